Context: an optimization exercise on an open-source flow, tuned for small area, a short achievable clock period and few clock cycles per item. The choices shown serve that exercise and are no tape-out recipe. Function was checked by simulation only, so behaviour that the tests miss may differ from the original. Order is by start time. A run may have started before the one above it ended, and the first run may already hold edits. The series may have gaps, and a smaller design here may also do less where the tests do not look.

**design/flow/config.mk**
```make
export PLATFORM = sky130hd
export DESIGN_NAME = voirbo_tyu
export DESIGN_NICKNAME = voirbo_tyu
export VERILOG_FILES = /design/flow/design.v
export SDC_FILE = /design/flow/constraint.sdc
export NUM_CORES = 4
export LEC_CHECK = 0
export CAP_MARGIN = 20
export CORE_MARGIN = 2
export CORE_UTILIZATION = 20
export PLACE_DENSITY = 0.35
export SLEW_MARGIN = 20
```
**design/flow/design.v**
```verilog
module tyu_opnd (
    input  wire [7:0]  tag,
    input  wire [63:0] pay,
    output wire        is_empty,
    output wire        is_pending,
    output wire        is_fault,
    output wire        reserved,     
    output wire        misaligned,   
    output wire        is_fix,
    output wire        is_flo,
    output wire        is_rat,
    output wire        is_char,
    output wire        is_nil,
    output wire        is_bool,
    output wire        is_unbound,
    output wire        is_oct,
    output wire        is_obj,
    output wire        is_big,
    output wire        is_lref
);
    assign is_empty   = (tag == 8'h00);
    assign is_fix     = (tag == 8'h04);
    assign is_flo     = (tag == 8'h08);
    assign is_rat     = (tag == 8'h0C);
    assign is_char    = (tag == 8'h10);
    assign is_nil     = (tag == 8'h14);
    assign is_bool    = (tag == 8'h15);
    assign is_unbound = (tag == 8'h16);
    assign is_oct     = (tag == 8'h18);
    assign is_pending = (tag == 8'h20);
    assign is_fault   = (tag == 8'h24);
    assign is_lref    = (tag >= 8'h40) && (tag <= 8'h57);
    assign is_obj     = (tag[7:2] == 6'h11);
    assign is_big     = (tag[7:2] == 6'h13);
    wire defined = is_empty | is_fix | is_flo | is_rat | is_char | is_nil | is_bool |
                   is_unbound | is_oct | is_pending | is_fault |
                   (tag == 8'h28) | (tag == 8'h2C) | (tag == 8'h2D) | (tag == 8'h30) |
                   (tag == 8'h34) | (tag == 8'h38) | is_lref | (tag == 8'h58) |
                   (tag == 8'h80) | (tag == 8'h84);
    wire [31:0] den = pay[31:0];
    wire char_bad = (pay[63:21] != 43'd0) ||
                    ((pay[20:0] >= 21'h00D800) && (pay[20:0] <= 21'h00DFFF)) ||
                    (pay[20:0] > 21'h10FFFF);
    wire noncanon = (is_rat && (den < 32'd2)) ||
                    (is_char && char_bad) ||
                    (is_nil && (pay != 64'd0)) ||
                    (is_bool && (pay[63:1] != 63'd0)) ||
                    (is_unbound && (pay[63:32] != 32'd0)) ||
                    (is_lref && (pay[63:48] != 16'd0));
    assign reserved   = !defined || noncanon;
    assign misaligned = is_lref && (pay[3:0] != 4'd0);
endmodule
module voirbo_tyu (
    input  wire        clk,
    input  wire        rst,
    input  wire        in_valid,
    output wire        in_ready,
    input  wire [5:0]  in_op,
    input  wire        in_ovf_en,
    input  wire        in_divz_en,
    input  wire [7:0]  in_a_tag,
    input  wire [63:0] in_a,
    input  wire [7:0]  in_b_tag,
    input  wire [63:0] in_b,
    input  wire [7:0]  in_c_tag,
    input  wire [63:0] in_c,
    output reg         out_valid,
    output reg  [1:0]  out_status,
    output reg  [7:0]  out_tag,
    output reg  [63:0] out_pay,
    output reg  [63:0] out_hi,
    output reg  [15:0] out_code
);
    localparam OP_ADD = 6'h00, OP_SUB = 6'h01, OP_MUL = 6'h02, OP_QUO = 6'h03,
               OP_REM = 6'h04, OP_ADDW = 6'h05, OP_SUBW = 6'h06, OP_MULW = 6'h07,
               OP_NEG = 6'h08, OP_ABS = 6'h09, OP_ZEROP = 6'h0A, OP_NUMEQ = 6'h0B,
               OP_LT = 6'h0C, OP_LE = 6'h0D, OP_GT = 6'h0E, OP_GE = 6'h0F,
               OP_AND = 6'h10, OP_OR = 6'h11, OP_XOR = 6'h12, OP_LNOT = 6'h13,
               OP_SHL = 6'h14, OP_SHR = 6'h15, OP_SHRL = 6'h16, OP_BYTE = 6'h17,
               OP_SETBYTE = 6'h18, OP_BITS = 6'h19, OP_POPCNT = 6'h1A, OP_CLZ = 6'h1B,
               OP_TOOCT = 6'h1C, OP_OCT2F = 6'h1D, OP_OCT2N = 6'h1E, OP_CHAR2N = 6'h1F,
               OP_N2CHAR = 6'h20, OP_TYPECODE = 6'h21, OP_EQ = 6'h22;
    localparam ST_OK = 2'd0, ST_FAULT = 2'd1, ST_PROMOTE = 2'd2, ST_DEFER = 2'd3;
    localparam F_EMPTY_READ = 16'h0101, F_TAG_RESERVED = 16'h0102, F_TYPE = 16'h0103,
               F_UNBOUND = 16'h0106, F_MISALIGNED = 16'h0107, F_BOUNDS = 16'h0108,
               F_OVERFLOW = 16'h0201, F_DIVZERO = 16'h0202, F_ILLEGAL_OP = 16'h0302;
    localparam T_FIX = 8'h04, T_FLO = 8'h08, T_RAT = 8'h0C, T_CHAR = 8'h10,
               T_BOOL = 8'h15, T_OCT = 8'h18, T_FAULT = 8'h24;
    localparam S_IDLE = 2'd0, S_MUL = 2'd1, S_DIV = 2'd2, S_FIN = 2'd3;
    wire a_empty, a_pend, a_fault, a_res, a_mis, a_fix, a_flo, a_rat, a_char, a_nil,
         a_bool, a_unb, a_oct, a_obj, a_big, a_lref;
    wire b_empty, b_pend, b_fault, b_res, b_mis, b_fix, b_flo, b_rat, b_char, b_nil,
         b_bool, b_unb, b_oct, b_obj, b_big, b_lref;
    wire c_empty, c_pend, c_fault, c_res, c_mis, c_fix, c_flo, c_rat, c_char, c_nil,
         c_bool, c_unb, c_oct, c_obj, c_big, c_lref;
    tyu_opnd u_opa (.tag(in_a_tag), .pay(in_a), .is_empty(a_empty), .is_pending(a_pend),
        .is_fault(a_fault), .reserved(a_res), .misaligned(a_mis), .is_fix(a_fix),
        .is_flo(a_flo), .is_rat(a_rat), .is_char(a_char), .is_nil(a_nil), .is_bool(a_bool),
        .is_unbound(a_unb), .is_oct(a_oct), .is_obj(a_obj), .is_big(a_big), .is_lref(a_lref));
    tyu_opnd u_opb (.tag(in_b_tag), .pay(in_b), .is_empty(b_empty), .is_pending(b_pend),
        .is_fault(b_fault), .reserved(b_res), .misaligned(b_mis), .is_fix(b_fix),
        .is_flo(b_flo), .is_rat(b_rat), .is_char(b_char), .is_nil(b_nil), .is_bool(b_bool),
        .is_unbound(b_unb), .is_oct(b_oct), .is_obj(b_obj), .is_big(b_big), .is_lref(b_lref));
    tyu_opnd u_opc (.tag(in_c_tag), .pay(in_c), .is_empty(c_empty), .is_pending(c_pend),
        .is_fault(c_fault), .reserved(c_res), .misaligned(c_mis), .is_fix(c_fix),
        .is_flo(c_flo), .is_rat(c_rat), .is_char(c_char), .is_nil(c_nil), .is_bool(c_bool),
        .is_unbound(c_unb), .is_oct(c_oct), .is_obj(c_obj), .is_big(c_big), .is_lref(c_lref));
    wire a_num = a_fix | a_flo | a_rat | a_big | a_obj;
    wire b_num = b_fix | b_flo | b_rat | b_big | b_obj;
    reg [1:0] nops;
    reg       legal;
    always @* begin
        legal = 1'b1;
        case (in_op)
            OP_NEG, OP_ABS, OP_ZEROP, OP_LNOT, OP_POPCNT, OP_CLZ, OP_TOOCT, OP_OCT2F,
            OP_OCT2N, OP_CHAR2N, OP_N2CHAR, OP_TYPECODE: nops = 2'd1;
            OP_SETBYTE, OP_BITS: nops = 2'd3;
            default: begin
                nops = 2'd2;
                if (in_op > OP_EQ) legal = 1'b0;
            end
        endcase
    end
    wire ub = (nops != 2'd1);
    wire uc = (nops == 2'd3);
    wire [63:0] a = in_a;
    wire [63:0] b = in_b;
    wire [63:0] c = in_c;
    localparam [63:0] MINFIX = 64'h8000_0000_0000_0000;
    wire [64:0] sum65  = {a[63], a} + {b[63], b};
    wire [64:0] diff65 = {a[63], a} - {b[63], b};
    wire sum_ovf  = (sum65[64] != sum65[63]);
    wire diff_ovf = (diff65[64] != diff65[63]);
    wire [63:0] nega = 64'd0 - a;
    wire lt_s = ($signed(a) < $signed(b));
    wire eq_v = (a == b);
    wire cnt_in_range = ($signed(b) >= -64'sd65535) && ($signed(b) <= 64'sd65535);
    wire cnt_0_63     = (b[63:6] == 58'd0);
    wire signed [17:0] cnt_s = (in_op == OP_SHR) ? -$signed(b[17:0]) : $signed(b[17:0]);
    wire        sh_left  = !cnt_s[17];
    wire        sh_big   = sh_left && (cnt_s > 18'sd63);
    wire signed [17:0] rcnt = -cnt_s;
    wire [5:0]  ramt = (rcnt > 18'sd63) ? 6'd63 : rcnt[5:0];
    wire [127:0] shl_ext = {{64{a[63]}}, a} << cnt_s[5:0];
    wire shl_fits = (shl_ext[127:63] == {65{1'b0}}) || (shl_ext[127:63] == {65{1'b1}});
    wire [63:0] sra_res = $signed(a) >>> ramt;
    wire byte_idx_ok  = (b[63:3] == 61'd0);
    wire byte_val_ok  = (c[63:8] == 56'd0);
    wire [63:0] byte_res = (a >> {b[2:0], 3'b000}) & 64'hFF;
    reg  [63:0] setbyte_res;
    always @* begin
        setbyte_res = a;
        setbyte_res[b[2:0]*8 +: 8] = c[7:0];
    end
    wire bits_p_ok = (b[63:6] == 58'd0);
    wire bits_s_ok = (c[63:7] == 57'd0) && (c[6:0] != 7'd0) && (c[6:0] <= 7'd64);
    wire [7:0] bits_end = {2'b00, b[5:0]} + {1'b0, c[6:0]};
    wire bits_ok = bits_p_ok && bits_s_ok && (bits_end <= 8'd64);
    wire [63:0] bits_mask = (c[6:0] == 7'd64) ? {64{1'b1}} : ((64'd1 << c[5:0]) - 64'd1);
    wire [63:0] bits_res = (a >> b[5:0]) & bits_mask;
    reg [3:0] byte_cnt [0:7];
    reg [6:0] popcnt;
    reg [6:0] clz;
    reg [7:0] lead_byte;
    reg [3:0] lead_idx;
    reg [3:0] lz8;
    integer i, j;
    always @* begin
        for (i = 0; i < 8; i = i + 1) begin
            byte_cnt[i] = 4'd0;
            for (j = 0; j < 8; j = j + 1)
                byte_cnt[i] = byte_cnt[i] + {3'd0, a[8*i+j]};
        end
        popcnt = {3'd0, byte_cnt[0]} + {3'd0, byte_cnt[1]} + {3'd0, byte_cnt[2]} +
                 {3'd0, byte_cnt[3]} + {3'd0, byte_cnt[4]} + {3'd0, byte_cnt[5]} +
                 {3'd0, byte_cnt[6]} + {3'd0, byte_cnt[7]};
        lead_idx  = 4'd8;
        lead_byte = 8'd0;
        for (i = 0; i < 8; i = i + 1) begin
            if (a[8*i +: 8] != 8'd0) begin
                lead_idx  = i[3:0];
                lead_byte = a[8*i +: 8];
            end
        end
        lz8 = 4'd8;
        for (j = 0; j < 8; j = j + 1)
            if (lead_byte[j]) lz8 = 4'd7 - j[3:0];
        if (lead_idx == 4'd8) clz = 7'd64;
        else                  clz = {1'b0, 3'd7 - lead_idx[2:0], 3'b000} + {3'd0, lz8};
    end
    wire char_ok = ((a <= 64'h0000_D7FF) || ((a >= 64'h0000_E000) && (a <= 64'h0010_FFFF)));
    wire eq_tag = (a_lref && b_lref) ? (in_a_tag[7:2] == in_b_tag[7:2]) : (in_a_tag == in_b_tag);
    reg [1:0]  d_status;
    reg [7:0]  d_tag;
    reg [63:0] d_pay;
    reg [63:0] d_hi;
    reg [15:0] d_code;
    reg        d_mul;    
    reg        d_div;    
    always @* begin
        d_status = ST_OK;
        d_tag    = 8'd0;
        d_pay    = 64'd0;
        d_hi     = 64'd0;
        d_code   = 16'd0;
        d_mul    = 1'b0;
        d_div    = 1'b0;
        if (!legal) begin
            d_status = ST_FAULT; d_code = F_ILLEGAL_OP;
        end else if ((uc && c_pend) || (ub && b_pend) || a_pend) begin
            d_status = ST_DEFER;
        end else if ((uc && c_fault) || (ub && b_fault) || a_fault) begin
            d_status = ST_FAULT;
            if (uc && c_fault)      d_code = c[63:48];
            else if (ub && b_fault) d_code = b[63:48];
            else                    d_code = a[63:48];
        end else if ((uc && c_empty) || (ub && b_empty) || a_empty) begin
            d_status = ST_FAULT; d_code = F_EMPTY_READ;
        end else if ((uc && (c_res || c_mis)) || (ub && (b_res || b_mis)) || a_res || a_mis) begin
            d_status = ST_FAULT;
            if (uc && (c_res || c_mis))      d_code = c_res ? F_TAG_RESERVED : F_MISALIGNED;
            else if (ub && (b_res || b_mis)) d_code = b_res ? F_TAG_RESERVED : F_MISALIGNED;
            else                             d_code = a_res ? F_TAG_RESERVED : F_MISALIGNED;
        end else if (in_op != OP_TYPECODE && ((uc && c_unb) || (ub && b_unb) || a_unb)) begin
            d_status = ST_FAULT; d_code = F_UNBOUND;
        end else begin
            d_status = ST_FAULT; d_code = F_TYPE;
            case (in_op)
                OP_ADD, OP_SUB: begin
                    if (a_fix && b_fix) begin
                        if ((in_op == OP_ADD) ? sum_ovf : diff_ovf) begin
                            if (in_ovf_en) begin
                                d_status = ST_FAULT; d_code = F_OVERFLOW;
                            end else begin
                                d_status = ST_PROMOTE; d_code = 16'd0; d_tag = T_FIX;
                                d_pay = (in_op == OP_ADD) ? sum65[63:0] : diff65[63:0];
                                d_hi  = {64{(in_op == OP_ADD) ? sum65[64] : diff65[64]}};
                            end
                        end else begin
                            d_status = ST_OK; d_code = 16'd0; d_tag = T_FIX;
                            d_pay = (in_op == OP_ADD) ? sum65[63:0] : diff65[63:0];
                        end
                    end else if (a_num && b_num) begin
                        d_status = ST_DEFER; d_code = 16'd0;
                    end
                end
                OP_MUL: begin
                    if (a_fix && b_fix) begin
                        d_mul = 1'b1; d_status = ST_OK; d_code = 16'd0;
                    end else if (a_num && b_num) begin
                        d_status = ST_DEFER; d_code = 16'd0;
                    end
                end
                OP_QUO, OP_REM: begin
                    if ((a_fix || a_big) && (b_fix || b_big)) begin
                        d_code = 16'd0;
                        if (b_fix && b == 64'd0) begin
                            if (in_divz_en) begin
                                d_status = ST_FAULT; d_code = F_DIVZERO;
                            end else begin
                                d_status = ST_OK; d_tag = T_FAULT; d_pay = {F_DIVZERO, 48'd0};
                            end
                        end else if (a_big || b_big) begin
                            d_status = ST_DEFER;
                        end else if (in_op == OP_QUO && a == MINFIX && b == {64{1'b1}}) begin
                            if (in_ovf_en) begin
                                d_status = ST_FAULT; d_code = F_OVERFLOW;
                            end else begin
                                d_status = ST_PROMOTE; d_tag = T_FIX; d_pay = MINFIX;
                            end
                        end else begin
                            d_status = ST_OK; d_div = 1'b1;
                        end
                    end
                end
                OP_ADDW, OP_SUBW, OP_MULW: begin
                    if (a_fix && b_fix) begin
                        d_status = ST_OK; d_code = 16'd0; d_tag = T_FIX;
                        if (in_op == OP_ADDW)      d_pay = sum65[63:0];
                        else if (in_op == OP_SUBW) d_pay = diff65[63:0];
                        else                       d_mul = 1'b1;
                    end
                end
                OP_NEG, OP_ABS: begin
                    if (a_fix) begin
                        d_code = 16'd0; d_tag = T_FIX;
                        if (in_op == OP_ABS && !a[63]) begin
                            d_status = ST_OK; d_pay = a;
                        end else if (a == MINFIX) begin
                            if (in_ovf_en) begin
                                d_status = ST_FAULT; d_code = F_OVERFLOW; d_tag = 8'd0;
                            end else begin
                                d_status = ST_PROMOTE; d_pay = MINFIX;
                            end
                        end else begin
                            d_status = ST_OK; d_pay = nega;
                        end
                    end else if (a_flo) begin
                        d_status = ST_OK; d_code = 16'd0; d_tag = T_FLO;
                        d_pay = {(in_op == OP_NEG) ? ~a[63] : 1'b0, a[62:0]};
                    end else if (a_rat) begin
                        d_code = 16'd0;
                        if (a[63:32] == 32'h8000_0000) begin
                            d_status = ST_DEFER;
                        end else begin
                            d_status = ST_OK; d_tag = T_RAT;
                            if (in_op == OP_NEG || a[63]) d_pay = {32'd0 - a[63:32], a[31:0]};
                            else                          d_pay = a;
                        end
                    end else if (a_big || a_obj) begin
                        d_status = ST_DEFER; d_code = 16'd0;
                    end
                end
                OP_ZEROP: begin
                    if (a_fix || a_flo || a_rat) begin
                        d_status = ST_OK; d_code = 16'd0; d_tag = T_BOOL;
                        if (a_fix)      d_pay = {63'd0, a == 64'd0};
                        else if (a_flo) d_pay = {63'd0, a[62:0] == 63'd0};
                        else            d_pay = 64'd0;
                    end else if (a_big || a_obj) begin
                        d_status = ST_DEFER; d_code = 16'd0;
                    end
                end
                OP_NUMEQ, OP_LT, OP_LE, OP_GT, OP_GE: begin
                    if (a_fix && b_fix) begin
                        d_status = ST_OK; d_code = 16'd0; d_tag = T_BOOL;
                        case (in_op)
                            OP_NUMEQ: d_pay = {63'd0, eq_v};
                            OP_LT:    d_pay = {63'd0, lt_s};
                            OP_LE:    d_pay = {63'd0, lt_s | eq_v};
                            OP_GT:    d_pay = {63'd0, !(lt_s | eq_v)};
                            default:  d_pay = {63'd0, !lt_s};
                        endcase
                    end else if (a_num && b_num) begin
                        d_status = ST_DEFER; d_code = 16'd0;
                    end
                end
                OP_AND, OP_OR, OP_XOR: begin
                    if ((a_fix && b_fix) || (a_oct && b_oct)) begin
                        d_status = ST_OK; d_code = 16'd0; d_tag = in_a_tag;
                        if (in_op == OP_AND)     d_pay = a & b;
                        else if (in_op == OP_OR) d_pay = a | b;
                        else                     d_pay = a ^ b;
                    end
                end
                OP_LNOT: begin
                    if (a_fix || a_oct) begin
                        d_status = ST_OK; d_code = 16'd0; d_tag = in_a_tag; d_pay = ~a;
                    end
                end
                OP_SHL, OP_SHR: begin
                    if (b_fix && a_fix && cnt_in_range) begin
                        d_code = 16'd0; d_tag = T_FIX;
                        if (!sh_left) begin
                            d_status = ST_OK; d_pay = sra_res;
                        end else if (a == 64'd0) begin
                            d_status = ST_OK; d_pay = 64'd0;
                        end else if (!sh_big && shl_fits) begin
                            d_status = ST_OK; d_pay = shl_ext[63:0];
                        end else if (in_ovf_en) begin
                            d_status = ST_FAULT; d_code = F_OVERFLOW; d_tag = 8'd0;
                        end else if (!sh_big) begin
                            d_status = ST_PROMOTE; d_pay = shl_ext[63:0]; d_hi = shl_ext[127:64];
                        end else begin
                            d_status = ST_DEFER; d_tag = 8'd0;
                        end
                    end else if (b_fix && a_big && cnt_in_range) begin
                        d_status = ST_DEFER; d_code = 16'd0;
                    end else if (b_fix && a_oct && in_op == OP_SHL && cnt_0_63) begin
                        d_status = ST_OK; d_code = 16'd0; d_tag = T_OCT; d_pay = a << b[5:0];
                    end
                end
                OP_SHRL: begin
                    if (b_fix && (a_fix || a_oct) && cnt_0_63) begin
                        d_status = ST_OK; d_code = 16'd0; d_tag = in_a_tag; d_pay = a >> b[5:0];
                    end
                end
                OP_BYTE: begin
                    if ((a_fix || a_oct) && b_fix) begin
                        if (byte_idx_ok) begin
                            d_status = ST_OK; d_code = 16'd0; d_tag = T_FIX; d_pay = byte_res;
                        end else begin
                            d_code = F_BOUNDS;
                        end
                    end
                end
                OP_SETBYTE: begin
                    if ((a_fix || a_oct) && b_fix && c_fix) begin
                        if (byte_idx_ok && byte_val_ok) begin
                            d_status = ST_OK; d_code = 16'd0; d_tag = in_a_tag; d_pay = setbyte_res;
                        end else begin
                            d_code = F_BOUNDS;
                        end
                    end
                end
                OP_BITS: begin
                    if ((a_fix || a_oct) && b_fix && c_fix) begin
                        if (bits_ok) begin
                            d_status = ST_OK; d_code = 16'd0; d_tag = T_FIX; d_pay = bits_res;
                        end else begin
                            d_code = F_BOUNDS;
                        end
                    end
                end
                OP_POPCNT, OP_CLZ: begin
                    if (a_fix || a_oct) begin
                        d_status = ST_OK; d_code = 16'd0; d_tag = T_FIX;
                        d_pay = {57'd0, (in_op == OP_POPCNT) ? popcnt : clz};
                    end
                end
                OP_TOOCT: begin
                    if (a_fix || a_flo || a_rat || a_char || a_nil || a_bool || a_oct) begin
                        d_status = ST_OK; d_code = 16'd0; d_tag = T_OCT; d_pay = a;
                    end
                end
                OP_OCT2F, OP_OCT2N: begin
                    if (a_oct) begin
                        d_status = ST_OK; d_code = 16'd0; d_pay = a;
                        d_tag = (in_op == OP_OCT2F) ? T_FLO : T_FIX;
                    end
                end
                OP_CHAR2N: begin
                    if (a_char) begin
                        d_status = ST_OK; d_code = 16'd0; d_tag = T_FIX; d_pay = a;
                    end
                end
                OP_N2CHAR: begin
                    if (a_fix && char_ok) begin
                        d_status = ST_OK; d_code = 16'd0; d_tag = T_CHAR; d_pay = a;
                    end
                end
                OP_TYPECODE: begin
                    d_status = ST_OK; d_code = 16'd0; d_tag = T_FIX; d_pay = {58'd0, in_a_tag[7:2]};
                end
                OP_EQ: begin
                    d_status = ST_OK; d_code = 16'd0; d_tag = T_BOOL;
                    d_pay = {63'd0, eq_tag && (a == b)};
                end
                default: ;
            endcase
        end
    end
    reg [1:0]   state;
    reg [5:0]   cnt;
    reg [5:0]   r_op;
    reg         r_ovf_en;
    reg         r_neg;       
    reg         r_aneg;      
    reg [127:0] prod;        
    reg [63:0]  mcand;       
    reg [63:0]  drem;
    reg [63:0]  dquo;
    assign in_ready = (state == S_IDLE);
    wire accept = in_valid && in_ready;
    wire [63:0] amag = a[63] ? nega : a;
    wire [63:0] bmag = b[63] ? (64'd0 - b) : b;
    wire [64:0] mul_sum = {1'b0, prod[127:64]} + (prod[0] ? {1'b0, mcand} : 65'd0);
    wire [64:0] div_sh  = {drem, dquo[63]};
    wire [64:0] div_try = div_sh - {1'b0, mcand};
    wire        div_ge  = !div_try[64];
    wire [127:0] prod_s = r_neg ? (128'd0 - prod) : prod;
    wire prod_fits = (prod_s[127:63] == {65{1'b0}}) || (prod_s[127:63] == {65{1'b1}});
    wire [63:0] quo_s = r_neg ? (64'd0 - dquo) : dquo;
    wire [63:0] rem_s = r_aneg ? (64'd0 - drem) : drem;
    always @(posedge clk) begin
        if (rst) begin
            state     <= S_IDLE;
            out_valid <= 1'b0;
        end else begin
            out_valid <= 1'b0;
            case (state)
                S_IDLE: begin
                    if (accept) begin
                        r_op     <= in_op;
                        r_ovf_en <= in_ovf_en;
                        cnt      <= 6'd0;
                        if (d_mul) begin
                            state  <= S_MUL;
                            r_neg  <= a[63] ^ b[63];
                            prod   <= {64'd0, bmag};
                            mcand  <= amag;
                        end else if (d_div) begin
                            state  <= S_DIV;
                            r_neg  <= a[63] ^ b[63];
                            r_aneg <= a[63];
                            drem   <= 64'd0;
                            dquo   <= amag;
                            mcand  <= bmag;
                        end else begin
                            out_valid  <= 1'b1;
                            out_status <= d_status;
                            out_tag    <= d_tag;
                            out_pay    <= d_pay;
                            out_hi     <= d_hi;
                            out_code   <= d_code;
                        end
                    end
                end
                S_MUL: begin
                    prod <= {mul_sum, prod[63:1]};
                    cnt  <= cnt + 6'd1;
                    if (cnt == 6'd63) state <= S_FIN;
                end
                S_DIV: begin
                    drem <= div_ge ? div_try[63:0] : div_sh[63:0];
                    dquo <= {dquo[62:0], div_ge};
                    cnt  <= cnt + 6'd1;
                    if (cnt == 6'd63) state <= S_FIN;
                end
                default: begin  
                    state     <= S_IDLE;
                    out_valid <= 1'b1;
                    out_hi    <= 64'd0;
                    out_code  <= 16'd0;
                    out_tag   <= T_FIX;
                    out_status <= ST_OK;
                    case (r_op)
                        OP_MULW: out_pay <= prod_s[63:0];
                        OP_MUL: begin
                            if (prod_fits) begin
                                out_pay <= prod_s[63:0];
                            end else if (r_ovf_en) begin
                                out_status <= ST_FAULT;
                                out_code   <= F_OVERFLOW;
                                out_tag    <= 8'd0;
                                out_pay    <= 64'd0;
                            end else begin
                                out_status <= ST_PROMOTE;
                                out_pay    <= prod_s[63:0];
                                out_hi     <= prod_s[127:64];
                            end
                        end
                        OP_QUO:  out_pay <= quo_s;
                        default: out_pay <= rem_s;
                    endcase
                end
            endcase
        end
    end
endmodule
```
**design/flow/run.sh**
```bash
#!/bin/bash
# synth_recipe.tcl (not shown) runs the flow's synth.tcl, then flattens the netlist and writes it again
# the make line also repeats each setting of config.mk as NAME=value (left out here)
make -C /OpenROAD-flow-scripts/flow DESIGN_CONFIG=/design/flow/config.mk WORK_HOME=/design/flow/orfs CLKGATE_MAP_FILE= SYNTH_SCRIPT=/design/flow/synth_recipe.tcl finish
```
**design/flow/constraint.sdc**
```tcl
create_clock -name core_clock -period 14.0 [get_ports {clk}]
set_input_delay 2.8000 -clock core_clock [delete_from_list [all_inputs] [get_ports {clk}]]
set_output_delay 2.8000 -clock core_clock [all_outputs]
set_load 0.01 [all_outputs]
```
==> results.py, run 1 <==
metrics = {
    "run_status": {
        "status": "complete, no violations",
    },
    "synthesis": {
        "synthFlopType": "edfxtp_1",
        "yosys_warnings": 2,
        "ys_ff_latch": 492,
        "avgSynthCellArea_um2": 7.27,
        "yosys-top-cells-area": "edfxtp_1, a21oi_1, nor2_1",
        "async_reset_ff_frac": 0,
        "synthMostInstantiatedCell": "nor2_1",
        "synth_common_cells": "nor2_1, a21oi_1, nand2_1",
        "yosysTopAreaCell": "edfxtp_1",
        "synth_edf_count": 489,
        "synthCells": 11400,
        "ys_seq_area_frac": 0.178,
        "synth.distinct_cells": 118,
        "synth_area_um2": 83000,
        "synth_top_area_frac": 0.177,
    },
    "global_route": {
        "overflow": 0,
        "grt_pass1_wl_um": 1040000,
        "track_usage": 0.373,
        "grt_pass1_vias": 99100,
        "grt_max_degree": 111,
        "antenna_found_initial": 145,
    },
    "sta": {
        "finalSetupTns_ns": 0,
        "setup_violations": 0,
        "finalCriticalPeriod_ns": 11.94,
        "worst_pin_slew_ns": 1.40,
        "hold_viol_final": 0,
        "drv_slew": 0,
        "fin_crit_sh": 0.853,
        "slew_headroom": 0.0384,
        "skew_ns": 0.0672,
        "fmax_mhz": 83.7,
        "rsz0062_at_grt": "no",
    },
    "critical_path": {
        "worst_ep_required_time_ns": 14.42,
        "crit_start": "in_a[17]",
        "worstSetupEndpointType": "register",
        "r2r-end": "out_pay[16]",
        "critPathLaunchType": "input port",
        "cp_max_fo": 24,
        "r2r_start": "prod[54]",
        "r2r_cells": 17,
        "setup.worst_path.end": "out_pay[19]",
        "timing.reg2reg.setup_slack_ns": 5.70,
        "worst-setup-path-type": "in -> reg",
        "crit_arrival_ns": 12.36,
    },
    "clock_network": {
        "hold_buffers": 0,
        "cts.sinks": 492,
        "cts_tree": "done",
        "clk_latency_ns": 0.71,
        "cts_root_buf": "clkbuf_16",
        "cts_buffer_depth": 3,
        "cts_buffers": 68,
        "htreeDepth": 3,
        "cts_setup_buffers": 0,
        "clkTransAtPathRegs_ns": 0.06,
        "ctsResizeCount": 0,
    },
    "min_path": {
        "min_path_type": "reg -> reg",
    },
    "cells_and_area": {
        "drive_gt1_frac": 0.124,
        "area_growth_pct": 19.7,
        "fin_nets": 12400,
    },
    "detailed_routing": {
        "dr.pass1.iters": 8,
        "viasPerCell": 6.18,
        "wl_per_cell_um": 47.1,
        "drc": 0,
        "ant_nets": 0,
        "num_vias": 107000,
        "initialDrtViolationCount": 16400,
        "drt-total-wl_um": 817000,
    },
    "place": {
        "dp_hpwl_um": 665000,
        "place_congestion": 1.08,
        "io_buffers": 382,
    },
    "die": {
        "io_pins": 383,
        "dieHeight_um": 648,
        "start_util": 0.201,
        "fp-row-count": 236,
        "die_w_um": 648,
        "fp.coreArea_um2": 413000,
        "dieArea_um2": 420000,
    },
    "run": {
        "cap_violations": 0,
    },
}
sequential cells by signal, indices dropped and copies added, names as in the netlist:
signal / count
r_aneg: 1
prod: 128
state: 2
cnt: 6
out_tag: 8
mcand: 64
out_status: 2
dquo: 64
r_ovf_en: 1
r_op: 6
out_pay: 64
out_code: 16
r_neg: 1
out_valid: 1
out_hi: 64
drem: 64
final cells by class:
class / count / area [um2]
Antenna cell: 102 / 255
Clock buffer: 79 / 1780
Clock inverter: 42 / 450
Fill cell: 46700 / 314000
Inverter: 395 / 1500
Multi-Input combinational cell: 9585 / 63900
Sequential cell: 492 / 14700
Tap cell: 5474 / 6850
Timing Repair Buffer: 1170 / 9870
cells in the final DEF (no fill, tap or decap), types with 160 or more instances in the layout:
cell,n
a211oi_1,255
o22ai_1,230
inv_1,362
buf_4,767
ha_1,364
mux2i_1,303
xor2_1,208
o21ai_0,855
a21o_1,160
clkdlybuf4s50_1,362
edfxtp_1,489
nand3_1,245
nor3_1,298
a21oi_1,1127
xnor2_1,449
nor2_1,1330
nand2_1,994
worst max-delay path, stage by stage:
cell and delay (ns):
clkdlybuf4s50_1 0.75, buf_4 0.45, inv_1 0.22, ha_1 0.46
or4_1 0.67, or2_0 0.58, a2111oi_2 1.03, nor3_1 0.16
a21oi_1 0.70, a2111oi_0 0.36, buf_4 0.23, o21ba_2 0.23
or3_1 0.60, a211oi_2 0.54, o21ai_0 0.15, a221o_1 0.42
o311ai_4 0.33, buf_12 0.27, o221ai_1 0.32, nand2_1 0.39
o211ai_1 0.27, buf_4 0.26
through the flow:
stage                     cell area, um2  setup slack [ns]  cells   util  hold WS [ns]
after global placement             96400              1.12  17100  0.233         0.564
after floorplan                    83000              1.05  11400      -         0.514
after CTS                          98900              2.67  17200  0.239         0.571
after detailed placement           96700              1.95  17100  0.234         0.559
after global routing               99200              2.52  17300  0.240         0.604
final                              99400              2.06  17300  0.240         0.584
how the worst min path moves through the flow:
stage	endpoint	startpoint	cells after the start
6_report	state[1]	state[1]	2
3_3_place_gp	state[1]	state[1]	2
3_5_place_dp	state[1]	state[1]	2
4_1_cts	state[1]	state[1]	2
5_1_grt	state[1]	state[1]	2
2_1_floorplan	state[1]	state[1]	2
cell families after synthesis:
| group | after synthesis | share of synthesized area |
|---|---|---|
| and+or+nand+nor | 3941 | 0.225 |
| xor gates and xnor gates | 684 | 0.0721 |
| buffers and inverters | 1346 | 0.0643 |
| other | 1 | 0.0000452 |
| AOI/OAI and AO/OA | 3970 | 0.304 |
| DFF | 492 | 0.178 |
| adders and majority gates | 427 | 0.0696 |
| muxes | 560 | 0.0877 |
layer usage:
metal | GRT usage | routed length, um | vias up
met3 | 0.103 | 76800 | 1925
li1 | - | - | 43400
met1 | 0.456 | 322000 | 54400
met5 | 0 | 294 | -
met2 | 0.550 | 341000 | 7286
met4 | 0.294 | 76500 | 44
Testbench counts, summed over its fixed seeds: cycles 398,145, ops 32,000.
Power of run 1 is not shown: the default activity estimate is doubtful for this run.
==> inputs of run 2 (changes only) <==
==> design/flow/design.v (replaced) <==
module tyu_opnd (
    input  wire [7:0]  tag,
    input  wire [63:0] pay,
    output wire        is_empty,
    output wire        is_pending,
    output wire        is_fault,
    output wire        reserved,     
    output wire        misaligned,   
    output wire        is_fix,
    output wire        is_flo,
    output wire        is_rat,
    output wire        is_char,
    output wire        is_nil,
    output wire        is_bool,
    output wire        is_unbound,
    output wire        is_oct,
    output wire        is_obj,
    output wire        is_big,
    output wire        is_lref
);
    assign is_empty   = (tag == 8'h00);
    assign is_fix     = (tag == 8'h04);
    assign is_flo     = (tag == 8'h08);
    assign is_rat     = (tag == 8'h0C);
    assign is_char    = (tag == 8'h10);
    assign is_nil     = (tag == 8'h14);
    assign is_bool    = (tag == 8'h15);
    assign is_unbound = (tag == 8'h16);
    assign is_oct     = (tag == 8'h18);
    assign is_pending = (tag == 8'h20);
    assign is_fault   = (tag == 8'h24);
    assign is_lref    = (tag >= 8'h40) && (tag <= 8'h57);
    assign is_obj     = (tag[7:2] == 6'h11);
    assign is_big     = (tag[7:2] == 6'h13);
    wire defined = is_empty | is_fix | is_flo | is_rat | is_char | is_nil | is_bool |
                   is_unbound | is_oct | is_pending | is_fault |
                   (tag == 8'h28) | (tag == 8'h2C) | (tag == 8'h2D) | (tag == 8'h30) |
                   (tag == 8'h34) | (tag == 8'h38) | is_lref | (tag == 8'h58) |
                   (tag == 8'h80) | (tag == 8'h84);
    wire [31:0] den = pay[31:0];
    wire char_bad = (pay[63:21] != 43'd0) ||
                    ((pay[20:0] >= 21'h00D800) && (pay[20:0] <= 21'h00DFFF)) ||
                    (pay[20:0] > 21'h10FFFF);
    wire noncanon = (is_rat && (den < 32'd2)) ||
                    (is_char && char_bad) ||
                    (is_nil && (pay != 64'd0)) ||
                    (is_bool && (pay[63:1] != 63'd0)) ||
                    (is_unbound && (pay[63:32] != 32'd0)) ||
                    (is_lref && (pay[63:48] != 16'd0));
    assign reserved   = !defined || noncanon;
    assign misaligned = is_lref && (pay[3:0] != 4'd0);
endmodule
module voirbo_tyu (
    input  wire        clk,
    input  wire        rst,
    input  wire        in_valid,
    output wire        in_ready,
    input  wire [5:0]  in_op,
    input  wire        in_ovf_en,
    input  wire        in_divz_en,
    input  wire [7:0]  in_a_tag,
    input  wire [63:0] in_a,
    input  wire [7:0]  in_b_tag,
    input  wire [63:0] in_b,
    input  wire [7:0]  in_c_tag,
    input  wire [63:0] in_c,
    output reg         out_valid,
    output reg  [1:0]  out_status,
    output reg  [7:0]  out_tag,
    output reg  [63:0] out_pay,
    output reg  [63:0] out_hi,
    output reg  [15:0] out_code
);
    localparam OP_ADD = 6'h00, OP_SUB = 6'h01, OP_MUL = 6'h02, OP_QUO = 6'h03,
               OP_REM = 6'h04, OP_ADDW = 6'h05, OP_SUBW = 6'h06, OP_MULW = 6'h07,
               OP_NEG = 6'h08, OP_ABS = 6'h09, OP_ZEROP = 6'h0A, OP_NUMEQ = 6'h0B,
               OP_LT = 6'h0C, OP_LE = 6'h0D, OP_GT = 6'h0E, OP_GE = 6'h0F,
               OP_AND = 6'h10, OP_OR = 6'h11, OP_XOR = 6'h12, OP_LNOT = 6'h13,
               OP_SHL = 6'h14, OP_SHR = 6'h15, OP_SHRL = 6'h16, OP_BYTE = 6'h17,
               OP_SETBYTE = 6'h18, OP_BITS = 6'h19, OP_POPCNT = 6'h1A, OP_CLZ = 6'h1B,
               OP_TOOCT = 6'h1C, OP_OCT2F = 6'h1D, OP_OCT2N = 6'h1E, OP_CHAR2N = 6'h1F,
               OP_N2CHAR = 6'h20, OP_TYPECODE = 6'h21, OP_EQ = 6'h22;
    localparam ST_OK = 2'd0, ST_FAULT = 2'd1, ST_PROMOTE = 2'd2, ST_DEFER = 2'd3;
    localparam F_EMPTY_READ = 16'h0101, F_TAG_RESERVED = 16'h0102, F_TYPE = 16'h0103,
               F_UNBOUND = 16'h0106, F_MISALIGNED = 16'h0107, F_BOUNDS = 16'h0108,
               F_OVERFLOW = 16'h0201, F_DIVZERO = 16'h0202, F_ILLEGAL_OP = 16'h0302;
    localparam T_FIX = 8'h04, T_FLO = 8'h08, T_RAT = 8'h0C, T_CHAR = 8'h10,
               T_BOOL = 8'h15, T_OCT = 8'h18, T_FAULT = 8'h24;
    localparam [63:0] MINFIX = 64'h8000_0000_0000_0000;
    function [6:0] sigbits;
        input [63:0] x;
        integer k;
        begin
            sigbits = 7'd0;
            for (k = 0; k < 64; k = k + 1)
                if (x[k]) sigbits = k + 1;
        end
    endfunction
    wire a_empty, a_pend, a_fault, a_res, a_mis, a_fix, a_flo, a_rat, a_char, a_nil,
         a_bool, a_unb, a_oct, a_obj, a_big, a_lref;
    wire b_empty, b_pend, b_fault, b_res, b_mis, b_fix, b_flo, b_rat, b_char, b_nil,
         b_bool, b_unb, b_oct, b_obj, b_big, b_lref;
    wire c_empty, c_pend, c_fault, c_res, c_mis, c_fix, c_flo, c_rat, c_char, c_nil,
         c_bool, c_unb, c_oct, c_obj, c_big, c_lref;
    tyu_opnd u_opa (.tag(in_a_tag), .pay(in_a), .is_empty(a_empty), .is_pending(a_pend),
        .is_fault(a_fault), .reserved(a_res), .misaligned(a_mis), .is_fix(a_fix),
        .is_flo(a_flo), .is_rat(a_rat), .is_char(a_char), .is_nil(a_nil), .is_bool(a_bool),
        .is_unbound(a_unb), .is_oct(a_oct), .is_obj(a_obj), .is_big(a_big), .is_lref(a_lref));
    tyu_opnd u_opb (.tag(in_b_tag), .pay(in_b), .is_empty(b_empty), .is_pending(b_pend),
        .is_fault(b_fault), .reserved(b_res), .misaligned(b_mis), .is_fix(b_fix),
        .is_flo(b_flo), .is_rat(b_rat), .is_char(b_char), .is_nil(b_nil), .is_bool(b_bool),
        .is_unbound(b_unb), .is_oct(b_oct), .is_obj(b_obj), .is_big(b_big), .is_lref(b_lref));
    tyu_opnd u_opc (.tag(in_c_tag), .pay(in_c), .is_empty(c_empty), .is_pending(c_pend),
        .is_fault(c_fault), .reserved(c_res), .misaligned(c_mis), .is_fix(c_fix),
        .is_flo(c_flo), .is_rat(c_rat), .is_char(c_char), .is_nil(c_nil), .is_bool(c_bool),
        .is_unbound(c_unb), .is_oct(c_oct), .is_obj(c_obj), .is_big(c_big), .is_lref(c_lref));
    wire [6:0] s1_ua = sigbits(in_a ^ {64{in_a[63]}});
    wire [6:0] s1_ub = sigbits(in_b ^ {64{in_b[63]}});
    wire s1_fixfix = a_fix & b_fix;
    wire s1_bzero  = (in_b == 64'd0);
    wire s1_amin   = (in_a == MINFIX);
    wire s1_bm1    = (in_b == {64{1'b1}});
    wire s1_mul  = ((in_op == OP_MUL) | (in_op == OP_MULW)) & s1_fixfix;
    wire s1_swap = (s1_ub > s1_ua);
    wire [6:0] s1_umin  = s1_swap ? s1_ua : s1_ub;
    wire [6:0] s1_mcnt7 = (s1_umin + 7'd8) >> 3;
    wire signed [8:0] s1_q  = $signed({2'b00, s1_ua}) + $signed({8'd0, in_a[63]}) + 9'sd1 -
                              $signed({2'b00, s1_ub});
    wire signed [8:0] s1_q2 = (s1_q + 9'sd1) & ~9'sd1;
    wire [5:0] s1_dcnt = (s1_q2 >= 9'sd64) ? 6'd32 : s1_q2[6:1];
    wire s1_div = ((in_op == OP_QUO) | (in_op == OP_REM)) & s1_fixfix & !s1_bzero &
                  !((in_op == OP_QUO) & s1_amin & s1_bm1) & (s1_q > 9'sd0);
    wire s1_char_ok = ((in_a <= 64'h0000_D7FF) ||
                       ((in_a >= 64'h0000_E000) && (in_a <= 64'h0010_FFFF)));
    wire s1_cnt_rng = (in_b[63:16] == 48'd0) ||
                      ((in_b[63:16] == {48{1'b1}}) && (in_b[15:0] != 16'd0));
    reg        r_full, r_first;
    reg [5:0]  r_cnt;
    reg        r_mul, r_div;
    reg [5:0]  r_op;
    reg        r_ovf, r_divz;
    reg [7:0]  r_at, r_bt;
    reg [63:0] r_a, r_b;
    reg [6:0]  r_ua;
    reg        r_ares, r_amis, r_bres, r_bmis;
    reg        r_cpend, r_cfault, r_cempty, r_cres, r_cmis, r_cunb, r_cfix;
    reg [15:0] r_ccode;
    reg [7:0]  r_c8;
    reg        r_chi8z, r_chi7z;
    reg        r_char_ok, r_cnt_rng, r_b063, r_b07, r_bzero, r_azero, r_amin, r_eq;
    wire [63:0] a = r_a;
    wire [63:0] b = r_b;
    wire [7:0]  at = r_at;
    wire [7:0]  bt = r_bt;
    wire ta_empty = (at == 8'h00), ta_fix = (at == 8'h04), ta_flo = (at == 8'h08),
         ta_rat = (at == 8'h0C), ta_char = (at == 8'h10), ta_nil = (at == 8'h14),
         ta_bool = (at == 8'h15), ta_unb = (at == 8'h16), ta_oct = (at == 8'h18),
         ta_pend = (at == 8'h20), ta_fault = (at == 8'h24),
         ta_lref = (at >= 8'h40) && (at <= 8'h57),
         ta_obj = (at[7:2] == 6'h11), ta_big = (at[7:2] == 6'h13);
    wire tb_empty = (bt == 8'h00), tb_fix = (bt == 8'h04), tb_flo = (bt == 8'h08),
         tb_rat = (bt == 8'h0C), tb_unb = (bt == 8'h16), tb_oct = (bt == 8'h18),
         tb_pend = (bt == 8'h20), tb_fault = (bt == 8'h24),
         tb_lref = (bt >= 8'h40) && (bt <= 8'h57),
         tb_obj = (bt[7:2] == 6'h11), tb_big = (bt[7:2] == 6'h13);
    wire a_num = ta_fix | ta_flo | ta_rat | ta_big | ta_obj;
    wire b_num = tb_fix | tb_flo | tb_rat | tb_big | tb_obj;
    reg [1:0] nops;
    reg       legal;
    always @* begin
        legal = 1'b1;
        case (r_op)
            OP_NEG, OP_ABS, OP_ZEROP, OP_LNOT, OP_POPCNT, OP_CLZ, OP_TOOCT, OP_OCT2F,
            OP_OCT2N, OP_CHAR2N, OP_N2CHAR, OP_TYPECODE: nops = 2'd1;
            OP_SETBYTE, OP_BITS: nops = 2'd3;
            default: begin
                nops = 2'd2;
                if (r_op > OP_EQ) legal = 1'b0;
            end
        endcase
    end
    wire ub = (nops != 2'd1);
    wire uc = (nops == 2'd3);
    wire cnt_z     = (r_cnt == 6'd0);
    wire mul_step  = r_full & r_mul & (r_first | !cnt_z);
    wire div_setup = r_full & r_div & r_first;
    wire div_step  = r_full & r_div & !r_first & !cnt_z;
    wire fin_mul   = r_full & r_mul & !r_first & cnt_z;
    wire fin_div   = r_full & r_div & !r_first & cnt_z;
    wire single    = r_full & !r_mul & !r_div;
    wire done      = single | fin_mul | fin_div;
    assign in_ready = !r_full | done;
    wire accept = in_valid & in_ready;
    wire        sub_m = !((r_op == OP_ADD) | (r_op == OP_ADDW));
    wire [64:0] s65   = {a[63], a} + ({b[63], b} ^ {65{sub_m}}) + {64'd0, sub_m};
    wire        s_ovf = (s65[64] != s65[63]);
    wire        lt_s  = s65[64];
    wire        fin_quo = (r_op == OP_QUO);
    wire [63:0] neg_in  = fin_div ? (fin_quo ? out_pay : out_hi)
                                  : (ta_rat ? {a[63:32], 32'd0} : a);
    wire [63:0] nega    = 64'd0 - neg_in;
    wire [63:0] amag    = a[63] ? nega : a;
    wire signed [17:0] cnt_s = (r_op == OP_SHR) ? -$signed(b[17:0]) : $signed(b[17:0]);
    wire        sh_left = !cnt_s[17];
    wire        sh_big  = sh_left && (cnt_s > 18'sd63);
    wire signed [17:0] rcnt = -cnt_s;
    wire [5:0]  ramt = (rcnt > 18'sd63) ? 6'd63 : rcnt[5:0];
    wire [5:0]  tsh  = cnt_s[5:0];
    wire        shl_fits = ({1'b0, r_ua} + {2'b00, tsh}) <= 8'd63;
    wire is_sh  = (r_op == OP_SHL) | (r_op == OP_SHR);
    wire is_div = (r_op == OP_QUO) | (r_op == OP_REM);
    reg  [6:0]  rs_amt;
    always @* begin
        if (is_sh)                rs_amt = sh_left ? (7'd64 - {1'b0, tsh}) : {1'b0, ramt};
        else if (r_op == OP_BYTE) rs_amt = {1'b0, b[2:0], 3'b000};
        else if (is_div)          rs_amt = {r_cnt, 1'b0};
        else                      rs_amt = {1'b0, b[5:0]};
    end
    wire        rs_fill = is_sh & a[63];
    wire [63:0] rs_in   = is_div ? amag : a;
    wire [127:0] rs_ext = {{64{rs_fill}}, rs_in} >> rs_amt;
    wire [63:0] rsh     = rs_ext[63:0];
    wire [5:0]  ls_amt = is_div ? (6'd0 - {r_cnt[4:0], 1'b0}) : tsh;
    wire [63:0] ls_in  = is_div ? amag : a;
    wire [63:0] lsh    = ls_in << ls_amt;
    wire byte_val_ok = r_chi8z;
    reg  [63:0] setbyte_res;
    always @* begin
        setbyte_res = a;
        setbyte_res[b[2:0]*8 +: 8] = r_c8;
    end
    wire [6:0] c7 = r_c8[6:0];
    wire bits_s_ok = r_chi7z && (c7 != 7'd0) && (c7 <= 7'd64);
    wire [7:0] bits_end = {2'b00, b[5:0]} + {1'b0, c7};
    wire bits_ok = r_b063 && bits_s_ok && (bits_end <= 8'd64);
    wire [63:0] bits_mask = (c7 == 7'd64) ? {64{1'b1}} : ((64'd1 << c7[5:0]) - 64'd1);
    wire [63:0] bits_res = rsh & bits_mask;
    reg [6:0] popcnt;
    integer pi;
    always @* begin
        popcnt = 7'd0;
        for (pi = 0; pi < 64; pi = pi + 1)
            popcnt = popcnt + {6'd0, a[pi]};
    end
    wire [6:0] clz    = a[63] ? 7'd0 : (7'd64 - r_ua);
    wire eq_tag = (ta_lref && tb_lref) ? (at[7:2] == bt[7:2]) : (at == bt);
    wire [2:0]  mj   = r_cnt[2:0] - 3'd1;
    wire [7:0]  mgrp = b[{mj, 3'b000} +: 8];
    wire        mbrw = (mj == 3'd0) ? 1'b0 : b[{mj, 3'b000} - 1];
    wire [8:0]  mx   = {mgrp, mbrw};
    reg  [73:0] pp [0:3];
    reg  [7:0]  pcor;
    integer t;
    always @* begin
        pcor = 8'd0;
        for (t = 0; t < 4; t = t + 1) begin : booth
            reg x0, x1, x2, one, two;
            reg [64:0] mag;
            x0 = mx[2*t]; x1 = mx[2*t+1]; x2 = mx[2*t+2];
            one = x0 ^ x1;
            two = (x2 & !x1 & !x0) | (!x2 & x1 & x0);
            mag = one ? {a[63], a} : (two ? {a, 1'b0} : 65'd0);
            pp[t] = ({{9{mag[64]}}, mag} ^ {74{x2}}) << (2 * t);
            pcor[2*t] = x2;
        end
    end
    wire [127:0] acc_in = r_first ? 128'd0 : {out_hi, out_pay};
    wire [127:0] acc_nx = {acc_in[119:0], pcor} +
                          {{54{pp[0][73]}}, pp[0]} + {{54{pp[1][73]}}, pp[1]} +
                          {{54{pp[2][73]}}, pp[2]} + {{54{pp[3][73]}}, pp[3]};
    wire mul_fits = (out_hi == {64{out_pay[63]}});
    wire [64:0] dbx = {1'b1, b ^ {64{!b[63]}}};       
    wire [63:0] dr1 = {out_hi[62:0], out_pay[63]};
    wire [64:0] dt1 = {1'b0, dr1} + dbx + {64'd0, !b[63]};
    wire        dq1 = !dt1[64];
    wire [63:0] dn1 = dq1 ? dt1[63:0] : dr1;
    wire [63:0] dr2 = {dn1[62:0], out_pay[62]};
    wire [64:0] dt2 = {1'b0, dr2} + dbx + {64'd0, !b[63]};
    wire        dq2 = !dt2[64];
    wire [63:0] dn2 = dq2 ? dt2[63:0] : dr2;
    reg [1:0]  d_status;
    reg [7:0]  d_tag;
    reg [63:0] d_pay;
    reg [63:0] d_hi;
    reg [15:0] d_code;
    always @* begin
        d_status = ST_OK;
        d_tag    = 8'd0;
        d_pay    = 64'd0;
        d_hi     = 64'd0;
        d_code   = 16'd0;
        if (!legal) begin
            d_status = ST_FAULT; d_code = F_ILLEGAL_OP;
        end else if ((uc && r_cpend) || (ub && tb_pend) || ta_pend) begin
            d_status = ST_DEFER;
        end else if ((uc && r_cfault) || (ub && tb_fault) || ta_fault) begin
            d_status = ST_FAULT;
            if (uc && r_cfault)      d_code = r_ccode;
            else if (ub && tb_fault) d_code = b[63:48];
            else                     d_code = a[63:48];
        end else if ((uc && r_cempty) || (ub && tb_empty) || ta_empty) begin
            d_status = ST_FAULT; d_code = F_EMPTY_READ;
        end else if ((uc && (r_cres || r_cmis)) || (ub && (r_bres || r_bmis)) || r_ares || r_amis) begin
            d_status = ST_FAULT;
            if (uc && (r_cres || r_cmis))      d_code = r_cres ? F_TAG_RESERVED : F_MISALIGNED;
            else if (ub && (r_bres || r_bmis)) d_code = r_bres ? F_TAG_RESERVED : F_MISALIGNED;
            else                               d_code = r_ares ? F_TAG_RESERVED : F_MISALIGNED;
        end else if (r_op != OP_TYPECODE && ((uc && r_cunb) || (ub && tb_unb) || ta_unb)) begin
            d_status = ST_FAULT; d_code = F_UNBOUND;
        end else begin
            d_status = ST_FAULT; d_code = F_TYPE;
            case (r_op)
                OP_ADD, OP_SUB: begin
                    if (ta_fix && tb_fix) begin
                        d_tag = T_FIX; d_code = 16'd0; d_pay = s65[63:0];
                        if (s_ovf) begin
                            if (r_ovf) begin
                                d_status = ST_FAULT; d_code = F_OVERFLOW; d_tag = 8'd0; d_pay = 64'd0;
                            end else begin
                                d_status = ST_PROMOTE; d_hi = {64{s65[64]}};
                            end
                        end else begin
                            d_status = ST_OK;
                        end
                    end else if (a_num && b_num) begin
                        d_status = ST_DEFER; d_code = 16'd0;
                    end
                end
                OP_MUL: begin
                    if (a_num && b_num) begin
                        d_status = ST_DEFER; d_code = 16'd0;
                    end
                end
                OP_QUO, OP_REM: begin
                    if ((ta_fix || ta_big) && (tb_fix || tb_big)) begin
                        d_code = 16'd0;
                        if (tb_fix && r_bzero) begin
                            if (r_divz) begin
                                d_status = ST_FAULT; d_code = F_DIVZERO;
                            end else begin
                                d_status = ST_OK; d_tag = T_FAULT; d_pay = {F_DIVZERO, 48'd0};
                            end
                        end else if (ta_big || tb_big) begin
                            d_status = ST_DEFER;
                        end else if (r_op == OP_QUO && r_amin && r_b == {64{1'b1}}) begin
                            if (r_ovf) begin
                                d_status = ST_FAULT; d_code = F_OVERFLOW;
                            end else begin
                                d_status = ST_PROMOTE; d_tag = T_FIX; d_pay = MINFIX;
                            end
                        end else begin
                            d_status = ST_OK; d_tag = T_FIX;
                            d_pay = (r_op == OP_QUO) ? 64'd0 : a;
                        end
                    end
                end
                OP_ADDW, OP_SUBW: begin
                    if (ta_fix && tb_fix) begin
                        d_status = ST_OK; d_code = 16'd0; d_tag = T_FIX; d_pay = s65[63:0];
                    end
                end
                OP_NEG, OP_ABS: begin
                    if (ta_fix) begin
                        d_code = 16'd0; d_tag = T_FIX;
                        if (r_op == OP_ABS && !a[63]) begin
                            d_status = ST_OK; d_pay = a;
                        end else if (r_amin) begin
                            if (r_ovf) begin
                                d_status = ST_FAULT; d_code = F_OVERFLOW; d_tag = 8'd0;
                            end else begin
                                d_status = ST_PROMOTE; d_pay = MINFIX;
                            end
                        end else begin
                            d_status = ST_OK; d_pay = nega;
                        end
                    end else if (ta_flo) begin
                        d_status = ST_OK; d_code = 16'd0; d_tag = T_FLO;
                        d_pay = {(r_op == OP_NEG) ? ~a[63] : 1'b0, a[62:0]};
                    end else if (ta_rat) begin
                        d_code = 16'd0;
                        if (a[63:32] == 32'h8000_0000) begin
                            d_status = ST_DEFER;
                        end else begin
                            d_status = ST_OK; d_tag = T_RAT;
                            if (r_op == OP_NEG || a[63]) d_pay = {nega[63:32], a[31:0]};
                            else                         d_pay = a;
                        end
                    end else if (ta_big || ta_obj) begin
                        d_status = ST_DEFER; d_code = 16'd0;
                    end
                end
                OP_ZEROP: begin
                    if (ta_fix || ta_flo || ta_rat) begin
                        d_status = ST_OK; d_code = 16'd0; d_tag = T_BOOL;
                        if (ta_fix)      d_pay = {63'd0, r_azero};
                        else if (ta_flo) d_pay = {63'd0, a[62:0] == 63'd0};
                        else             d_pay = 64'd0;
                    end else if (ta_big || ta_obj) begin
                        d_status = ST_DEFER; d_code = 16'd0;
                    end
                end
                OP_NUMEQ, OP_LT, OP_LE, OP_GT, OP_GE: begin
                    if (ta_fix && tb_fix) begin
                        d_status = ST_OK; d_code = 16'd0; d_tag = T_BOOL;
                        case (r_op)
                            OP_NUMEQ: d_pay = {63'd0, r_eq};
                            OP_LT:    d_pay = {63'd0, lt_s};
                            OP_LE:    d_pay = {63'd0, lt_s | r_eq};
                            OP_GT:    d_pay = {63'd0, !(lt_s | r_eq)};
                            default:  d_pay = {63'd0, !lt_s};
                        endcase
                    end else if (a_num && b_num) begin
                        d_status = ST_DEFER; d_code = 16'd0;
                    end
                end
                OP_AND, OP_OR, OP_XOR: begin
                    if ((ta_fix && tb_fix) || (ta_oct && tb_oct)) begin
                        d_status = ST_OK; d_code = 16'd0; d_tag = at;
                        if (r_op == OP_AND)     d_pay = a & b;
                        else if (r_op == OP_OR) d_pay = a | b;
                        else                    d_pay = a ^ b;
                    end
                end
                OP_LNOT: begin
                    if (ta_fix || ta_oct) begin
                        d_status = ST_OK; d_code = 16'd0; d_tag = at; d_pay = ~a;
                    end
                end
                OP_SHL, OP_SHR: begin
                    if (tb_fix && ta_fix && r_cnt_rng) begin
                        d_code = 16'd0; d_tag = T_FIX;
                        if (!sh_left) begin
                            d_status = ST_OK; d_pay = rsh;
                        end else if (r_azero) begin
                            d_status = ST_OK; d_pay = 64'd0;
                        end else if (!sh_big && shl_fits) begin
                            d_status = ST_OK; d_pay = lsh;
                        end else if (r_ovf) begin
                            d_status = ST_FAULT; d_code = F_OVERFLOW; d_tag = 8'd0;
                        end else if (!sh_big) begin
                            d_status = ST_PROMOTE; d_pay = lsh; d_hi = rsh;
                        end else begin
                            d_status = ST_DEFER; d_tag = 8'd0;
                        end
                    end else if (tb_fix && ta_big && r_cnt_rng) begin
                        d_status = ST_DEFER; d_code = 16'd0;
                    end else if (tb_fix && ta_oct && r_op == OP_SHL && r_b063) begin
                        d_status = ST_OK; d_code = 16'd0; d_tag = T_OCT; d_pay = lsh;
                    end
                end
                OP_SHRL: begin
                    if (tb_fix && (ta_fix || ta_oct) && r_b063) begin
                        d_status = ST_OK; d_code = 16'd0; d_tag = at; d_pay = rsh;
                    end
                end
                OP_BYTE: begin
                    if ((ta_fix || ta_oct) && tb_fix) begin
                        if (r_b07) begin
                            d_status = ST_OK; d_code = 16'd0; d_tag = T_FIX; d_pay = {56'd0, rsh[7:0]};
                        end else begin
                            d_code = F_BOUNDS;
                        end
                    end
                end
                OP_SETBYTE: begin
                    if ((ta_fix || ta_oct) && tb_fix && r_cfix) begin
                        if (r_b07 && byte_val_ok) begin
                            d_status = ST_OK; d_code = 16'd0; d_tag = at; d_pay = setbyte_res;
                        end else begin
                            d_code = F_BOUNDS;
                        end
                    end
                end
                OP_BITS: begin
                    if ((ta_fix || ta_oct) && tb_fix && r_cfix) begin
                        if (bits_ok) begin
                            d_status = ST_OK; d_code = 16'd0; d_tag = T_FIX; d_pay = bits_res;
                        end else begin
                            d_code = F_BOUNDS;
                        end
                    end
                end
                OP_POPCNT, OP_CLZ: begin
                    if (ta_fix || ta_oct) begin
                        d_status = ST_OK; d_code = 16'd0; d_tag = T_FIX;
                        d_pay = {57'd0, (r_op == OP_POPCNT) ? popcnt : clz};
                    end
                end
                OP_TOOCT: begin
                    if (ta_fix || ta_flo || ta_rat || ta_char || ta_nil || ta_bool || ta_oct) begin
                        d_status = ST_OK; d_code = 16'd0; d_tag = T_OCT; d_pay = a;
                    end
                end
                OP_OCT2F, OP_OCT2N: begin
                    if (ta_oct) begin
                        d_status = ST_OK; d_code = 16'd0; d_pay = a;
                        d_tag = (r_op == OP_OCT2F) ? T_FLO : T_FIX;
                    end
                end
                OP_CHAR2N: begin
                    if (ta_char) begin
                        d_status = ST_OK; d_code = 16'd0; d_tag = T_FIX; d_pay = a;
                    end
                end
                OP_N2CHAR: begin
                    if (ta_fix && r_char_ok) begin
                        d_status = ST_OK; d_code = 16'd0; d_tag = T_CHAR; d_pay = a;
                    end
                end
                OP_TYPECODE: begin
                    d_status = ST_OK; d_code = 16'd0; d_tag = T_FIX; d_pay = {58'd0, at[7:2]};
                end
                OP_EQ: begin
                    d_status = ST_OK; d_code = 16'd0; d_tag = T_BOOL;
                    d_pay = {63'd0, eq_tag && r_eq};
                end
                default: ;
            endcase
        end
    end
    reg [1:0]  f_status;
    reg [7:0]  f_tag;
    reg [63:0] f_pay;
    reg [63:0] f_hi;
    reg [15:0] f_code;
    always @* begin
        f_status = ST_OK; f_tag = T_FIX; f_pay = out_pay; f_hi = 64'd0; f_code = 16'd0;
        if (fin_div) begin
            f_pay = (fin_quo ? (a[63] ^ b[63]) : a[63]) ? nega : neg_in;
        end else if (r_op == OP_MUL && !mul_fits) begin
            if (r_ovf) begin
                f_status = ST_FAULT; f_code = F_OVERFLOW; f_tag = 8'd0; f_pay = 64'd0;
            end else begin
                f_status = ST_PROMOTE; f_hi = out_hi;
            end
        end
    end
    always @(posedge clk) begin
        if (rst) begin
            r_full    <= 1'b0;
            out_valid <= 1'b0;
        end else begin
            out_valid <= done;
            if (single) begin
                out_status <= d_status; out_tag <= d_tag; out_pay <= d_pay;
                out_hi <= d_hi; out_code <= d_code;
            end else if (fin_mul | fin_div) begin
                out_status <= f_status; out_tag <= f_tag; out_pay <= f_pay;
                out_hi <= f_hi; out_code <= f_code;
            end else if (mul_step) begin
                out_hi <= acc_nx[127:64]; out_pay <= acc_nx[63:0];
            end else if (div_setup) begin
                out_hi <= rsh; out_pay <= lsh;
            end else if (div_step) begin
                out_hi <= dn2; out_pay <= {out_pay[61:0], dq1, dq2};
            end
            if (accept) begin
                r_full  <= 1'b1;
                r_first <= 1'b1;
                r_mul   <= s1_mul;
                r_div   <= s1_div;
                r_cnt   <= s1_mul ? {2'b00, s1_mcnt7[3:0]} : s1_dcnt;
            end else if (done) begin
                r_full <= 1'b0;
            end else if (r_full) begin
                r_first <= 1'b0;
                if (mul_step | div_step) r_cnt <= r_cnt - 6'd1;
            end
        end
        if (accept) begin
            r_op  <= in_op; r_ovf <= in_ovf_en; r_divz <= in_divz_en;
            r_at  <= in_a_tag; r_bt <= in_b_tag;
            r_a   <= (s1_mul & s1_swap) ? in_b : in_a;
            r_b   <= (s1_mul & s1_swap) ? in_a : in_b;
            r_ua  <= s1_ua;
            r_ares <= a_res; r_amis <= a_mis; r_bres <= b_res; r_bmis <= b_mis;
            r_cpend <= c_pend; r_cfault <= c_fault; r_cempty <= c_empty;
            r_cres <= c_res; r_cmis <= c_mis; r_cunb <= c_unb; r_cfix <= c_fix;
            r_ccode <= in_c[63:48]; r_c8 <= in_c[7:0];
            r_chi8z <= (in_c[63:8] == 56'd0); r_chi7z <= (in_c[63:7] == 57'd0);
            r_char_ok <= s1_char_ok; r_cnt_rng <= s1_cnt_rng;
            r_b063 <= (in_b[63:6] == 58'd0); r_b07 <= (in_b[63:3] == 61'd0);
            r_bzero <= s1_bzero; r_azero <= (in_a == 64'd0); r_amin <= s1_amin;
            r_eq <= (in_a == in_b);
        end
    end
endmodule
==> results.py, run 2 <==
metrics = {
    "run_status": {
        "status": "finished with violations",
        "violations": "slew limit",
    },
    "critical_path": {
        "worst-setup-path-type": "reg -> reg",
        "r2r_cells": 34,
        "critical_path.top_delay_family": "compound AO/OA/AOI/OAI gates",
        "slowest_stage": "o41ai_1",
        "cp_num_cells": 34,
        "cp_max_fo": 62,
        "worst_ep_required_time_ns": 14.66,
        "critPathLaunchType": "register",
        "worstSetupEndpointType": "register",
        "crit_arrival_ns": 14.00,
        "critical-path-max-stage-delay_ns": 0.99,
        "crit_buf_inv": 4,
    },
    "cells_and_area": {
        "finalNonFillerCells": 18200,
        "fin_nets": 13300,
        "final_cell_mix": "a21oi_1, nand2_1, nor2_1, o21ai_0, inv_1",
        "final_common_cell": "a21oi_1",
        "drive_gt1_frac": 0.0944,
        "final_util": 0.234,
        "area_growth_pct": 16.6,
        "fillers": 49800,
        "multi_input_area_um2": 72100,
        "seq_area_um2": 11000,
    },
    "clock_network": {
        "hold_buffers": 0,
        "clkTransAtPathRegs_ns": 0.08,
        "cts_buffer_depth": 3,
        "cts.sinks": 368,
        "cts_root_buf": "clkbuf_16",
        "cts_buffers": 55,
        "htreeDepth": 2,
        "cts_tree": "done",
        "clk_latency_ns": 0.81,
    },
    "detailed_routing": {
        "initialDrtViolationCount": 15800,
        "drc": 0,
        "wl_per_cell_um": 39.6,
        "drt-total-wl_um": 722000,
        "dr.pass1.iters": 9,
        "met2_length_um": 290000,
        "dr_wl_met3_um": 76900,
        "num_vias": 106000,
        "highest_layer": "met5",
        "viasPerCell": 5.84,
        "m1WireLength_um": 306000,
        "ant_nets": 0,
    },
    "place": {
        "placed_cells": 18000,
        "place_congestion": 1.08,
        "io_buffers": 382,
        "dp_hpwl_um": 576000,
    },
    "synthesis": {
        "synth-simple-area-share": 0.192,
        "synthFlopType": "edfxtp_1",
        "synth.distinct_cells": 110,
        "synth_fa_ha_area_frac": 0.169,
        "synth_mux_area_frac": 0.0700,
        "synthCells": 12200,
        "synth_comb_area_leader": "compound AO/OA/AOI/OAI gates",
        "yosys_warnings": 2,
        "synth_top_area_frac": 0.123,
        "ys_ff_latch": 368,
        "ys_seq_area_frac": 0.124,
        "synthMostInstantiatedCell": "a21oi_1",
        "synth_common_cells": "a21oi_1, nand2_1, nor2_1",
        "synth_compound_area_frac": 0.308,
        "yosysTopAreaCell": "edfxtp_1",
        "synth_edf_count": 366,
        "avgSynthCellArea_um2": 7.29,
        "synth_area_um2": 89000,
        "async_reset_ff_frac": 0,
        "yosys-top-cells-area": "edfxtp_1, fa_1, ha_1",
        "synthXorXnorAreaFrac": 0.0617,
    },
    "die": {
        "fp-row-count": 245,
        "die_w_um": 671,
        "io_pins": 383,
        "dieHeight_um": 671,
        "start_util": 0.200,
        "fp.coreArea_um2": 444000,
        "dieArea_um2": 450000,
    },
    "global_route": {
        "grt_pass1_wl_um": 949000,
        "overflow": 0,
        "grt_pass1_vias": 99000,
        "antenna_found_initial": 117,
        "grt_max_degree": 120,
        "track_usage": 0.308,
    },
    "sta": {
        "rsz0062_at_grt": "no",
        "fin_crit_sh": 0.953,
        "worst_pin_slew_ns": 1.52,
        "finalCriticalPeriod_ns": 13.34,
        "skew_ns": 0.0897,
        "finalSetupTns_ns": 0,
        "slew_headroom": -0.0110,
        "setup_violations": 0,
        "drv_slew": 1,
        "fmax_mhz": 74.9,
        "hold_viol_final": 0,
    },
    "min_path": {
        "min_path_type": "reg -> reg",
        "min_delay_path_depth": 2,
    },
    "run": {
        "cap_violations": 0,
    },
}
[run 2: cell type report]
class                           count  area share
Multi-Input combinational cell  10100       0.695
Sequential cell                   368       0.106
Timing Repair Buffer              974      0.0818
Tap cell                         5928      0.0715
Inverter                          713      0.0259
Clock buffer                       59      0.0134
Clock inverter                     43     0.00447
Antenna cell                       70     0.00169
[run 2: final timing paths]
path | slack [ns] | start | to
min reg2reg | 0.68 | r_ccode[14] | out_code[14]
max reg2reg | 0.66 | r_cnt[0] | out_hi[63]
max | 0.66 | r_cnt[0] | out_hi[63]
min | 0.68 | r_ccode[14] | out_code[14]
[run 2: cells by family after synthesis]
family | count (synthesis)
other | 1
muxes | 559
adders and majority gates | 944
and+or+nand+nor | 3662
buffers and inverters | 1776
DFF | 368
AOI/OAI and AO/OA | 4269
xor gates and xnor gates | 627
[run 2: stage by stage]
step / worst slack, ns / area, um2 / hold WS, ns
after floorplan: 0.607 / 89000 / 0.610
after global routing: 0.195 / 104000 / 0.714
after CTS: 0.861 / 103000 / 0.681
final: 0.657 / 104000 / 0.679
after global placement: 0.681 / 101000 / 0.671
after detailed placement: 0.895 / 102000 / 0.670
[run 2: routing by layer]
layer  track usage  up-vias
met3        0.0923     1331
met1         0.411    53700
met4         0.181       42
li1              -    44700
met2         0.433     6686
met5             0        -
[run 2: worst min-delay path: stages (launching register included)]
cell and delay (ns):
edfxtp_1 0.32, nor2_1 0.04, a211oi_1 0.19
[run 2: repair_timing]
item / 4_1_cts / 5_1_grt
resized for setup: 0 / 1
setup endpoints to repair: 0 / 1
setup buffers: 0 / 0
Testbench counts for the RTL of run 2, summed over its fixed seeds: cycles 58,706, ops 32,000.
Power of run 2 is not shown: default switching activity piles up to over one toggle a cycle in this logic, so the estimate is an artifact.
==> inputs of run 3 (changes only) <==
--- a/design/flow/design.v
+++ b/design/flow/design.v
@@ -50,6 +50,43 @@
     assign reserved   = !defined || noncanon;
     assign misaligned = is_lref && (pay[3:0] != 4'd0);
 endmodule
+module tyu_lod (
+    input  wire [63:0] x,
+    output wire [6:0]  n
+);
+    wire [31:0] v1; wire [31:0] p1;
+    wire [15:0] v2; wire [31:0] p2;
+    wire [7:0]  v3; wire [23:0] p3;
+    wire [3:0]  v4; wire [15:0] p4;
+    wire [1:0]  v5; wire [9:0]  p5;
+    wire        v6; wire [5:0]  p6;
+    genvar i;
+    generate
+        for (i = 0; i < 32; i = i + 1) begin : l1
+            assign v1[i] = x[2*i+1] | x[2*i];
+            assign p1[i] = x[2*i+1];
+        end
+        for (i = 0; i < 16; i = i + 1) begin : l2
+            assign v2[i] = v1[2*i+1] | v1[2*i];
+            assign p2[2*i +: 2] = v1[2*i+1] ? {1'b1, p1[2*i+1]} : {1'b0, p1[2*i]};
+        end
+        for (i = 0; i < 8; i = i + 1) begin : l3
+            assign v3[i] = v2[2*i+1] | v2[2*i];
+            assign p3[3*i +: 3] = v2[2*i+1] ? {1'b1, p2[2*(2*i+1) +: 2]} : {1'b0, p2[2*(2*i) +: 2]};
+        end
+        for (i = 0; i < 4; i = i + 1) begin : l4
+            assign v4[i] = v3[2*i+1] | v3[2*i];
+            assign p4[4*i +: 4] = v3[2*i+1] ? {1'b1, p3[3*(2*i+1) +: 3]} : {1'b0, p3[3*(2*i) +: 3]};
+        end
+        for (i = 0; i < 2; i = i + 1) begin : l5
+            assign v5[i] = v4[2*i+1] | v4[2*i];
+            assign p5[5*i +: 5] = v4[2*i+1] ? {1'b1, p4[4*(2*i+1) +: 4]} : {1'b0, p4[4*(2*i) +: 4]};
+        end
+    endgenerate
+    assign v6 = v5[1] | v5[0];
+    assign p6 = v5[1] ? {1'b1, p5[9:5]} : {1'b0, p5[4:0]};
+    assign n  = v6 ? ({1'b0, p6} + 7'd1) : 7'd0;
+endmodule
 module voirbo_tyu (
     input  wire        clk,
     input  wire        rst,
@@ -87,15 +124,6 @@
     localparam T_FIX = 8'h04, T_FLO = 8'h08, T_RAT = 8'h0C, T_CHAR = 8'h10,
                T_BOOL = 8'h15, T_OCT = 8'h18, T_FAULT = 8'h24;
     localparam [63:0] MINFIX = 64'h8000_0000_0000_0000;
-    function [6:0] sigbits;
-        input [63:0] x;
-        integer k;
-        begin
-            sigbits = 7'd0;
-            for (k = 0; k < 64; k = k + 1)
-                if (x[k]) sigbits = k + 1;
-        end
-    endfunction
     wire a_empty, a_pend, a_fault, a_res, a_mis, a_fix, a_flo, a_rat, a_char, a_nil,
          a_bool, a_unb, a_oct, a_obj, a_big, a_lref;
     wire b_empty, b_pend, b_fault, b_res, b_mis, b_fix, b_flo, b_rat, b_char, b_nil,
@@ -114,8 +142,9 @@
         .is_fault(c_fault), .reserved(c_res), .misaligned(c_mis), .is_fix(c_fix),
         .is_flo(c_flo), .is_rat(c_rat), .is_char(c_char), .is_nil(c_nil), .is_bool(c_bool),
         .is_unbound(c_unb), .is_oct(c_oct), .is_obj(c_obj), .is_big(c_big), .is_lref(c_lref));
-    wire [6:0] s1_ua = sigbits(in_a ^ {64{in_a[63]}});
-    wire [6:0] s1_ub = sigbits(in_b ^ {64{in_b[63]}});
+    wire [6:0] s1_ua, s1_ub;
+    tyu_lod u_lda (.x(in_a ^ {64{in_a[63]}}), .n(s1_ua));
+    tyu_lod u_ldb (.x(in_b ^ {64{in_b[63]}}), .n(s1_ub));
     wire s1_fixfix = a_fix & b_fix;
     wire s1_bzero  = (in_b == 64'd0);
     wire s1_amin   = (in_a == MINFIX);
@@ -123,6 +152,7 @@
     wire s1_mul  = ((in_op == OP_MUL) | (in_op == OP_MULW)) & s1_fixfix;
     wire s1_swap = (s1_ub > s1_ua);
     wire [6:0] s1_umin  = s1_swap ? s1_ua : s1_ub;
+    wire [7:0] s1_usum  = {1'b0, s1_ua} + {1'b0, s1_ub};
     wire [6:0] s1_mcnt7 = (s1_umin + 7'd8) >> 3;
     wire signed [8:0] s1_q  = $signed({2'b00, s1_ua}) + $signed({8'd0, in_a[63]}) + 9'sd1 -
                               $signed({2'b00, s1_ub});
@@ -130,18 +160,38 @@
     wire [5:0] s1_dcnt = (s1_q2 >= 9'sd64) ? 6'd32 : s1_q2[6:1];
     wire s1_div = ((in_op == OP_QUO) | (in_op == OP_REM)) & s1_fixfix & !s1_bzero &
                   !((in_op == OP_QUO) & s1_amin & s1_bm1) & (s1_q > 9'sd0);
+    wire s1_is_sh  = (in_op == OP_SHL) | (in_op == OP_SHR);
+    wire s1_is_div = (in_op == OP_QUO) | (in_op == OP_REM);
+    wire signed [17:0] s1_cnts = (in_op == OP_SHR) ? -$signed(in_b[17:0]) : $signed(in_b[17:0]);
+    wire        s1_shleft = !s1_cnts[17];
+    wire        s1_shbig  = s1_shleft && (s1_cnts > 18'sd63);
+    wire signed [17:0] s1_rcnt = -s1_cnts;
+    wire [5:0]  s1_ramt = (s1_rcnt > 18'sd63) ? 6'd63 : s1_rcnt[5:0];
+    wire [5:0]  s1_tsh  = s1_cnts[5:0];
+    wire        s1_shfits = ({1'b0, s1_ua} + {2'b00, s1_tsh}) <= 8'd63;
+    reg  [6:0]  s1_rx;
+    always @* begin
+        if (in_op == OP_BYTE) s1_rx = {1'b0, in_b[2:0], 3'b000};
+        else if (s1_is_sh)    s1_rx = {1'b0, s1_ramt};
+        else                  s1_rx = {1'b0, in_b[5:0]};
+    end
+    wire [6:0]  s1_sht = (s1_is_sh & s1_shleft) ? {1'b0, s1_tsh} : (7'd64 - s1_rx);
     wire s1_char_ok = ((in_a <= 64'h0000_D7FF) ||
                        ((in_a >= 64'h0000_E000) && (in_a <= 64'h0010_FFFF)));
     wire s1_cnt_rng = (in_b[63:16] == 48'd0) ||
                       ((in_b[63:16] == {48{1'b1}}) && (in_b[15:0] != 16'd0));
     reg        r_full, r_first;
     reg [5:0]  r_cnt;
+    reg [7:0]  r_moh;
     reg        r_mul, r_div;
+    reg        r_mfit, r_movf;     
     reg [5:0]  r_op;
     reg        r_ovf, r_divz;
     reg [7:0]  r_at, r_bt;
     reg [63:0] r_a, r_b;
     reg [6:0]  r_ua;
+    reg [6:0]  r_sht;
+    reg        r_shleft, r_shbig, r_shfits;
     reg        r_ares, r_amis, r_bres, r_bmis;
     reg        r_cpend, r_cfault, r_cempty, r_cres, r_cmis, r_cunb, r_cfix;
     reg [15:0] r_ccode;
@@ -182,17 +232,21 @@
     wire ub = (nops != 2'd1);
     wire uc = (nops == 2'd3);
     wire cnt_z     = (r_cnt == 6'd0);
-    wire mul_step  = r_full & r_mul & (r_first | !cnt_z);
+    wire mul_step  = r_full & r_mul & (r_moh != 8'd0);
+    wire mul_amb   = !r_mfit & !r_movf;
     wire div_setup = r_full & r_div & r_first;
     wire div_step  = r_full & r_div & !r_first & !cnt_z;
-    wire fin_mul   = r_full & r_mul & !r_first & cnt_z;
+    wire fin_mulf  = mul_step & r_moh[0] & !mul_amb;       
+    wire fin_muls  = r_full & r_mul & (r_moh == 8'd0);     
+    wire fin_mul   = fin_mulf | fin_muls;
     wire fin_div   = r_full & r_div & !r_first & cnt_z;
     wire single    = r_full & !r_mul & !r_div;
     wire done      = single | fin_mul | fin_div;
     assign in_ready = !r_full | done;
     wire accept = in_valid & in_ready;
     wire        sub_m = !((r_op == OP_ADD) | (r_op == OP_ADDW));
-    wire [64:0] s65   = {a[63], a} + ({b[63], b} ^ {65{sub_m}}) + {64'd0, sub_m};
+    wire [65:0] s66   = {a[63], a, 1'b1} + {{b[63], b} ^ {65{sub_m}}, sub_m};
+    wire [64:0] s65   = s66[65:1];
     wire        s_ovf = (s65[64] != s65[63]);
     wire        lt_s  = s65[64];
     wire        fin_quo = (r_op == OP_QUO);
@@ -200,29 +254,24 @@
                                   : (ta_rat ? {a[63:32], 32'd0} : a);
     wire [63:0] nega    = 64'd0 - neg_in;
     wire [63:0] amag    = a[63] ? nega : a;
-    wire signed [17:0] cnt_s = (r_op == OP_SHR) ? -$signed(b[17:0]) : $signed(b[17:0]);
-    wire        sh_left = !cnt_s[17];
-    wire        sh_big  = sh_left && (cnt_s > 18'sd63);
-    wire signed [17:0] rcnt = -cnt_s;
-    wire [5:0]  ramt = (rcnt > 18'sd63) ? 6'd63 : rcnt[5:0];
-    wire [5:0]  tsh  = cnt_s[5:0];
-    wire        shl_fits = ({1'b0, r_ua} + {2'b00, tsh}) <= 8'd63;
+    wire        sh_left  = r_shleft;
+    wire        sh_big   = r_shbig;
+    wire        shl_fits = r_shfits;
     wire is_sh  = (r_op == OP_SHL) | (r_op == OP_SHR);
     wire is_div = (r_op == OP_QUO) | (r_op == OP_REM);
-    reg  [6:0]  rs_amt;
+    wire [6:0]  sh_t    = is_div ? (7'd64 - {r_cnt, 1'b0}) : r_sht;
+    wire        rs_fill = is_sh & a[63];
+    wire [63:0] rot_in  = is_div ? amag : a;
+    wire [127:0] rot_x  = {rot_in, rot_in} << sh_t[5:0];
+    wire [63:0] rot     = rot_x[127:64];
+    reg  [63:0] sh_m;
+    integer mi;
     always @* begin
-        if (is_sh)                rs_amt = sh_left ? (7'd64 - {1'b0, tsh}) : {1'b0, ramt};
-        else if (r_op == OP_BYTE) rs_amt = {1'b0, b[2:0], 3'b000};
-        else if (is_div)          rs_amt = {r_cnt, 1'b0};
-        else                      rs_amt = {1'b0, b[5:0]};
+        for (mi = 0; mi < 64; mi = mi + 1)
+            sh_m[mi] = (mi < sh_t);
     end
-    wire        rs_fill = is_sh & a[63];
-    wire [63:0] rs_in   = is_div ? amag : a;
-    wire [127:0] rs_ext = {{64{rs_fill}}, rs_in} >> rs_amt;
-    wire [63:0] rsh     = rs_ext[63:0];
-    wire [5:0]  ls_amt = is_div ? (6'd0 - {r_cnt[4:0], 1'b0}) : tsh;
-    wire [63:0] ls_in  = is_div ? amag : a;
-    wire [63:0] lsh    = ls_in << ls_amt;
+    wire [63:0] rsh = (rot & sh_m) | ({64{rs_fill}} & ~sh_m);
+    wire [63:0] lsh = rot & ~sh_m;
     wire byte_val_ok = r_chi8z;
     reg  [63:0] setbyte_res;
     always @* begin
@@ -233,49 +282,76 @@
     wire bits_s_ok = r_chi7z && (c7 != 7'd0) && (c7 <= 7'd64);
     wire [7:0] bits_end = {2'b00, b[5:0]} + {1'b0, c7};
     wire bits_ok = r_b063 && bits_s_ok && (bits_end <= 8'd64);
-    wire [63:0] bits_mask = (c7 == 7'd64) ? {64{1'b1}} : ((64'd1 << c7[5:0]) - 64'd1);
-    wire [63:0] bits_res = rsh & bits_mask;
+    reg  [63:0] bits_mask;
+    integer bi;
+    always @* begin
+        for (bi = 0; bi < 64; bi = bi + 1)
+            bits_mask[bi] = (bi < c7);
+    end
+    wire [63:0] bits_res = rot & bits_mask;
+    reg [6:0] pc [0:126];
     reg [6:0] popcnt;
     integer pi;
     always @* begin
-        popcnt = 7'd0;
-        for (pi = 0; pi < 64; pi = pi + 1)
-            popcnt = popcnt + {6'd0, a[pi]};
+        for (pi = 0; pi < 64; pi = pi + 1) pc[pi] = {6'd0, a[pi]};
+        for (pi = 0; pi < 63; pi = pi + 1) pc[64 + pi] = pc[2*pi] + pc[2*pi + 1];
+        popcnt = pc[126];
     end
     wire [6:0] clz    = a[63] ? 7'd0 : (7'd64 - r_ua);
     wire eq_tag = (ta_lref && tb_lref) ? (at[7:2] == bt[7:2]) : (at == bt);
-    wire [2:0]  mj   = r_cnt[2:0] - 3'd1;
-    wire [7:0]  mgrp = b[{mj, 3'b000} +: 8];
-    wire        mbrw = (mj == 3'd0) ? 1'b0 : b[{mj, 3'b000} - 1];
-    wire [8:0]  mx   = {mgrp, mbrw};
-    reg  [73:0] pp [0:3];
+    reg  [8:0]  mx;
+    integer gj;
+    always @* begin
+        mx = 9'd0;
+        for (gj = 0; gj < 8; gj = gj + 1)
+            if (r_moh[gj]) mx = mx | ((gj == 0) ? {b[7:0], 1'b0} : b[8*gj-1 +: 9]);
+    end
+    reg  [64:0] mu [0:3];
     reg  [7:0]  pcor;
     integer t;
     always @* begin
         pcor = 8'd0;
         for (t = 0; t < 4; t = t + 1) begin : booth
             reg x0, x1, x2, one, two;
-            reg [64:0] mag;
+            reg [64:0] row;
             x0 = mx[2*t]; x1 = mx[2*t+1]; x2 = mx[2*t+2];
             one = x0 ^ x1;
             two = (x2 & !x1 & !x0) | (!x2 & x1 & x0);
-            mag = one ? {a[63], a} : (two ? {a, 1'b0} : 65'd0);
-            pp[t] = ({{9{mag[64]}}, mag} ^ {74{x2}}) << (2 * t);
+            row = (one ? {a[63], a} : 65'd0) | (two ? {a, 1'b0} : 65'd0);
+            row = row ^ {65{x2}};
+            mu[t] = {~row[64], row[63:0]};
             pcor[2*t] = x2;
         end
     end
     wire [127:0] acc_in = r_first ? 128'd0 : {out_hi, out_pay};
-    wire [127:0] acc_nx = {acc_in[119:0], pcor} +
-                          {{54{pp[0][73]}}, pp[0]} + {{54{pp[1][73]}}, pp[1]} +
-                          {{54{pp[2][73]}}, pp[2]} + {{54{pp[3][73]}}, pp[3]};
+    wire [75:0] mo0 = {2'b00, acc_in[65:0], pcor};
+    wire [75:0] mo1 = {11'd0, mu[0]};
+    wire [75:0] mo2 = {9'd0, mu[1], 2'd0};
+    wire [75:0] mo3 = {7'd0, mu[2], 4'd0};
+    wire [75:0] mo4 = {5'd0, mu[3], 6'd0};
+    wire [75:0] mo5 = {4'hF, 8'hAB, 64'd0};
+    wire [75:0] ms1 = mo0 ^ mo1 ^ mo2, mc1 = ((mo0 & mo1) | (mo0 & mo2) | (mo1 & mo2)) << 1;
+    wire [75:0] ms2 = mo3 ^ mo4 ^ mo5, mc2 = ((mo3 & mo4) | (mo3 & mo5) | (mo4 & mo5)) << 1;
+    wire [75:0] ms3 = ms1 ^ mc1 ^ ms2, mc3 = ((ms1 & mc1) | (ms1 & ms2) | (mc1 & ms2)) << 1;
+    wire [75:0] ms4 = ms3 ^ mc3 ^ mc2, mc4 = ((ms3 & mc3) | (ms3 & mc2) | (mc3 & mc2)) << 1;
+    wire [75:0] ml  = ms4 + mc4;
+    wire        m_dec = ml[75];
+    wire        m_inc = !ml[75] & ml[74];
+    wire [53:0] mh_x  = acc_in[119:66];
+    wire [53:0] mh_p1 = mh_x + 54'd1;
+    wire [53:0] mh_m1 = mh_x - 54'd1;
+    wire [53:0] mh_y  = m_dec ? mh_m1 : (m_inc ? mh_p1 : mh_x);
+    wire [127:0] acc_nx = {mh_y, ml[73:0]};
     wire mul_fits = (out_hi == {64{out_pay[63]}});
     wire [64:0] dbx = {1'b1, b ^ {64{!b[63]}}};       
     wire [63:0] dr1 = {out_hi[62:0], out_pay[63]};
-    wire [64:0] dt1 = {1'b0, dr1} + dbx + {64'd0, !b[63]};
+    wire [65:0] dt1x = {1'b0, dr1, 1'b1} + {dbx, !b[63]};
+    wire [64:0] dt1 = dt1x[65:1];
     wire        dq1 = !dt1[64];
     wire [63:0] dn1 = dq1 ? dt1[63:0] : dr1;
     wire [63:0] dr2 = {dn1[62:0], out_pay[62]};
-    wire [64:0] dt2 = {1'b0, dr2} + dbx + {64'd0, !b[63]};
+    wire [65:0] dt2x = {1'b0, dr2, 1'b1} + {dbx, !b[63]};
+    wire [64:0] dt2 = dt2x[65:1];
     wire        dq2 = !dt2[64];
     wire [63:0] dn2 = dq2 ? dt2[63:0] : dr2;
     reg [1:0]  d_status;
@@ -527,11 +603,22 @@
         f_status = ST_OK; f_tag = T_FIX; f_pay = out_pay; f_hi = 64'd0; f_code = 16'd0;
         if (fin_div) begin
             f_pay = (fin_quo ? (a[63] ^ b[63]) : a[63]) ? nega : neg_in;
-        end else if (r_op == OP_MUL && !mul_fits) begin
-            if (r_ovf) begin
-                f_status = ST_FAULT; f_code = F_OVERFLOW; f_tag = 8'd0; f_pay = 64'd0;
-            end else begin
-                f_status = ST_PROMOTE; f_hi = out_hi;
+        end else if (fin_muls) begin
+            if (!mul_fits) begin
+                if (r_ovf) begin
+                    f_status = ST_FAULT; f_code = F_OVERFLOW; f_tag = 8'd0; f_pay = 64'd0;
+                end else begin
+                    f_status = ST_PROMOTE; f_hi = out_hi;
+                end
+            end
+        end else begin
+            f_pay = acc_nx[63:0];
+            if (r_movf) begin
+                if (r_ovf) begin
+                    f_status = ST_FAULT; f_code = F_OVERFLOW; f_tag = 8'd0; f_pay = 64'd0;
+                end else begin
+                    f_status = ST_PROMOTE; f_hi = acc_nx[127:64];
+                end
             end
         end
     end
@@ -541,38 +628,44 @@
             out_valid <= 1'b0;
         end else begin
             out_valid <= done;
-            if (single) begin
-                out_status <= d_status; out_tag <= d_tag; out_pay <= d_pay;
-                out_hi <= d_hi; out_code <= d_code;
-            end else if (fin_mul | fin_div) begin
-                out_status <= f_status; out_tag <= f_tag; out_pay <= f_pay;
-                out_hi <= f_hi; out_code <= f_code;
-            end else if (mul_step) begin
-                out_hi <= acc_nx[127:64]; out_pay <= acc_nx[63:0];
-            end else if (div_setup) begin
-                out_hi <= rsh; out_pay <= lsh;
-            end else if (div_step) begin
-                out_hi <= dn2; out_pay <= {out_pay[61:0], dq1, dq2};
-            end
             if (accept) begin
                 r_full  <= 1'b1;
                 r_first <= 1'b1;
                 r_mul   <= s1_mul;
+                r_mfit  <= (in_op == OP_MULW) | (s1_usum <= 8'd62);
+                r_movf  <= (in_op == OP_MUL) & (s1_usum >= 8'd66);
                 r_div   <= s1_div;
                 r_cnt   <= s1_mul ? {2'b00, s1_mcnt7[3:0]} : s1_dcnt;
+                r_moh   <= 8'd1 << (s1_mcnt7[3:0] - 4'd1);
             end else if (done) begin
                 r_full <= 1'b0;
             end else if (r_full) begin
                 r_first <= 1'b0;
                 if (mul_step | div_step) r_cnt <= r_cnt - 6'd1;
+                r_moh <= r_moh >> 1;
             end
         end
+        out_status <= single ? d_status : f_status;
+        out_tag    <= single ? d_tag    : f_tag;
+        out_code   <= single ? d_code   : f_code;
+        if (single) begin
+            out_pay <= d_pay; out_hi <= d_hi;
+        end else if (fin_mul | fin_div) begin
+            out_pay <= f_pay; out_hi <= f_hi;
+        end else if (r_mul) begin
+            out_hi <= acc_nx[127:64]; out_pay <= acc_nx[63:0];
+        end else if (r_first) begin
+            out_hi <= rsh; out_pay <= lsh;
+        end else begin
+            out_hi <= dn2; out_pay <= {out_pay[61:0], dq1, dq2};
+        end
         if (accept) begin
             r_op  <= in_op; r_ovf <= in_ovf_en; r_divz <= in_divz_en;
             r_at  <= in_a_tag; r_bt <= in_b_tag;
             r_a   <= (s1_mul & s1_swap) ? in_b : in_a;
             r_b   <= (s1_mul & s1_swap) ? in_a : in_b;
             r_ua  <= s1_ua;
+            r_sht <= s1_sht; r_shleft <= s1_shleft; r_shbig <= s1_shbig; r_shfits <= s1_shfits;
             r_ares <= a_res; r_amis <= a_mis; r_bres <= b_res; r_bmis <= b_mis;
             r_cpend <= c_pend; r_cfault <= c_fault; r_cempty <= c_empty;
             r_cres <= c_res; r_cmis <= c_mis; r_cunb <= c_unb; r_cfix <= c_fix;
==> design/flow/config.mk (replaced) <==
export PLATFORM = sky130hd
export DESIGN_NAME = voirbo_tyu
export DESIGN_NICKNAME = voirbo_tyu
export VERILOG_FILES = /design/flow/design.v
export SDC_FILE = /design/flow/constraint.sdc
export NUM_CORES = 4
export LEC_CHECK = 0
export CAP_MARGIN = 25
export CORE_MARGIN = 2
export CORE_UTILIZATION = 30
export PLACE_DENSITY = 0.5
export SETUP_SLACK_MARGIN = 5
export SLEW_MARGIN = 30
==> results.py, run 3 <==
metrics = {
    "run_status": {
        "status": "finished with violations",
        "violations": "capacitance limit, slew limit",
    },
    "synthesis": {
        "synthFlopType": "edfxtp_1",
        "synthCells": 12200,
        "ys_seq_area_frac": 0.132,
        "synth_common_cells": "nor2_1, o21ai_0, nand2_1",
        "synthMostInstantiatedCell": "nor2_1",
        "synth.distinct_cells": 116,
        "yosys-top-cells-area": "edfxtp_1, ha_1, o21ai_0",
        "synth_area_um2": 86600,
        "synth_top_area_frac": 0.125,
        "async_reset_ff_frac": 0,
        "synth_edf_count": 361,
        "avgSynthCellArea_um2": 7.12,
        "yosysTopAreaCell": "edfxtp_1",
        "ys_ff_latch": 389,
        "yosys_warnings": 3,
    },
    "die": {
        "fp-row-count": 197,
        "start_util": 0.301,
        "fp.coreArea_um2": 288000,
        "dieHeight_um": 541,
        "dieArea_um2": 293000,
        "die_w_um": 541,
        "io_pins": 383,
    },
    "critical_path": {
        "worst-setup-path-type": "reg -> reg",
        "cp_max_fo": 33,
        "worst_ep_required_time_ns": 14.53,
        "crit_arrival_ns": 10.35,
        "critPathLaunchType": "register",
        "worstSetupEndpointType": "register",
    },
    "sta": {
        "hold_viol_final": 0,
        "fmax_mhz": 102,
        "slew_headroom": -0.133,
        "finalSetupTns_ns": 0,
        "worst_pin_slew_ns": 1.69,
        "finalCriticalPeriod_ns": 9.83,
        "drv_slew": 2,
        "fin_crit_sh": 0.702,
        "rsz0062_at_grt": "yes",
        "setup_violations": 0,
        "skew_ns": 0.122,
    },
    "place": {
        "dp_hpwl_um": 615000,
        "placed_cells": 15900,
        "io_buffers": 382,
        "place_congestion": 1.15,
    },
    "detailed_routing": {
        "num_vias": 118000,
        "drt-total-wl_um": 811000,
        "ant_nets": 0,
        "drc": 0,
        "dr.pass1.iters": 13,
        "wl_per_cell_um": 49.6,
        "viasPerCell": 7.23,
        "initialDrtViolationCount": 20700,
    },
    "global_route": {
        "overflow": 0,
        "grt_pass1_vias": 104000,
        "antenna_found_initial": 176,
        "track_usage": 0.530,
        "grt_max_degree": 161,
        "grt_pass1_wl_um": 1040000,
    },
    "clock_network": {
        "cts_buffers": 59,
        "htreeDepth": 2,
        "cts_tree": "done",
        "clk_latency_ns": 0.87,
        "hold_buffers": 0,
        "cts_root_buf": "clkbuf_16",
        "clkTransAtPathRegs_ns": 0.09,
        "cts_buffer_depth": 3,
        "cts.sinks": 389,
    },
    "cells_and_area": {
        "final_cell_mix": "nor2_1, o21ai_0, nand2_1, a21oi_1, inv_1",
        "final_util": 0.358,
        "fillers": 31000,
        "area_growth_pct": 18.8,
        "drive_gt1_frac": 0.126,
        "fin_nets": 13400,
        "finalNonFillerCells": 16300,
        "final_common_cell": "nor2_1",
    },
    "run": {
        "cap_violations": 1,
    },
    "min_path": {
        "min_path_type": "reg -> reg",
    },
}
[run 3: changes by cell type after synthesis, sizes merged, moves of 114 or more]
cell	before	now
a21oi	1161	880
fa	426	246
nand2	1123	967
a22oi	239	391
mux2i	311	169
o21ai	925	1042
a211oi	314	428
[run 3: final timing paths]
kind	startpoint	end	slack (ns)	depth (start not counted)
min	r_ccode[5]	out_code[5]	0.50	2
max reg2reg	r_op[5]	out_pay[10]	4.17	20
max	r_op[5]	out_pay[10]	4.17	20
min reg2reg	r_ccode[5]	out_code[5]	0.50	2
[run 3: area by class of cell]
type	instances	area [um2]	area share
inverter	742	2830	0.0275
clock buffer	77	1600	0.0156
tap	3781	4730	0.0459
clock inverter	34	422	0.00410
antenna	177	443	0.00430
timing repair buffer	1128	10300	0.100
sequential	389	11400	0.111
multi-input combinational	10000	71200	0.692
[run 3: cells by family after synthesis]
group	after synthesis	share of synthesized area
mux	341	0.0428
compound gates	4450	0.339
xor+xnor	617	0.0624
buf+inv	1780	0.0782
simple gates	3790	0.210
flops	389	0.132
other cells	1	0.0000433
fa+ha+maj	798	0.137
[run 3: what timing repair did]
item                       in CTS  in global routing
pin swaps                      27                 26
setup buffers                  46                 43
cloned                         12                  8
gates resized for setup       161                177
setup endpoints to repair     119                123
[run 3: stage by stage]
stage               setup slack (ns)  cell area, um2  hold WS, ns
floorplan                       5.12           86600        0.536
global placement                1.94           96800        0.548
detailed placement              2.66           97500        0.556
CTS                             4.84          101000        0.560
global route                    4.90          103000        0.580
finish                          4.17          103000        0.497
[run 3: worst max-delay path, stage by stage, from the launching register on]
cell and delay (ns):
edfxtp_1 0.66, nor4_4 0.35, buf_4 0.44, buf_4 0.63, nand2_1 0.11, buf_4 0.34, o311ai_2 0.84, and4_1 0.64
nand4_1 0.57, nor4_2 0.55, xnor2_1 0.14, buf_4 0.21, o21ai_0 1.02, o22ai_1 0.24, o32ai_1 1.04, nor4_2 0.08
buf_4 0.24, nand2_1 0.08, a31oi_1 0.08, o21ai_0 0.84, o211ai_1 0.22
[run 3: metal layers]
layer  part of all wire  GRT usage  up-vias  wire length [um]
met5             0.0034     0.0590        -              2770
li1                   -          -    45900                 -
met2               0.37      0.695    10900            302000
met1               0.36      0.589    57500            288000
met3               0.15      0.300     3674            121000
met4               0.12      0.498       78             97200
Testbench counts for the RTL of run 3, summed over its fixed seeds: cycles 55,198, ops 32,000.
Power of run 3 is not shown: the default activity estimate is doubtful for this run.
==> inputs of run 4 (changes only) <==
--- a/design/flow/design.v
+++ b/design/flow/design.v
@@ -124,6 +124,29 @@
     localparam T_FIX = 8'h04, T_FLO = 8'h08, T_RAT = 8'h0C, T_CHAR = 8'h10,
                T_BOOL = 8'h15, T_OCT = 8'h18, T_FAULT = 8'h24;
     localparam [63:0] MINFIX = 64'h8000_0000_0000_0000;
+    function [11:0] booth_dec;
+        input [8:0] x;
+        integer t;
+        begin
+            booth_dec = 12'd0;
+            for (t = 0; t < 4; t = t + 1) begin
+                booth_dec[t]     = x[2*t] ^ x[2*t+1];
+                booth_dec[4 + t] = (x[2*t+2] & !x[2*t+1] & !x[2*t]) |
+                                   (!x[2*t+2] & x[2*t+1] & x[2*t]);
+                booth_dec[8 + t] = x[2*t+2];
+            end
+        end
+    endfunction
+    function [8:0] mgroup;
+        input [63:0] m;
+        input [7:0]  oh;
+        integer g;
+        begin
+            mgroup = 9'd0;
+            for (g = 0; g < 8; g = g + 1)
+                if (oh[g]) mgroup = mgroup | ((g == 0) ? {m[7:0], 1'b0} : m[8*g-1 +: 9]);
+        end
+    endfunction
     wire a_empty, a_pend, a_fault, a_res, a_mis, a_fix, a_flo, a_rat, a_char, a_nil,
          a_bool, a_unb, a_oct, a_obj, a_big, a_lref;
     wire b_empty, b_pend, b_fault, b_res, b_mis, b_fix, b_flo, b_rat, b_char, b_nil,
@@ -151,9 +174,15 @@
     wire s1_bm1    = (in_b == {64{1'b1}});
     wire s1_mul  = ((in_op == OP_MUL) | (in_op == OP_MULW)) & s1_fixfix;
     wire s1_swap = (s1_ub > s1_ua);
-    wire [6:0] s1_umin  = s1_swap ? s1_ua : s1_ub;
     wire [7:0] s1_usum  = {1'b0, s1_ua} + {1'b0, s1_ub};
-    wire [6:0] s1_mcnt7 = (s1_umin + 7'd8) >> 3;
+    wire [7:0] s1_oha   = 8'd1 << s1_ua[5:3];
+    wire [7:0] s1_ohb   = 8'd1 << s1_ub[5:3];
+    wire [7:0] s1_moh   = s1_swap ? s1_oha : s1_ohb;
+    wire [63:0] s1_mpl  = s1_swap ? in_a : in_b;
+    wire [8:0] s1_mga   = mgroup(in_a, s1_oha);
+    wire [8:0] s1_mgb   = mgroup(in_b, s1_ohb);
+    wire [11:0] s1_bd   = booth_dec(s1_swap ? s1_mga : s1_mgb);
+    wire s1_pc = (in_op == OP_POPCNT) & (a_fix | a_oct);
     wire signed [8:0] s1_q  = $signed({2'b00, s1_ua}) + $signed({8'd0, in_a[63]}) + 9'sd1 -
                               $signed({2'b00, s1_ub});
     wire signed [8:0] s1_q2 = (s1_q + 9'sd1) & ~9'sd1;
@@ -183,6 +212,8 @@
     reg        r_full, r_first;
     reg [5:0]  r_cnt;
     reg [7:0]  r_moh;
+    reg [11:0] r_bd;
+    reg        r_pc;
     reg        r_mul, r_div;
     reg        r_mfit, r_movf;     
     reg [5:0]  r_op;
@@ -240,12 +271,15 @@
     wire fin_muls  = r_full & r_mul & (r_moh == 8'd0);     
     wire fin_mul   = fin_mulf | fin_muls;
     wire fin_div   = r_full & r_div & !r_first & cnt_z;
-    wire single    = r_full & !r_mul & !r_div;
+    wire pc_first  = r_full & r_pc & r_first;
+    wire single    = r_full & !r_mul & !r_div & !pc_first;
     wire done      = single | fin_mul | fin_div;
     assign in_ready = !r_full | done;
     wire accept = in_valid & in_ready;
-    wire        sub_m = !((r_op == OP_ADD) | (r_op == OP_ADDW));
-    wire [65:0] s66   = {a[63], a, 1'b1} + {{b[63], b} ^ {65{sub_m}}, sub_m};
+    wire [63:0] dr1   = {out_hi[62:0], out_pay[63]};
+    wire        sub_m = r_div ? !b[63] : !((r_op == OP_ADD) | (r_op == OP_ADDW));
+    wire [64:0] add_x = r_div ? {1'b0, dr1} : {a[63], a};
+    wire [65:0] s66   = {add_x, 1'b1} + {{b[63], b} ^ {65{sub_m}}, sub_m};
     wire [64:0] s65   = s66[65:1];
     wire        s_ovf = (s65[64] != s65[63]);
     wire        lt_s  = s65[64];
@@ -289,38 +323,33 @@
             bits_mask[bi] = (bi < c7);
     end
     wire [63:0] bits_res = rot & bits_mask;
-    reg [6:0] pc [0:126];
-    reg [6:0] popcnt;
-    integer pi;
+    reg [63:0] pc_bytes;
+    reg [6:0]  popcnt;
+    integer pi, pj;
     always @* begin
-        for (pi = 0; pi < 64; pi = pi + 1) pc[pi] = {6'd0, a[pi]};
-        for (pi = 0; pi < 63; pi = pi + 1) pc[64 + pi] = pc[2*pi] + pc[2*pi + 1];
-        popcnt = pc[126];
+        pc_bytes = 64'd0;
+        for (pi = 0; pi < 8; pi = pi + 1)
+            for (pj = 0; pj < 8; pj = pj + 1)
+                pc_bytes[8*pi +: 4] = pc_bytes[8*pi +: 4] + {3'd0, a[8*pi + pj]};
+        popcnt = (({3'd0, out_pay[3:0]} + {3'd0, out_pay[11:8]}) +
+                  ({3'd0, out_pay[19:16]} + {3'd0, out_pay[27:24]})) +
+                 (({3'd0, out_pay[35:32]} + {3'd0, out_pay[43:40]}) +
+                  ({3'd0, out_pay[51:48]} + {3'd0, out_pay[59:56]}));
     end
     wire [6:0] clz    = a[63] ? 7'd0 : (7'd64 - r_ua);
     wire eq_tag = (ta_lref && tb_lref) ? (at[7:2] == bt[7:2]) : (at == bt);
-    reg  [8:0]  mx;
-    integer gj;
-    always @* begin
-        mx = 9'd0;
-        for (gj = 0; gj < 8; gj = gj + 1)
-            if (r_moh[gj]) mx = mx | ((gj == 0) ? {b[7:0], 1'b0} : b[8*gj-1 +: 9]);
-    end
+    wire [11:0] nx_bd = booth_dec(mgroup(b, r_moh >> 1));
     reg  [64:0] mu [0:3];
     reg  [7:0]  pcor;
     integer t;
     always @* begin
         pcor = 8'd0;
         for (t = 0; t < 4; t = t + 1) begin : booth
-            reg x0, x1, x2, one, two;
             reg [64:0] row;
-            x0 = mx[2*t]; x1 = mx[2*t+1]; x2 = mx[2*t+2];
-            one = x0 ^ x1;
-            two = (x2 & !x1 & !x0) | (!x2 & x1 & x0);
-            row = (one ? {a[63], a} : 65'd0) | (two ? {a, 1'b0} : 65'd0);
-            row = row ^ {65{x2}};
+            row = (r_bd[t] ? {a[63], a} : 65'd0) | (r_bd[4+t] ? {a, 1'b0} : 65'd0);
+            row = row ^ {65{r_bd[8+t]}};
             mu[t] = {~row[64], row[63:0]};
-            pcor[2*t] = x2;
+            pcor[2*t] = r_bd[8+t];
         end
     end
     wire [127:0] acc_in = r_first ? 128'd0 : {out_hi, out_pay};
@@ -344,9 +373,7 @@
     wire [127:0] acc_nx = {mh_y, ml[73:0]};
     wire mul_fits = (out_hi == {64{out_pay[63]}});
     wire [64:0] dbx = {1'b1, b ^ {64{!b[63]}}};       
-    wire [63:0] dr1 = {out_hi[62:0], out_pay[63]};
-    wire [65:0] dt1x = {1'b0, dr1, 1'b1} + {dbx, !b[63]};
-    wire [64:0] dt1 = dt1x[65:1];
+    wire [64:0] dt1 = s65;
     wire        dq1 = !dt1[64];
     wire [63:0] dn1 = dq1 ? dt1[63:0] : dr1;
     wire [63:0] dr2 = {dn1[62:0], out_pay[62]};
@@ -635,14 +662,17 @@
                 r_mfit  <= (in_op == OP_MULW) | (s1_usum <= 8'd62);
                 r_movf  <= (in_op == OP_MUL) & (s1_usum >= 8'd66);
                 r_div   <= s1_div;
-                r_cnt   <= s1_mul ? {2'b00, s1_mcnt7[3:0]} : s1_dcnt;
-                r_moh   <= 8'd1 << (s1_mcnt7[3:0] - 4'd1);
+                r_cnt   <= s1_dcnt;
+                r_moh   <= s1_moh;
+                r_bd    <= s1_bd;
+                r_pc    <= s1_pc;
             end else if (done) begin
                 r_full <= 1'b0;
             end else if (r_full) begin
                 r_first <= 1'b0;
                 if (mul_step | div_step) r_cnt <= r_cnt - 6'd1;
                 r_moh <= r_moh >> 1;
+                r_bd  <= nx_bd;
             end
         end
         out_status <= single ? d_status : f_status;
@@ -652,6 +682,8 @@
             out_pay <= d_pay; out_hi <= d_hi;
         end else if (fin_mul | fin_div) begin
             out_pay <= f_pay; out_hi <= f_hi;
+        end else if (r_pc) begin
+            out_pay <= pc_bytes;
         end else if (r_mul) begin
             out_hi <= acc_nx[127:64]; out_pay <= acc_nx[63:0];
         end else if (r_first) begin
@@ -663,7 +695,7 @@
             r_op  <= in_op; r_ovf <= in_ovf_en; r_divz <= in_divz_en;
             r_at  <= in_a_tag; r_bt <= in_b_tag;
             r_a   <= (s1_mul & s1_swap) ? in_b : in_a;
-            r_b   <= (s1_mul & s1_swap) ? in_a : in_b;
+            r_b   <= s1_mul ? s1_mpl : in_b;
             r_ua  <= s1_ua;
             r_sht <= s1_sht; r_shleft <= s1_shleft; r_shbig <= s1_shbig; r_shfits <= s1_shfits;
             r_ares <= a_res; r_amis <= a_mis; r_bres <= b_res; r_bmis <= b_mis;
==> results.py, run 4 <==
metrics = {
    "run_status": {
        "status": "complete, no violations",
    },
    "clock_network": {
        "clkTransAtPathRegs_ns": 0.06,
        "htreeDepth": 2,
        "cts_root_buf": "clkbuf_16",
        "cts_buffer_depth": 3,
        "cts_buffers": 61,
        "cts.sinks": 402,
        "clk_latency_ns": 0.86,
        "cts_tree": "done",
    },
    "place": {
        "dpl_worst_slack_ns": 2.48,
        "dp_hpwl_um": 631000,
        "place_congestion": 1.18,
        "io_buffers": 382,
    },
    "detailed_routing": {
        "highest_layer": "met5",
        "dr_wl_met3_um": 121000,
        "m1WireLength_um": 284000,
        "drc": 0,
        "viasPerCell": 7.27,
        "ant_nets": 0,
        "initialDrtViolationCount": 21400,
        "wl_per_cell_um": 51.0,
        "met2_length_um": 309000,
        "num_vias": 115000,
        "dr.pass1.iters": 20,
        "drt-total-wl_um": 808000,
    },
    "die": {
        "die_w_um": 533,
        "dieHeight_um": 533,
        "fp.coreArea_um2": 279000,
        "start_util": 0.301,
        "io_pins": 383,
        "dieArea_um2": 284000,
        "fp-row-count": 194,
    },
    "sta": {
        "setup_violations": 0,
        "slew_headroom": 0.148,
        "fmax_mhz": 106,
        "drv_slew": 0,
        "worst_pin_slew_ns": 1.27,
        "whs_ns": 0.554,
        "skew_ns": 0.0823,
        "finalSetupTns_ns": 0,
        "finalWorstSetupSlack_ns": 4.55,
        "fin_crit_sh": 0.675,
        "rsz0062_at_grt": "yes",
        "finalCriticalPeriod_ns": 9.45,
        "hold_viol_final": 0,
    },
    "synthesis": {
        "yosys_warnings": 2,
        "synthMostInstantiatedCell": "nand2_1",
        "synth.distinct_cells": 115,
        "ys_seq_area_frac": 0.140,
        "yosysTopAreaCell": "edfxtp_1",
        "synth_top_area_frac": 0.134,
        "synth_area_um2": 83900,
        "async_reset_ff_frac": 0,
        "synth_common_cells": "nand2_1, nor2_1, a21oi_1",
        "ys_ff_latch": 402,
        "synthFlopType": "edfxtp_1",
        "synth_edf_count": 374,
        "avgSynthCellArea_um2": 7.21,
        "synthCells": 11600,
        "yosys-top-cells-area": "edfxtp_1, ha_1, fa_1",
    },
    "critical_path": {
        "worst_ep_required_time_ns": 14.56,
        "critPathLaunchType": "register",
        "timing.reg2reg.setup_slack_ns": 4.55,
        "worstSetupEndpointType": "register",
        "r2r_start": "r_cnt[0]",
        "crit_start": "r_cnt[0]",
        "crit_arrival_ns": 10.01,
        "cp_max_fo": 21,
        "worst-setup-path-type": "reg -> reg",
    },
    "global_route": {
        "track_usage": 0.542,
        "grt_max_degree": 163,
        "overflow": 0,
        "antenna_found_initial": 168,
        "grt_pass1_vias": 103000,
        "grt_pass1_wl_um": 1030000,
    },
    "cells_and_area": {
        "multi_input_area_um2": 69100,
        "final_common_cell": "nand2_1",
        "final_util": 0.365,
        "fin_nets": 12900,
        "area_growth_pct": 21.3,
        "drive_gt1_frac": 0.145,
        "seq_area_um2": 11800,
        "fillers": 29500,
        "final_cell_mix": "nand2_1, nor2_1, a21oi_1, buf_4, o21ai_0",
    },
    "run": {
        "cap_violations": 0,
    },
    "min_path": {
        "min_from": "r_ccode[3]",
        "min_path_type": "reg -> reg",
    },
}
## run 4: cells by family after synthesis
kind of cell / count (synthesis) / synth area share
compound gates: 3868 / 0.307
xor+xnor: 820 / 0.0857
buf+inv: 1647 / 0.0745
fa+ha+maj: 756 / 0.135
mux: 309 / 0.0403
flops: 402 / 0.140
simple gates: 3835 / 0.218
other cells: 1 / 0.0000447
## run 4: through the flow
stage               cell area, um2  std cells
floorplan                    84000      11600
CTS                          98700      15600
global placement             94800      15400
global route                102000      15700
detailed placement           95300      15400
finish                      102000      15800
## run 4: critical path, cell delays in order, from the launching register on
cell      delay [ns]
edfxtp_1        0.32
buf_4           0.33
inv_1           0.33
ha_1            0.43
nor2b_2         0.20
buf_4           0.28
nand3_4         0.17
buf_12          0.19
a21oi_1         0.06
buf_4           0.19
a21oi_2         0.30
ha_1            0.46
o31ai_1         0.13
buf_4           0.19
or4_1           0.83
or4_4           0.75
nor4_4          0.40
xnor2_1         0.41
o221a_2         0.41
mux2i_4         0.18
a22o_1          0.28
a31oi_1         0.60
nand2_1         0.24
nor3_1          0.87
a221oi_1        0.29
o211ai_1        0.31
## run 4: worst paths after layout
kind,endpoint,cells after the start
max reg2reg,out_pay[14],25
max,out_pay[14],25
min,out_code[3],2
min reg2reg,out_code[3],2
## run 4: layer usage
metal | up-vias | global-route usage
met5 | - | 0.0200
met4 | 76 | 0.498
met3 | 3723 | 0.276
met2 | 11200 | 0.729
met1 | 56400 | 0.614
li1 | 43700 | -
## run 4: layout make-up
class / count / area share
Antenna cell: 132 / 0.00325
Clock buffer: 66 / 0.0155
Clock inverter: 49 / 0.00605
Inverter: 628 / 0.0234
Multi-Input combinational cell: 9594 / 0.679
Sequential cell: 402 / 0.116
Tap cell: 3724 / 0.0458
Timing Repair Buffer: 1245 / 0.112
## run 4: repair_timing
item                       CTS  global route
setup endpoints to repair  260           185
setup buffers               54            84
pin swaps                   33            84
hold buffers                 0             0
gates resized for setup    152           318
gates cloned                 9             7
Testbench counts for the RTL of run 4, summed over its fixed seeds: cycles 55,487, ops 32,000.
Power of run 4 is not shown: the default activity estimate is doubtful for this run.
==> inputs of run 5 (changes only) <==
--- a/design/flow/config.mk
+++ b/design/flow/config.mk
@@ -7,7 +7,7 @@
 export LEC_CHECK = 0
 export CAP_MARGIN = 25
 export CORE_MARGIN = 2
-export CORE_UTILIZATION = 30
-export PLACE_DENSITY = 0.5
+export CORE_UTILIZATION = 40
+export PLACE_DENSITY = 0.62
 export SETUP_SLACK_MARGIN = 5
 export SLEW_MARGIN = 30
==> results.py, run 5 <==
metrics = {
    "die": {
        "die_w_um": 462,
        "io_pins": 383,
        "start_util": 0.401,
        "dieHeight_um": 462,
        "fp-row-count": 168,
    },
    "synthesis": {
        "synth_top_area_frac": 0.134,
        "synthFlopType": "edfxtp_1",
        "synthMostInstantiatedCell": "nand2_1",
        "synth_common_cells": "nand2_1, nor2_1, a21oi_1",
        "yosys_warnings": 2,
        "avgSynthCellArea_um2": 7.21,
        "yosys-top-cells-area": "edfxtp_1, ha_1, fa_1",
        "yosysTopAreaCell": "edfxtp_1",
        "synth_area_um2": 83900,
        "ys_seq_area_frac": 0.140,
        "ys_ff_latch": 402,
        "async_reset_ff_frac": 0,
        "synth.distinct_cells": 115,
        "synthCells": 11600,
        "synth_edf_count": 374,
    },
    "clock_network": {
        "htreeDepth": 2,
        "cts_buffers": 52,
        "cts_buffer_depth": 3,
        "cts_root_buf": "clkbuf_16",
        "cts.sinks": 402,
        "hold_buffers": 0,
    },
    "place": {
        "place_congestion": 1.39,
        "dp_hpwl_um": 579000,
        "placed_cells": 14400,
        "io_buffers": 382,
        "placed_cell_area_um2": 93100,
    },
    "global_route": {
        "grt_max_degree": 155,
        "track_usage": 0.737,
        "overflow": 76,
        "grt_pass1_vias": 115000,
        "grt_pass1_wl_um": 1080000,
    },
    "run_status": {
        "tool.error": "[ERROR GRT-0116] Global routing finished with congestion. Check the congestion regions in the DRC Viewer.",
        "status": "stopped before the end",
        "stop_stage": "5_1_grt",
    },
}
[run 5: cell counts after synthesis]
No cell type changed its count.
[run 5: cell families after synthesis]
family,Yosys count,synth area share
buffers and inverters,1647,0.0745
multiplexers,309,0.0403
adder cells (fa/ha/maj),756,0.135
flip-flops,402,0.140
XOR/XNOR,820,0.0857
AO/OA/AOI/OAI,3868,0.307
AND/OR/NAND/NOR,3835,0.218
other,1,0.0000447
[run 5: how the worst min path moves through the flow]
| stage | slack [ns] | startpoint | endpoint | depth (start not counted) |
|---|---|---|---|---|
| 3_3_place_gp | 0.55 | r_ccode[2] | out_code[2] | 2 |
| 2_1_floorplan | 0.51 | r_ccode[2] | out_code[2] | 2 |
| 4_1_cts | 0.56 | r_ccode[2] | out_code[2] | 2 |
| 3_5_place_dp | 0.55 | r_ccode[2] | out_code[2] | 2 |
[run 5: what timing repair did]
action,4_1_cts
pin swaps,20
gates resized for setup,120
setup buffers,55
cloned,8
endpoints found under the setup margin,242
[run 5: metal layers]
metal | GRT overflow | track usage
met4 | 34 | 0.676
met1 | 2 | 0.752
met5 | 0 | 0.400
met3 | 2 | 0.639
met2 | 38 | 0.854
[run 5: metrics by stage]
stage / util / worst slack [ns] / hold slack (ns)
CTS: 0.459 / 4.99 / 0.560
floorplan: - / 5.06 / 0.506
global placement: 0.443 / 1.86 / 0.547
detailed placement: 0.445 / 2.38 / 0.546
==> inputs of run 6 (changes only) <==
==> design/flow/config.mk (replaced) <==
export PLATFORM = sky130hd
export DESIGN_NAME = voirbo_tyu
export DESIGN_NICKNAME = voirbo_tyu
export VERILOG_FILES = /design/flow/design.v
export SDC_FILE = /design/flow/constraint.sdc
export NUM_CORES = 4
export LEC_CHECK = 0
export CAP_MARGIN = 60
export CORE_MARGIN = 2
export CORE_UTILIZATION = 25
export PLACE_DENSITY = 0.42
export SETUP_SLACK_MARGIN = 5
export SLEW_MARGIN = 60
==> results.py, run 6 <==
metrics = {
    "min_path": {
        "worstHoldEndpoint": "out_code[2]",
        "min_path_type": "reg -> reg",
        "min_from": "r_ccode[2]",
        "min_delay_path_depth": 2,
    },
    "synthesis": {
        "synth_edf_count": 374,
        "async_reset_ff_frac": 0,
        "yosys-top-cells-area": "edfxtp_1, ha_1, fa_1",
        "synthFlopType": "edfxtp_1",
        "synth.distinct_cells": 115,
        "synthMostInstantiatedCell": "nand2_1",
        "ys_ff_latch": 402,
        "yosysTopAreaCell": "edfxtp_1",
        "synthCells": 11600,
        "ys_seq_area_frac": 0.140,
        "synth_top_area_frac": 0.134,
        "yosys_warnings": 2,
        "synth_common_cells": "nand2_1, nor2_1, a21oi_1",
        "synth_area_um2": 83900,
        "avgSynthCellArea_um2": 7.21,
    },
    "die": {
        "fp.coreArea_um2": 334000,
        "die_w_um": 583,
        "dieHeight_um": 583,
        "start_util": 0.252,
        "fp-row-count": 212,
        "dieArea_um2": 340000,
        "io_pins": 383,
    },
    "critical_path": {
        "worstSetupEndpointType": "register",
        "r2r_cells": 24,
        "cp_max_fo": 28,
        "critical-path-max-stage-delay_ns": 0.71,
        "critical_path.cell_chain": "or4_4, nor3_2, buf_4, nor2_2, buf_4, a21oi_1, ha_1, buf_4, o31ai_4, or4_1, buf_4, or4_1, buf_4, nor3_4, xor2_2, a221oi_1, clkbuf_1, mux2_2, mux2_2, a22oi_1, o311a_4, o21ai_0, a21oi_1, o21ai_1",
        "crit_buf_inv": 6,
        "r2r-end": "out_pay[20]",
        "critPathLaunchType": "register",
        "crit_arrival_ns": 9.76,
        "worst_ep_required_time_ns": 14.48,
        "r2r_start": "r_at[5]",
        "timing.reg2reg.setup_slack_ns": 4.71,
        "slowest_stage": "or4_1",
        "worst-setup-path-type": "reg -> reg",
        "critical_path.top_delay_family": "simple AND/OR/NAND/NOR gates",
        "crit_top_cell": "buf_4",
    },
    "clock_network": {
        "cts_buffers": 61,
        "clk_latency_ns": 0.87,
        "cts.sinks": 402,
        "clkTransAtPathRegs_ns": 0.07,
        "cts_tree": "done",
        "htreeDepth": 2,
        "cts_root_buf": "clkbuf_16",
        "hold_buffers": 0,
        "cts_buffer_depth": 3,
    },
    "cells_and_area": {
        "fin_nets": 13100,
        "post-route-cell-area_um2": 107000,
        "drive_gt1_frac": 0.202,
        "area_growth_pct": 27.8,
        "final_cell_mix": "nand2_1, nor2_1, buf_4, a21oi_1, o21ai_0",
        "final_common_cell": "nand2_1",
        "fillers": 35900,
    },
    "detailed_routing": {
        "drt-total-wl_um": 863000,
        "num_vias": 113000,
        "ant_nets": 0,
        "viasPerCell": 6.80,
        "drc": 0,
        "initialDrtViolationCount": 18200,
        "wl_per_cell_um": 51.7,
        "dr.pass1.iters": 10,
    },
    "sta": {
        "skew_ns": 0.0631,
        "fmax_mhz": 108,
        "drv_slew": 0,
        "setup_violations": 0,
        "fin_crit_sh": 0.663,
        "slew_headroom": 0.499,
        "finalSetupTns_ns": 0,
        "worst_pin_slew_ns": 0.751,
        "rsz0062_at_grt": "yes",
        "finalCriticalPeriod_ns": 9.29,
        "hold_viol_final": 0,
    },
    "global_route": {
        "grt_max_degree": 100,
        "antenna_found_initial": 156,
        "overflow": 0,
        "grt_pass1_wl_um": 1090000,
        "track_usage": 0.486,
        "grt_pass1_vias": 103000,
    },
    "run": {
        "cap_violations": 0,
    },
    "place": {
        "placed_cell_area_um2": 101000,
        "io_buffers": 382,
        "place_congestion": 1.12,
        "dp_hpwl_um": 691000,
    },
    "run_status": {
        "status": "complete, no violations",
    },
}
-- run 6: cell counts after synthesis --
Identical to the previous run, type by type.
-- run 6: tightest hold or removal path: stages, from the launching register on --
cell	delay, ns
edfxtp_1	0.32
o21ai_0	0.08
a21oi_1	0.11
-- run 6: area by class of cell --
type	count	area, um2	share of cell area
timing repair buffer	1481	13400	0.125
antenna	80	200	0.00187
inverter	628	2390	0.0223
clock buffer	65	1570	0.0147
sequential	402	11800	0.110
multi-input combinational	9591	71800	0.669
clock inverter	51	658	0.00613
tap	4387	5490	0.0512
-- run 6: metrics by stage --
stage	worst slack [ns]	hold slack, ns	cells	utilization
after detailed placement	2.77	0.536	16300	0.303
after CTS	4.95	0.550	16500	0.315
after global routing	4.75	0.587	16600	0.321
final	4.71	0.549	16700	0.321
after global placement	2.37	0.551	16200	0.288
after floorplan	5.06	0.506	11600	-
-- run 6: cell families (layout without fill, tap and decap cells) --
logic type	after synthesis	in the layout	synth area share
xor gates and xnor gates	820	820	0.0857
and+or+nand+nor	3835	3835	0.218
other	1	83	0.0000447
muxes	309	309	0.0403
buffers and inverters	1647	2225	0.0745
DFF	402	402	0.140
adders and majority gates	756	756	0.135
AOI/OAI and AO/OA	3868	3868	0.307
-- run 6: worst max-delay path by stage --
stage	from	endpoint	slack, ns	cells after the start
after floorplan	in_a[63]	r_cnt[2]	5.06	29
after global placement	r_op[5]	out_hi[57]	2.37	37
after detailed placement	r_op[5]	out_hi[62]	2.77	41
after CTS	r_op[5]	out_hi[6]	4.95	44
after global routing	r_op[1]	out_hi[57]	4.75	45
final	r_at[5]	out_pay[20]	4.71	24
-- run 6: routing by layer --
metal	wire [um]	global-route usage
met1	335000	0.603
met2	342000	0.683
met3	104000	0.172
met4	81100	0.367
met5	745	0
-- run 6: timing repair --
action / CTS / global route
endpoints found under the hold margin: 0 / 0
setup buffers: 71 / 49
gates cloned: 10 / 3
gates resized for setup: 194 / 238
setup endpoints to repair: 207 / 145
pin swaps: 53 / 96
Power of run 6 is not shown: the default activity estimate is doubtful for this run.
==> inputs of run 7 (changes only) <==
--- a/design/flow/design.v
+++ b/design/flow/design.v
@@ -169,9 +169,10 @@
     tyu_lod u_lda (.x(in_a ^ {64{in_a[63]}}), .n(s1_ua));
     tyu_lod u_ldb (.x(in_b ^ {64{in_b[63]}}), .n(s1_ub));
     wire s1_fixfix = a_fix & b_fix;
-    wire s1_bzero  = (in_b == 64'd0);
+    wire s1_bzero  = (s1_ub == 7'd0) & !in_b[63];
+    wire s1_bm1    = (s1_ub == 7'd0) & in_b[63];
+    wire s1_azero  = (s1_ua == 7'd0) & !in_a[63];
     wire s1_amin   = (in_a == MINFIX);
-    wire s1_bm1    = (in_b == {64{1'b1}});
     wire s1_mul  = ((in_op == OP_MUL) | (in_op == OP_MULW)) & s1_fixfix;
     wire s1_swap = (s1_ub > s1_ua);
     wire [7:0] s1_usum  = {1'b0, s1_ua} + {1'b0, s1_ub};
@@ -228,7 +229,7 @@
     reg [15:0] r_ccode;
     reg [7:0]  r_c8;
     reg        r_chi8z, r_chi7z;
-    reg        r_char_ok, r_cnt_rng, r_b063, r_b07, r_bzero, r_azero, r_amin, r_eq;
+    reg        r_char_ok, r_cnt_rng, r_b063, r_b07, r_bzero, r_bm1, r_azero, r_amin;
     wire [63:0] a = r_a;
     wire [63:0] b = r_b;
     wire [7:0]  at = r_at;
@@ -283,6 +284,7 @@
     wire [64:0] s65   = s66[65:1];
     wire        s_ovf = (s65[64] != s65[63]);
     wire        lt_s  = s65[64];
+    wire        eq_v  = (s65[63:0] == 64'd0);    
     wire        fin_quo = (r_op == OP_QUO);
     wire [63:0] neg_in  = fin_div ? (fin_quo ? out_pay : out_hi)
                                   : (ta_rat ? {a[63:32], 32'd0} : a);
@@ -445,7 +447,7 @@
                             end
                         end else if (ta_big || tb_big) begin
                             d_status = ST_DEFER;
-                        end else if (r_op == OP_QUO && r_amin && r_b == {64{1'b1}}) begin
+                        end else if (r_op == OP_QUO && r_amin && r_bm1) begin
                             if (r_ovf) begin
                                 d_status = ST_FAULT; d_code = F_OVERFLOW;
                             end else begin
@@ -506,10 +508,10 @@
                     if (ta_fix && tb_fix) begin
                         d_status = ST_OK; d_code = 16'd0; d_tag = T_BOOL;
                         case (r_op)
-                            OP_NUMEQ: d_pay = {63'd0, r_eq};
+                            OP_NUMEQ: d_pay = {63'd0, eq_v};
                             OP_LT:    d_pay = {63'd0, lt_s};
-                            OP_LE:    d_pay = {63'd0, lt_s | r_eq};
-                            OP_GT:    d_pay = {63'd0, !(lt_s | r_eq)};
+                            OP_LE:    d_pay = {63'd0, lt_s | eq_v};
+                            OP_GT:    d_pay = {63'd0, !(lt_s | eq_v)};
                             default:  d_pay = {63'd0, !lt_s};
                         endcase
                     end else if (a_num && b_num) begin
@@ -615,7 +617,7 @@
                 end
                 OP_EQ: begin
                     d_status = ST_OK; d_code = 16'd0; d_tag = T_BOOL;
-                    d_pay = {63'd0, eq_tag && r_eq};
+                    d_pay = {63'd0, eq_tag && eq_v};
                 end
                 default: ;
             endcase
@@ -705,8 +707,7 @@
             r_chi8z <= (in_c[63:8] == 56'd0); r_chi7z <= (in_c[63:7] == 57'd0);
             r_char_ok <= s1_char_ok; r_cnt_rng <= s1_cnt_rng;
             r_b063 <= (in_b[63:6] == 58'd0); r_b07 <= (in_b[63:3] == 61'd0);
-            r_bzero <= s1_bzero; r_azero <= (in_a == 64'd0); r_amin <= s1_amin;
-            r_eq <= (in_a == in_b);
+            r_bzero <= s1_bzero; r_bm1 <= s1_bm1; r_azero <= s1_azero; r_amin <= s1_amin;
         end
     end
 endmodule
==> results.py, run 7 <==
metrics = {
    "synthesis": {
        "synth_edf_count": 374,
        "synthFlopType": "edfxtp_1",
        "ys_seq_area_frac": 0.141,
        "synth_area_um2": 83900,
        "synth_top_area_frac": 0.134,
        "synth_common_cells": "nand2_1, nor2_1, a21oi_1",
        "synthMostInstantiatedCell": "nand2_1",
        "avgSynthCellArea_um2": 7.24,
        "synthCells": 11600,
        "yosys-top-cells-area": "edfxtp_1, ha_1, fa_1",
        "synth.distinct_cells": 123,
        "async_reset_ff_frac": 0,
        "yosysTopAreaCell": "edfxtp_1",
        "yosys_warnings": 2,
        "ys_ff_latch": 402,
    },
    "die": {
        "dieHeight_um": 583,
        "fp-row-count": 212,
        "start_util": 0.251,
        "io_pins": 383,
        "fp.coreArea_um2": 334000,
        "dieArea_um2": 340000,
        "die_w_um": 583,
    },
    "sta": {
        "skew_ns": 0.0947,
        "finalWorstSetupSlack_ns": 4.77,
        "finalSetupTns_ns": 0,
        "hold_viol_final": 0,
        "rsz0062_at_grt": "no",
        "setup_violations": 0,
        "worst_pin_slew_ns": 0.776,
        "slew_headroom": 0.482,
        "finalCriticalPeriod_ns": 9.23,
        "fmax_mhz": 108,
        "drv_slew": 0,
        "fin_crit_sh": 0.659,
    },
    "critical_path": {
        "critical-path-max-stage-delay_ns": 0.74,
        "crit_arrival_ns": 9.81,
        "worst-setup-path-type": "reg -> reg",
        "slowest_stage": "or4_2",
        "critical_path.cell_chain": "buf_4, or4_2, buf_4, o21ai_1, a21oi_1, or2_1, buf_4, inv_1, ha_2, o221a_2, and3_1, buf_4, nand3_1, or3_4, a21oi_4, o31ai_4, mux4_2, mux2i_4, nor3_1, or4_1, a221oi_2, buf_4, o22ai_1",
        "cp_max_fo": 15,
        "crit_top_cell": "buf_4",
        "r2r_start": "r_op[5]",
        "worstSetupEndpointType": "register",
        "r2r-end": "out_pay[28]",
        "critPathLaunchType": "register",
        "worst_ep_required_time_ns": 14.58,
        "r2r_cells": 23,
        "timing.reg2reg.setup_slack_ns": 4.77,
    },
    "run": {
        "cap_violations": 0,
    },
    "clock_network": {
        "cts_tree": "done",
        "clk_latency_ns": 0.90,
        "clkTransAtPathRegs_ns": 0.06,
        "cts.sinks": 402,
        "cts_buffers": 71,
        "cts_buffer_depth": 4,
        "cts_root_buf": "clkbuf_16",
        "htreeDepth": 3,
    },
    "global_route": {
        "grt_pass1_wl_um": 1130000,
        "antenna_found_initial": 199,
        "track_usage": 0.508,
        "grt_pass1_vias": 104000,
        "grt_max_degree": 85,
        "overflow": 0,
    },
    "detailed_routing": {
        "drt-total-wl_um": 898000,
        "viasPerCell": 6.93,
        "initialDrtViolationCount": 20000,
        "wl_per_cell_um": 53.7,
        "ant_nets": 0,
        "num_vias": 116000,
        "dr.pass1.iters": 9,
        "drc": 0,
    },
    "min_path": {
        "min_from": "r_ccode[13]",
        "worstHoldEndpoint": "out_code[13]",
        "min_path_type": "reg -> reg",
        "min_delay_path_depth": 2,
    },
    "cells_and_area": {
        "final_util": 0.319,
        "fillers": 35900,
        "fin_nets": 13100,
        "finalNonFillerCells": 16700,
        "final_cell_mix": "nand2_1, nor2_1, buf_4, a21oi_1, o21ai_0",
        "final_common_cell": "nand2_1",
        "drive_gt1_frac": 0.190,
        "area_growth_pct": 26.9,
    },
    "place": {
        "placed_cells": 16400,
        "io_buffers": 382,
        "dp_hpwl_um": 714000,
        "dpl_worst_slack_ns": 2.91,
        "place_congestion": 1.13,
    },
    "run_status": {
        "status": "complete, no violations",
    },
}
run 7: changes by cell type in the layout (fill, tap and decap cells not counted), moves of 21 or more:
| cell | previous run | this run |
|---|---|---|
| nand2_1 | 1163 | 1242 |
| a21oi_1 | 743 | 783 |
| diode_2 | 80 | 150 |
| nand2_2 | 46 | 25 |
| a21o_1 | 157 | 185 |
| o221ai_1 | 53 | 76 |
| and3_1 | 98 | 122 |
| nor3_1 | 247 | 224 |
| o21ai_1 | 87 | 123 |
| nor4_1 | 124 | 102 |
| buf_4 | 854 | 829 |
| a21oi_2 | 75 | 52 |
| xor2_1 | 267 | 232 |
run 7: kinds of logic after synthesis:
group	after synthesis	share of synthesized area
XOR/XNOR	757	0.0792
multiplexers	302	0.0419
buffers and inverters	1566	0.0718
adder cells (fa/ha/maj)	753	0.134
other	1	0.0000447
AND/OR/NAND/NOR	3854	0.220
AO/OA/AOI/OAI	3958	0.313
flip-flops	402	0.141
run 7: stage by stage:
stage                     hold WS, ns  cell area (um2)
after floorplan                 0.536            84000
after global placement          0.547            96500
after detailed placement        0.554           101000
after CTS                       0.567           105000
after global routing            0.590           106000
final                           0.565           106000
run 7: worst max path at each step:
stage | cells past startpoint | slack [ns] | startpoint | to
2_1_floorplan | 27 | 5.00 | in_a[63] | r_bd[4]
6_report | 23 | 4.77 | r_op[5] | out_pay[28]
3_5_place_dp | 36 | 2.91 | r_op[5] | out_hi[2]
3_3_place_gp | 33 | 1.23 | r_op[3] | out_hi[56]
5_1_grt | 43 | 4.92 | r_op[3] | out_hi[36]
4_1_cts | 37 | 4.96 | r_op[3] | out_hi[30]
run 7: cell type report:
cell class,count,area (um2),area share
antenna,150,375,0.00353
sequential,402,11800,0.111
timing repair buffer,1427,12600,0.118
tap,4387,5490,0.0516
multi-input combinational,9628,71500,0.671
clock buffer,84,1880,0.0176
inverter,626,2420,0.0227
clock inverter,37,435,0.00409
run 7: critical path, delay by kind of cell, from the launching register on:
kind	cells	cell delay [ns]
and+or+nand+nor	7	2.86
AOI/OAI and AO/OA	7	2.23
buffers and inverters	6	1.76
muxes	2	1.08
DFF	1	0.47
adders and majority gates	1	0.40
run 7: routing by layer:
metal  GRT usage  part of all wire
met2       0.693              0.39
met5     0.00425           0.00074
met3       0.223              0.13
met4       0.446              0.11
met1       0.597              0.37
run 7: repair_timing:
item | in CTS | in global routing
resized for setup | 117 | 113
pin swaps | 28 | 30
endpoints found under the setup margin | 213 | 156
hold buffers | 0 | 0
hold endpoints to repair | 0 | 0
setup buffers | 45 | 35
cloned | 8 | 2
Testbench counts for the RTL of run 7, summed over its fixed seeds: cycles 55,487, ops 32,000.
Power of run 7 is not shown: the default activity estimate is doubtful for this run.

afterwards: timing with drivers on the ports:
No port has a modelled driver above. Below, the same layouts with a new extraction and two added sets of constraints.
Step 1 assumes that a clkbuf_16 drives the clock port and a buf_2 every other input.
Step 2 adds t to the input delays and takes it off the output delays; t is the mean of the earliest and latest rising clock arrival at the registers after step 1. Input paths then give back, and output paths get back, about the clock's delay inside the block.
a / b / c = ideal ports / drivers / drivers and shift; a / b = the first two.
run | t, ns | slack for setup (ns) | pins driven straight from the clock port
run 1 | 0.744 | 2.056 / 2.102 / 1.358 | 1
run 2 | 0.878 | 0.657 / 0.657 / 0.657 | 1
run 3 | 0.919 | 4.172 / 4.172 / 4.172 | 1
run 4 | 0.932 | 4.550 / 4.550 / 4.367 | 1
run 6 | 0.953 | 4.714 / 4.714 / 4.354 | 1
run 7 | 0.964 | 4.773 / 4.773 / 4.202 | 1
The setup slack of run 1, which loses most, moves by +0.046 ns with the drivers and by -0.698 ns with both steps.
